What follows belongs to an exercise in optimizing a design on an open flow for small area and a short achievable clock period; a production flow would make more cautious choices. Where RTL was checked, it was by simulation tests only, not by an equivalence proof against the original. Runs are listed by start time; runs that overlapped did not see each other's results, and the first one shown may already differ from the original design. Some runs may be left out. An edit can pass the tests and still lose a function that they never use. The RTL of runs 2, 3 and 11 was laid out without a check of its function. Power and IR drop assume default switching activity.

`flow/design.v`:
```
module yrc_lane_coder (
    input             clk,
    input             rst,
    input      [4:0]  cfg_bits,    
    input      [3:0]  cfg_thr,     
    input             in_valid,
    input             in_first,    
    input             in_eol,      
    input             in_plane,    
    input      [15:0] in_x,        
    input      [15:0] in_a,        
    input      [15:0] in_b,        
    input      [15:0] in_c,        
    input      [15:0] in_d,        
    output reg        out_valid,
    output reg [5:0]  out_len,     
    output reg [55:0] out_bits     
);
    localparam NCTX = 82;           
    reg        r_valid, r_first, r_eol, r_plane;
    reg [15:0] r_x, r_a, r_b, r_c, r_d;
    always @(posedge clk) begin
        if (rst) begin
            r_valid <= 1'b0;
        end else begin
            r_valid <= in_valid;
        end
        r_first <= in_first;
        r_eol   <= in_eol;
        r_plane <= in_plane;
        r_x     <= in_x;
        r_a     <= in_a;
        r_b     <= in_b;
        r_c     <= in_c;
        r_d     <= in_d;
    end
    wire [16:0] full  = 17'd1 << cfg_bits;           
    wire [16:0] mid   = 17'd1 << (cfg_bits - 5'd1);  
    wire [16:0] maxv  = full - 17'd1;
    wire [17:0] t1    = 18'd1 << cfg_thr;
    wire [17:0] t2    = t1 << 2;
    wire [17:0] t3    = t1 << 4;
    wire [31:0] a_init_raw = ({15'd0, full} + 32'd32) >> 6;
    wire [31:0] a_init = (a_init_raw < 32'd2) ? 32'd2 : a_init_raw;
    wire fresh = r_valid & r_first;
    reg  [NCTX*32-1:0] st_a;     
    reg  [NCTX*32-1:0] st_bs;    
    reg  [NCTX*7-1:0]  st_n;     
    reg  [NCTX*8-1:0]  st_c;     
    reg        run_q;
    reg [15:0] ra_q;
    reg [15:0] cnt_q;
    reg [4:0]  ri_q;
    wire        run_in  = fresh ? 1'b0 : run_q;
    wire [4:0]  ri_in   = fresh ? 5'd0 : ri_q;
    wire        flat    = (r_a == r_b) && (r_a == r_c) && (r_d == r_b);
    wire        in_run  = run_in | flat;
    wire [15:0] ra_eff  = run_in ? ra_q : r_a;
    wire [15:0] cnt_eff = run_in ? cnt_q : 16'd0;
    wire [3:0]  jr      = ri_in[4:1];
    wire [16:0] run_pow = 17'd1 << jr;
    wire        hit       = in_run && (r_x == ra_eff);
    wire        interrupt = in_run && !hit;
    wire        regular   = !hit;
    wire [16:0] cnt_inc   = {1'b0, cnt_eff} + 17'd1;
    wire        run_full  = (cnt_inc == run_pow);
    reg         run_d;
    reg [15:0]  cnt_d;
    reg [4:0]   ri_d;
    reg [5:0]   run_len;     
    reg [16:0]  run_val;
    always @* begin
        run_d   = 1'b0;
        cnt_d   = cnt_eff;
        ri_d    = ri_in;
        run_len = 6'd0;
        run_val = 17'd0;
        if (hit) begin
            if (run_full) begin
                run_len = 6'd1;
                run_val = 17'd1;
                cnt_d   = 16'd0;
                if (ri_in < 5'd31) ri_d = ri_in + 5'd1;
            end else begin
                cnt_d = cnt_inc[15:0];
            end
            if (r_eol) begin
                if (!run_full && cnt_inc != 17'd0) begin
                    run_len = 6'd1;
                    run_val = 17'd1;
                end
                run_d = 1'b0;
            end else begin
                run_d = 1'b1;
            end
        end else if (interrupt) begin
            run_len = 6'd1 + {2'd0, jr};
            run_val = {1'b0, cnt_eff} & (run_pow - 17'd1);
            if (ri_in > 5'd0) ri_d = ri_in - 5'd1;
            run_d = 1'b0;
        end
    end
    wire signed [17:0] g1 = $signed({2'b00, r_d}) - $signed({2'b00, r_b});
    wire signed [17:0] g2 = $signed({2'b00, r_a}) - $signed({2'b00, r_c});
    wire [17:0] g1m = g1[17] ? -g1 : g1;
    wire [17:0] g2m = g2[17] ? -g2 : g2;
    wire [2:0]  l1 = (g1m == 18'd0) ? 3'd0 : (g1m < t1) ? 3'd1 : (g1m < t2) ? 3'd2 :
                     (g1m < t3) ? 3'd3 : 3'd4;
    wire [2:0]  l2 = (g2m == 18'd0) ? 3'd0 : (g2m < t1) ? 3'd1 : (g2m < t2) ? 3'd2 :
                     (g2m < t3) ? 3'd3 : 3'd4;
    wire        q1_neg = g1[17] && (l1 != 3'd0);
    wire        q2_neg = g2[17] && (l2 != 3'd0);
    wire        neg = q1_neg || ((l1 == 3'd0) && q2_neg);
    wire signed [4:0] q1s = q1_neg ? -$signed({2'b00, l1}) : $signed({2'b00, l1});
    wire signed [4:0] q2s = q2_neg ? -$signed({2'b00, l2}) : $signed({2'b00, l2});
    wire signed [4:0] q1f = neg ? -q1s : q1s;
    wire signed [4:0] q2f = neg ? -q2s : q2s;
    wire signed [7:0] ctx_s = 8'sd9 * {{3{q1f[4]}}, q1f} + {{3{q2f[4]}}, q2f};
    wire [6:0]  idx = r_plane ? (ctx_s[6:0] + 7'd41) : ctx_s[6:0];
    wire [31:0]        cur_a  = fresh ? a_init : st_a[idx*32 +: 32];
    wire signed [31:0] cur_bs = fresh ? 32'sd0  : $signed(st_bs[idx*32 +: 32]);
    wire [6:0]         cur_n  = fresh ? 7'd1    : st_n[idx*7 +: 7];
    wire signed [7:0]  cur_c  = fresh ? 8'sd0   : $signed(st_c[idx*8 +: 8]);
    wire signed [18:0] sa  = $signed({3'b000, r_a});
    wire signed [18:0] sb  = $signed({3'b000, r_b});
    wire signed [18:0] sc  = $signed({3'b000, r_c});
    wire signed [18:0] sx  = $signed({3'b000, r_x});
    wire signed [18:0] abc = sa + sb - sc;
    wire signed [18:0] mn  = (sa < sb) ? sa : sb;
    wire signed [18:0] mx  = (sa < sb) ? sb : sa;
    wire signed [18:0] med = (abc < mn) ? mn : (abc > mx) ? mx : abc;
    wire signed [18:0] cext = {{11{cur_c[7]}}, cur_c};
    wire signed [18:0] px0 = neg ? (med - cext) : (med + cext);
    wire signed [18:0] smax = $signed({2'b00, maxv});
    wire signed [18:0] px  = (px0 < 19'sd0) ? 19'sd0 : (px0 > smax) ? smax : px0;
    wire signed [18:0] e0  = neg ? (px - sx) : (sx - px);
    wire signed [18:0] smid  = $signed({2'b00, mid});
    wire signed [18:0] sfull = $signed({2'b00, full});
    wire signed [18:0] e   = (e0 < -smid) ? (e0 + sfull) : (e0 >= smid) ? (e0 - sfull) : e0;
    wire [18:0] m = e[18] ? (-(e <<< 1) - 19'sd1) : (e <<< 1);
    reg [4:0] k;
    integer i;
    always @* begin
        k = 5'd16;
        for (i = 16; i >= 0; i = i - 1)
            if (({25'd0, cur_n} << i) >= {16'd0, cur_a}) k = i[4:0];
    end
    wire [18:0] mk = m >> k;
    wire        escape = (mk >= 19'd24);
    wire [17:0] low_mask = (18'd1 << k) - 18'd1;
    wire [5:0]  reg_len = escape ? (6'd24 + {1'b0, cfg_bits}) : (mk[5:0] + 6'd1 + {1'b0, k});
    wire [39:0] reg_val = escape ? {24'd0, m[15:0] & maxv[15:0]}
                                 : {22'd0, (18'd1 << k) | ({1'b0, m[16:0]} & low_mask)};
    wire signed [31:0] e32   = {{13{e[18]}}, e};
    wire [31:0]        abs_e = e[18] ? -e32 : e32;
    wire signed [31:0] bs1   = cur_bs + e32;
    wire [31:0]        a1    = cur_a + abs_e;
    wire               half  = (cur_n == 7'd64);
    wire [31:0]        a2    = half ? (a1 >> 1) : a1;
    wire signed [31:0] bs2   = half ? (bs1 >>> 1) : bs1;
    wire [6:0]         n2    = (half ? 7'd32 : cur_n) + 7'd1;
    wire signed [31:0] sn2   = {25'd0, n2};
    reg signed [31:0] bs_upd;
    reg signed [7:0]  c_upd;
    always @* begin
        bs_upd = bs2;
        c_upd  = cur_c;
        if (bs2 <= -sn2) begin
            bs_upd = bs2 + sn2;
            if (cur_c > -8'sd128) c_upd = cur_c - 8'sd1;
            if (bs_upd <= -sn2) bs_upd = -sn2 + 32'sd1;
        end else if (bs2 > 32'sd0) begin
            bs_upd = bs2 - sn2;
            if (cur_c < 8'sd127) c_upd = cur_c + 8'sd1;
            if (bs_upd > 32'sd0) bs_upd = 32'sd0;
        end
    end
    wire do_update = r_valid & regular;
    genvar gi;
    generate
        for (gi = 0; gi < NCTX; gi = gi + 1) begin : g_ctx
            always @(posedge clk) begin
                if (do_update && idx == gi) begin
                    st_a [gi*32 +: 32] <= a2;
                    st_bs[gi*32 +: 32] <= bs_upd;
                    st_n [gi*7  +: 7 ] <= n2;
                    st_c [gi*8  +: 8 ] <= c_upd;
                end else if (fresh) begin
                    st_a [gi*32 +: 32] <= a_init;
                    st_bs[gi*32 +: 32] <= 32'd0;
                    st_n [gi*7  +: 7 ] <= 7'd1;
                    st_c [gi*8  +: 8 ] <= 8'd0;
                end
            end
        end
    endgenerate
    always @(posedge clk) begin
        if (rst) begin
            run_q <= 1'b0;
            ri_q  <= 5'd0;
            cnt_q <= 16'd0;
            ra_q  <= 16'd0;
        end else if (r_valid) begin
            run_q <= run_d;
            ri_q  <= ri_d;
            cnt_q <= cnt_d;
            if (!run_in) ra_q <= r_a;
        end
    end
    wire [55:0] reg_part = regular ? {16'd0, reg_val} : 56'd0;
    wire [5:0]  reg_plen = regular ? reg_len : 6'd0;
    wire [55:0] code     = ({39'd0, run_val} << reg_plen) | reg_part;
    wire [5:0]  code_len = run_len + reg_plen;
    always @(posedge clk) begin
        if (rst) begin
            out_valid <= 1'b0;
            out_len   <= 6'd0;
            out_bits  <= 56'd0;
        end else begin
            out_valid <= r_valid;
            out_len   <= r_valid ? code_len : 6'd0;
            out_bits  <= r_valid ? code : 56'd0;
        end
    end
endmodule
```
`flow/run.sh`:
```
#!/bin/bash
# synth_recipe.tcl (not shown) runs the flow's synth.tcl, then flattens the netlist and writes it again
# the make line also repeats each setting of config.mk as NAME=value (left out here)
make -C /OpenROAD-flow-scripts/flow DESIGN_CONFIG=/design/flow/config.mk WORK_HOME=/design/flow/orfs CLKGATE_MAP_FILE= SYNTH_SCRIPT=/design/flow/synth_recipe.tcl finish
```
`flow/constraint.sdc`:
```
create_clock -name core_clock -period 36.0 [get_ports {clk}]
set_input_delay 7.2000 -clock core_clock [delete_from_list [all_inputs] [get_ports {clk}]]
set_output_delay 7.2000 -clock core_clock [all_outputs]
set_load 0.01 [all_outputs]
```
`flow/config.mk`:
```
export PLATFORM = sky130hd
export DESIGN_NAME = yrc_lane_coder
export DESIGN_NICKNAME = yrc_lane_coder
export VERILOG_FILES = /design/flow/design.v
export SDC_FILE = /design/flow/constraint.sdc
export NUM_CORES = 8
export LEC_CHECK = 0
export CAP_MARGIN = 20
export CORE_MARGIN = 2
export CORE_UTILIZATION = 40
export SETUP_SLACK_MARGIN = 1.5
export SLEW_MARGIN = 20
```
==> results of run 1 <==
-- registers in the layout, summed over array words and instances (netlist names), 5 cells and up --
name,count
cnt_q,16
out_bits,56
out_len,6
r_a,16
r_b,16
r_c,16
r_d,16
r_x,16
ra_q,16
ri_q,5
st_a,2624
st_bs,2624
st_c,656
st_n,574
-- timing repair --
item                                    in CTS  in global routing
gates cloned                                 0                  3
gates resized for setup                      1                 99
endpoints found under the hold margin        0                  0
hold buffers                                 0                  0
endpoints found under the setup margin     622               4212
pin swaps                                    1                  7
setup buffers                                1                  9
-- per-stage QoR --
step / instance area (um^2) / hold slack (ns) / utilization, % / TNS, ns / setup slack [ns]
detailed placement: 339900 / 0.4493 / 42.40 / 0 / 0.04572
floorplan: 321400 / 0.4357 / - / 0 / 1.503
global placement: 339700 / 0.4424 / 42.38 / -33.34 / -0.4127
global route: 362500 / 0.4740 / 45.22 / 0 / 1.440
CTS: 361800 / 0.4585 / 45.14 / 0 / 1.549
finish: 362500 / 0.4542 / 45.23 / 0 / 3.097
-- routing by layer --
metal  vias to the layer above  track usage, %  share of wire [%]
met5                         -               0              0.033
met2                     17934           45.69                 44
met3                      3367           9.729                 15
met4                        42           16.72                6.9
li1                      90208               -                  -
met1                    115292           39.13                 35
-- cell type report --
type	count	share of cell area (%)
antenna	58	0.04003
clock buffer	894	5.117
clock inverter	367	0.9332
inverter	394	0.4121
multi-input combinational	15287	31.84
sequential	6663	54.68
tap	10592	3.655
timing repair buffer	1256	3.325
-- final timing paths --
check	endpoint	depth (start not counted)	start	slack, ns
worst max-delay path	st_bs[40]	133	cfg_thr[0]	3.10
worst min-delay path	ra_q[6]	2	ra_q[6]	0.45
worst max register to register	st_bs[40]	137	r_a[0]	6.11
worst min register to register	ra_q[6]	2	ra_q[6]	0.45
-- logic make-up after synthesis --
family                     synth area share, %
other                                 0.001167
AOI/OAI and AO/OA                        4.882
and+or+nand+nor                          12.16
buffers and inverters                    3.334
DFF                                      61.71
xor gates and xnor gates                0.9941
adders and majority gates                2.669
muxes                                    14.24
-- cells in the final DEF (no fill, tap or decap), types with 80 or more instances in the layout --
master and n:
nand2_1 1243, mux2i_1 177, nand3_1 416, a21o_1 136
buf_12 163, nor2_1 6055, o21ai_0 437, ha_1 628
a31oi_1 101, nand2_4 172, buf_4 918, nor4_1 137
a21oi_1 1248, clkinv_2 86, clkbuf_16 714, clkdlybuf4s50_1 153
clkinv_1 175, nand2b_1 80, nor3_1 758, mux4_2 1901
xnor2_1 264, dfxtp_1 184, inv_1 372, and3_1 106
clkbuf_1 176, nand4_1 86, edfxtp_1 6478
-- critical path: cells and delay by family --
| kind | cells | cell delay, ns |
|---|---|---|
| mux | 3 | 0.78 |
| buf+inv | 15 | 2.73 |
| xor+xnor | 5 | 1.01 |
| fa+ha+maj | 14 | 4.59 |
| simple gates | 42 | 7.35 |
| compound gates | 54 | 10.14 |
==> results.txt, run 1 <==
CTS clk-pin slew, worst paths=0.06 ns; status=no timing/DRC/antenna violations; average size of a mapped cell=13.00 um^2; Yosys top cell by area=edfxtp_1; Core ar.=801,500 um^2; most frequent CP cell=a21oi_1; GPL Wtd Cong=0.9698; top cells by area, synth=edfxtp_1 61%, mux4_2 13%, nor2_1 7.1%, ha_1 2.5%, clkbuf_1 2.4%; CP Launch Type=primary input; fin nets=25,069; Slew Limit Fails=0; post-DP HPWL=753.3 mm; area of the multi-input gates=115,400 um^2; Arr. time, crit path=33.88 ns; Yosys cell types=132; commonest cells in the netlist=6,478 x edfxtp_1, 6,088 x nor2_1, 2,052 x clkbuf_1; synthesized area=321,200 um^2; min-delay worst type=reg2reg; clk_skew=0.09799 ns; Pre-antenna DRT Iters=7; global-route wire length before repair=1740 mm; RSZ-0062 raised after global routing=no; Worst EP required=36.98 ns; Yosys Warn Count=1; grt total ovfl=0; critical path's slowest cell=or3_2; total routed wirelength=1273 mm; clk sinks=6,663; Clock Latency Late Sink=1.21 ns; CTS tree=done; non-filler instance count after layout=35,511; I/O Pins=158; Port Buf Inserts=157; Remaining DRCs=0; initial antenna violation count=86; Seq/Total Area, Yosys=61.71%; max-cap viol count=0; DR WL/cell=35.85 um; clock period minus worst slack=32.90 ns; drt via density=6.388; Reg area=198,200 um^2; Fin. Hold Viols=0; placed cells=34,175; Iteration-0 DRC Markers=39,275; largest net degree at the start of global routing=101; ANT nets after route=0; Post-synth ARST share=0%; vias in the first global route=217,984; fill count=70,656; maximum root-to-sink buffer count=4; Worst Setup Path Type=in2reg; setup violators final=0; Initial Utilization=40.08%; synthesis-to-layout area growth=12.87%; Post-Synthesis Cells=24,717; Root Driver=clkbuf_16; #FFs+latches synth=6,663; Die Y=900.1 um; CP peak stage delay=0.58 ns; GR Util All Layers=30.37%; number of enable flip-flop cells after synthesis=6,478; Worst slew margin=3.096%; most numerous cell in the Yosys netlist=edfxtp_1; Crit. End Element=flop; Yosys top cell area share=60.56%; ratio of cells with drive above 1 in the final layout=18.26%; DIE AREA=810,200 um^2; fmax=30.39 MHz; worst slew pin tran=1.413 ns; Site Rows=329; die width=900.1 um; CTS buffer count=706; Top FF cell, synth=edfxtp_1; CTS H-tree lvls=6; vias post-DR=226,843; CP max FO=24; final worst path period share=91.40%
Power of run 1 is left out: the tool's default activity adds up to more than one toggle a clock period on the data nets, which glitch-free logic cannot reach.
==> inputs of run 2 (changes only) <==
==> flow/design.v (replaced) <==
module yrc_lane_coder (
    input             clk,
    input             rst,
    input      [4:0]  cfg_bits,    
    input      [3:0]  cfg_thr,     
    input             in_valid,
    input             in_first,    
    input             in_eol,      
    input             in_plane,    
    input      [15:0] in_x,        
    input      [15:0] in_a,        
    input      [15:0] in_b,        
    input      [15:0] in_c,        
    input      [15:0] in_d,        
    output reg        out_valid,
    output reg [5:0]  out_len,     
    output reg [55:0] out_bits     
);
    localparam NCTX = 82;           
    function [7:0] enc;
        input integer n;
        integer p, r, q1, q2;
        begin
            p = n / 41;
            r = n % 41;
            if (r < 5) begin
                q1 = 0; q2 = r;
            end else begin
                q1 = (r - 5) / 9 + 1;
                q2 = (r - 5) % 9 - 4;
            end
            enc = {p[0], q1[2:0], (q2 < 0) ? 1'b1 : 1'b0, (q2 < 0) ? -q2[2:0] : q2[2:0]};
        end
    endfunction
    function [9:0] satwrap;
        input [15:0] v;
        input [15:0] mx;
        input [15:0] bs;
        reg   [15:0] w;
        begin
            w = (v & mx) | ((|(v & bs)) ? ~mx : 16'd0);
            satwrap = (w[15:8] == {8{w[8]}}) ? {w[8], w[8:0]} : (w[15] ? 10'h200 : 10'h0ff);
        end
    endfunction
    reg        v0, f0, eol0, p0;
    reg [15:0] x0, a0, b0, c0, d0;
    reg [4:0]  cfg_b;
    reg [3:0]  cfg_t;
    always @(posedge clk) begin
        v0    <= rst ? 1'b0 : in_valid;
        f0    <= in_first;
        eol0  <= in_eol;
        p0    <= in_plane;
        x0    <= in_x;
        a0    <= in_a;
        b0    <= in_b;
        c0    <= in_c;
        d0    <= in_d;
        cfg_b <= cfg_bits;
        cfg_t <= cfg_thr;
    end
    wire [16:0] full_c = 17'd1 << cfg_b;
    wire [16:0] maxv_i = (17'd1 << cfg_bits) - 17'd1;
    reg  [15:0] maxv;                                 
    reg  [15:0] bsel;                                 
    always @(posedge clk) begin
        maxv <= maxv_i[15:0];
        bsel <= 16'd1 << (cfg_bits - 5'd1);
    end
    wire [31:0] ainit_raw = ({15'd0, full_c} + 32'd32) >> 6;
    wire [31:0] ainit_c   = (ainit_raw < 32'd2) ? 32'd2 : ainit_raw;
    wire [20:0] a_init = ainit_c[20:0];
    wire fresh1 = v0 & f0;
    wire [17:0] t1 = 18'd1 << cfg_t;
    wire [17:0] t2 = t1 << 2;
    wire [17:0] t3 = t1 << 4;
    wire [17:0] m1 = ~(t1 - 18'd1);      
    wire [17:0] m2 = ~(t2 - 18'd1);
    wire [17:0] m3 = ~(t3 - 18'd1);      
    wire signed [17:0] g1 = $signed({2'b00, d0}) - $signed({2'b00, b0});
    wire signed [17:0] g2 = $signed({2'b00, a0}) - $signed({2'b00, c0});
    wire [17:0] g1m = g1[17] ? -g1 : g1;
    wire [17:0] g2m = g2[17] ? -g2 : g2;
    wire [2:0]  l1 = (g1m == 18'd0) ? 3'd0 : ((g1m & m1) == 18'd0) ? 3'd1 :
                     ((g1m & m2) == 18'd0) ? 3'd2 : ((g1m & m3) == 18'd0) ? 3'd3 : 3'd4;
    wire [2:0]  l2 = (g2m == 18'd0) ? 3'd0 : ((g2m & m1) == 18'd0) ? 3'd1 :
                     ((g2m & m2) == 18'd0) ? 3'd2 : ((g2m & m3) == 18'd0) ? 3'd3 : 3'd4;
    wire        q1_neg = g1[17] && (l1 != 3'd0);
    wire        q2_neg = g2[17] && (l2 != 3'd0);
    wire        neg1 = q1_neg || ((l1 == 3'd0) && q2_neg);
    wire        q2f_neg = (l2 != 3'd0) && (q2_neg != neg1);
    wire [7:0]  idx1 = {p0, l1, q2f_neg, l2};
    wire        a_lt_b = a0 < b0;
    wire        c_ge_a = c0 >= a0;
    wire        c_ge_b = c0 >= b0;
    wire        c_le_a = c0 <= a0;
    wire        c_le_b = c0 <= b0;
    wire        m_min  = c_ge_a & c_ge_b;
    wire        m_max  = c_le_a & c_le_b & !m_min;
    wire        m_a    = m_min ? a_lt_b : m_max ? !a_lt_b : 1'b0;
    wire        m_b    = (m_min | m_max) & !m_a;
    wire [15:0] abc    = a0 + b0 - c0;
    wire [15:0] med1   = m_a ? a0 : m_b ? b0 : abc;
    wire [15:0] y1     = x0 - med1;
    wire [15:0] zz1  = (y1 ^ {16{neg1}}) + {15'd0, neg1};
    wire [15:0] hd1   = maxv - med1;
    wire [7:0]  medlo = (med1 > 16'd128) ? 8'd128 : med1[7:0];
    wire [7:0]  hdlo  = (hd1  > 16'd128) ? 8'd128 : hd1[7:0];
    wire [6:0]  medhi = (med1 > 16'd127) ? 7'd127 : med1[6:0];
    wire [6:0]  hdhi  = (hd1  > 16'd127) ? 7'd127 : hd1[6:0];
    wire [7:0]  lom1  = neg1 ? hdlo : medlo;      
    wire [6:0]  hi1   = neg1 ? medhi : hdhi;
    wire [15:0] eb1   = x0 ^ {16{neg1}};
    wire [9:0]  es_b1 = satwrap(eb1, maxv, bsel);
    wire [9:0]  es_a1 = satwrap(eb1 + 16'd1, maxv, bsel);
    reg        v3, f3;
    reg [7:0]  idx3;
    wire       we3;
    wire [19:0] new3;
    wire [19:0] cnb_init = {6'd1, 6'd0, 8'd0};
    wire [19:0] cnb_wd   = fresh1 ? cnb_init : new3;
    wire [NCTX*20-1:0] cnb_terms;
    wire [NCTX*21-1:0] a_terms;
    reg        v4, we4;
    reg [7:0]  idx4;
    wire [20:0] a_new4;
    wire [20:0] a_wd = f3 & v3 ? a_init : a_new4;
    genvar gi;
    generate
        for (gi = 0; gi < NCTX; gi = gi + 1) begin : g_st
            localparam [7:0] CODE = enc(gi);
            reg  [19:0] cnb;
            reg  [20:0] a;
            wire en_cnb = fresh1 | (we3 && (idx3 == CODE));
            wire en_a   = (v3 & f3) | (we4 && (idx4 == CODE));
            always @(posedge clk) begin
                if (en_cnb) cnb <= cnb_wd;
                if (en_a)   a   <= a_wd;
            end
            assign cnb_terms[gi*20 +: 20] = (idx1 == CODE) ? cnb : 20'd0;
            assign a_terms[gi*21 +: 21]   = (idx3 == CODE) ? a : 21'd0;
        end
    endgenerate
    reg  [19:0] cnb_rd;
    reg  [20:0] a_rd;
    integer n;
    always @* begin
        cnb_rd = 20'd0;
        a_rd   = 21'd0;
        for (n = 0; n < NCTX; n = n + 1) begin
            cnb_rd = cnb_rd | cnb_terms[n*20 +: 20];
            a_rd   = a_rd | a_terms[n*21 +: 21];
        end
    end
    wire        fwd1 = we3 && (idx3 == idx1);
    wire [19:0] cnb1 = fresh1 ? cnb_init : fwd1 ? new3 : cnb_rd;
    reg        eol3, flat3, xa3, neg3;
    reg [15:0] x3, zz3;
    reg [7:0]  lom3;
    reg [9:0]  es_b, es_a;
    reg [6:0]  hi3;
    reg [19:0] cnb3;
    always @(posedge clk) begin
        v3    <= rst ? 1'b0 : v0;
        f3    <= f0;
        eol3  <= eol0;
        flat3 <= (a0 == b0) && (a0 == c0) && (d0 == b0);
        xa3   <= x0 == a0;
        neg3  <= neg1;
        idx3  <= idx1;
        x3    <= x0;
        zz3   <= zz1;
        lom3  <= lom1;
        es_b  <= es_b1;
        es_a  <= es_a1;
        hi3   <= hi1;
        cnb3  <= cnb1;
    end
    wire fresh3 = v3 & f3;
    reg        run_q;
    reg [4:0]  ri_q;
    reg [14:0] cnt_q;
    reg [15:0] ra_q;
    wire        run_in  = fresh3 ? 1'b0 : run_q;
    wire [4:0]  ri_in   = fresh3 ? 5'd0 : ri_q;
    wire        in_run  = run_in | flat3;
    wire        hit     = in_run && (run_in ? (x3 == ra_q) : xa3);
    wire        interrupt = in_run && !hit;
    wire [14:0] cnt_eff = run_in ? cnt_q : 15'd0;
    wire [3:0]  jr      = ri_in[4:1];
    wire [15:0] run_pow = 16'd1 << jr;
    wire [15:0] cnt_inc = {1'b0, cnt_eff} + 16'd1;
    wire        run_full = (cnt_inc == run_pow);
    reg         run_d;
    reg [14:0]  cnt_d;
    reg [4:0]   ri_d;
    reg [4:0]   run_len;
    reg [14:0]  run_val;
    always @* begin
        run_d   = 1'b0;
        cnt_d   = cnt_eff;
        ri_d    = ri_in;
        run_len = 5'd0;
        run_val = 15'd0;
        if (hit) begin
            if (run_full) begin
                run_len = 5'd1;
                run_val = 15'd1;
                cnt_d   = 15'd0;
                if (ri_in < 5'd31) ri_d = ri_in + 5'd1;
            end else begin
                cnt_d = cnt_inc[14:0];
                if (eol3) begin
                    run_len = 5'd1;
                    run_val = 15'd1;
                end
            end
            run_d = !eol3;
        end else if (interrupt) begin
            run_len = 5'd1 + {1'b0, jr};
            run_val = cnt_eff & (run_pow[14:0] - 15'd1);
            if (ri_in > 5'd0) ri_d = ri_in - 5'd1;
        end
    end
    always @(posedge clk) begin
        if (rst) begin
            run_q <= 1'b0;
            ri_q  <= 5'd0;
            cnt_q <= 15'd0;
            ra_q  <= 16'd0;
        end else if (v3) begin
            run_q <= run_d;
            ri_q  <= ri_d;
            cnt_q <= cnt_d;
            if (!run_in) ra_q <= x3;
        end
    end
    assign we3 = v3 & !hit;
    wire [5:0]        cN  = cnb3[19:14];       
    wire [5:0]        cB6 = cnb3[13:8];        
    wire signed [7:0] cC  = cnb3[7:0];
    wire signed [6:0] cBs = {|cB6, cB6};
    wire              half = (cN == 6'd0);
    wire [6:0]        n2   = half ? 7'd33 : ({1'b0, cN} + 7'd1);
    wire        b8    = (cfg_b == 5'd8);
    wire [7:0]  hmask = maxv[15:8];           
    wire [7:0]  hsel  = bsel[15:8];           
    function [2:0] hflags;
        input [7:0] h;
        input [7:0] hm;
        input [7:0] hs;
        begin
            hflags = {h[0], ((h ^ {8{h[0]}}) & hm) == 8'd0, |(h & hs)};
        end
    endfunction
    wire        below = ($signed({cC[7], cC}) + $signed({1'b0, lom3})) < 9'sd0;
    wire        above = cC > $signed({1'b0, hi3});
    wire [15:0] eb    = x3 ^ {16{neg3}};
    wire [15:0] ea    = eb + 16'd1;
    wire [8:0]  l9    = {1'b0, zz3[7:0]} - {1'b0, cC[7:0]};
    wire [7:0]  hz    = zz3[15:8];
    wire [2:0]  fl_m  = hflags(hz - 8'd1, hmask, hsel);
    wire [2:0]  fl_0  = hflags(hz, hmask, hsel);
    wire [2:0]  fl_p  = hflags(hz + 8'd1, hmask, hsel);
    wire [2:0]  fl    = (!cC[7] &  l9[8]) ? fl_m :
                        ( cC[7] & !l9[8]) ? fl_p : fl_0;
    wire [9:0]  es_n  = b8    ? {l9[7], l9[7], l9[7:0]} :
                        fl[1] ? {fl[2], fl[2], l9[7:0]} :
                        (fl[0] ? 10'h200 : 10'h0ff);
    wire signed [9:0] es = below ? es_b : above ? es_a : es_n;
    wire signed [9:0] sbs  = {{3{cBs[6]}}, cBs};
    wire signed [9:0] sn2  = {3'd0, n2};
    wire signed [9:0] th_le  = (half ? -10'sd65  : -sn2)       - sbs;
    wire signed [9:0] th_le2 = (half ? -10'sd131 : -(sn2 <<< 1)) - sbs;
    wire signed [9:0] th_gt  = (half ? 10'sd1    : 10'sd0)     - sbs;
    wire signed [9:0] th_gt2 = (half ? 10'sd67   : sn2)        - sbs;
    wire        le  = es <= th_le;
    wire        le2 = es <= th_le2;
    wire        gt  = es > th_gt;
    wire        gt2 = es > th_gt2;
    wire [6:0]  n2h  = half ? 7'd66 : n2;
    wire [6:0]  k_0  = {cBs[6], cB6};
    wire [6:0]  k_le = k_0 + n2h;
    wire [6:0]  k_gt = k_0 - n2h;
    wire [6:0]  v_0  = es[6:0] + k_0;
    wire [6:0]  v_le = es[6:0] + k_le;
    wire [6:0]  v_gt = es[6:0] + k_gt;
    wire [5:0]  t_0  = half ? v_0[6:1]  : v_0[5:0];
    wire [5:0]  t_le = half ? v_le[6:1] : v_le[5:0];
    wire [5:0]  t_gt = half ? v_gt[6:1] : v_gt[5:0];
    wire [5:0]  t_lo = 6'd1 - n2[5:0];
    wire [5:0]  bs_upd = le ? (le2 ? t_lo : t_le) : gt ? (gt2 ? 6'd0 : t_gt) : t_0;
    wire [7:0]  c_dec = (cC == -8'sd128) ? cC : cC - 8'sd1;
    wire [7:0]  c_inc = (cC ==  8'sd127) ? cC : cC + 8'sd1;
    wire [7:0]  c_upd = le ? c_dec : gt ? c_inc : cC;
    assign new3 = {n2[5:0], bs_upd, c_upd};
    wire [15:0] e0 = below ? eb : above ? ea : (zz3 - {{8{cC[7]}}, cC});
    wire        esg = |(e0 & bsel);
    wire [15:0] e   = (e0 & maxv) | (esg ? ~maxv : 16'd0);
    wire [16:0] mm3 = {e, 1'b0} ^ {17{e[15]}};
    wire        fwd3 = we4 && (idx4 == idx3);
    wire [20:0] a3   = fresh3 ? a_init : fwd3 ? a_new4 : a_rd;
    wire [6:0]  nfull = {half, cN};
    reg  [20:0] a_above;         
    reg  [20:0] a_msb;           
    reg  [6:0]  a_top;           
    reg         a_stk;           
    reg  [4:0]  a_len;           
    integer i, j;
    always @* begin
        a_above[20] = 1'b0;
        for (i = 19; i >= 0; i = i - 1)
            a_above[i] = a_above[i + 1] | a3[i + 1];
        for (i = 0; i < 21; i = i + 1)
            a_msb[i] = a3[i] & !a_above[i];
        a_top = 7'd0;
        for (j = 0; j < 7; j = j + 1)
            for (i = 6 - j; i < 21; i = i + 1)
                a_top[j] = a_top[j] | (a_msb[i] & a3[i - 6 + j]);
        a_stk = 1'b0;
        for (i = 0; i < 14; i = i + 1)
            a_stk = a_stk | (a3[i] & a_above[i + 6]);
        a_len = 5'd0;
        for (i = 0; i < 21; i = i + 1)
            if (a_msb[i]) a_len = a_len | (i[4:0] + 5'd1);
    end
    wire [2:0]  n_len = nfull[6] ? 3'd7 : nfull[5] ? 3'd6 : nfull[4] ? 3'd5 : nfull[3] ? 3'd4 :
                        nfull[2] ? 3'd3 : nfull[1] ? 3'd2 : 3'd1;
    wire [6:0]  n_top = nfull << (3'd7 - n_len);
    wire        k_fit = {a_top, a_stk} <= {n_top, 1'b0};
    wire signed [6:0] k_raw = $signed({2'b00, a_len}) - $signed({4'b0000, n_len}) +
                              $signed({6'd0, !k_fit});
    wire [4:0]  k3 = (a_len == 5'd0 || k_raw < 7'sd0) ? 5'd0 :
                     (k_raw > 7'sd16) ? 5'd16 : k_raw[4:0];
    reg        half4, reg4;
    reg [20:0] a4;
    reg [16:0] m4;
    reg [4:0]  k4;
    reg [4:0]  rlen4;
    reg [14:0] rval4;
    always @(posedge clk) begin
        v4    <= rst ? 1'b0 : v3;
        we4   <= v3 & !hit;
        reg4  <= !hit;
        idx4  <= idx3;
        half4 <= half;
        a4    <= a3;
        m4    <= mm3;
        k4    <= k3;
        rlen4 <= run_len;
        rval4 <= run_val;
    end
    wire [21:0] a_sum  = {1'b0, a4} + {6'd0, m4[16:1]} + {21'd0, m4[0]};
    assign a_new4 = half4 ? a_sum[21:1] : a_sum[20:0];
    wire [16:0] mk4    = m4 >> k4;
    wire        escape = (mk4 >= 17'd24);
    wire [16:0] low_mask = (17'd1 << k4) - 17'd1;
    wire [5:0]  rg_len = !reg4 ? 6'd0 :
                         escape ? (6'd24 + {1'b0, cfg_b}) : (mk4[5:0] + 6'd1 + {1'b0, k4});
    wire [16:0] rg_val = !reg4 ? 17'd0 :
                         escape ? {1'b0, m4[15:0] & maxv}
                                : ((17'd1 << k4) | (m4 & low_mask));
    wire [55:0] code     = ({41'd0, rval4} << rg_len) | {39'd0, rg_val};
    wire [5:0]  code_len = {1'b0, rlen4} + rg_len;
    always @(posedge clk) begin
        out_valid <= v4;
        out_len   <= code_len;
        out_bits  <= code;
    end
endmodule
==> run 2 against run 1 <==
  * Cell area shrank 50%
  * Still clean
  * Wire length decreased by 44%
  * Critical path type is now reg2reg
  * Final cell count fell by 51%
  * Die area shrank 51%
  * Flip-flop and latch count shrank 2901
  * Non-clock buffer count shrank 580
  * Global-route usage increased by 4.3 points
==> results.txt, run 2 <==
max reg flops=1,722; CTS clk-pin slew, worst paths=0.07 ns (was 0.06 ns); status=no timing/DRC/antenna violations (unchanged); Seq/Total Area, Yosys=69.01% (was 61.71%); Switch Pwr=8.508 mW; Clock Latency Late Sink=1.10 ns (was 1.21 ns); Yosys cell types=106 (was 132); hold path cells=0 (was 2); RR Startpoint=idx3[4] (was r_a[0]); CTS H-tree lvls=5 (was 6); fmax=96.20 MHz (was 30.39 MHz); clk_skew=0.1666 ns (was 0.09799 ns); Crit. End Element=flop (unchanged); Root Driver=clkbuf_16 (unchanged); CP max FO=22 (was 24); Hold Slack=0.3321 ns (was 0.4542 ns); Site Rows=230 (was 329); Placed Area=169,400 um^2 (was 339,900 um^2); critical path's slowest cell=dfxtp_2 (was or3_2); Yosys top cell area share=63.94% (was 60.56%); global-route wire length before repair=950.5 mm (was 1740 mm); maximum root-to-sink buffer count=4 (unchanged); DR WL/cell=41.20 um (was 35.85 um); Core ar.=392,800 um^2 (was 801,500 um^2); Met3 Wirelength=106.2 mm (was 185.7 mm); die width=632.3 um (was 900.1 um); setup violators final=0 (unchanged); post-DP HPWL=442.3 mm (was 753.3 mm); max-cap viol count=0 (unchanged); synthesized area=157,900 um^2 (was 321,200 um^2); Port Buf Inserts=157 (unchanged); Max Used Layer=met5 (unchanged); Worst R2R Setup Slack=25.60 ns (was 6.11 ns); vias post-DR=118,598 (was 226,843); Top FF cell, synth=edfxtp_1 (unchanged); Setup Total Neg Slack=0 ns (unchanged); Cell Pwr Density=117.8 nW/um^2; top cells by area, synth=edfxtp_1 64%, dfxtp_1 5.1%, a22oi_1 3.5%, ha_1 2.2%, a221oi_1 2.1% (was edfxtp_1 61%, mux4_2 13%, nor2_1 7.1%, ha_1 2.5%, clkbuf_1 2.4%); Post-Synthesis Cells=11,282 (was 24,717); drt via density=6.857 (was 6.388); clk sinks=3,762 (was 6,663); largest registers=g_st.a x1722, g_st.cnb x1640, out_bits x56 (was st_a x2624, st_bs x2624, st_c x656); post-layout util=46.38% (was 45.23%); worst slew pin tran=1.281 ns (was 1.413 ns); Worst EP required=36.90 ns (was 36.98 ns); area of the multi-input gates=47,260 um^2 (was 115,400 um^2); I/O Pins=158 (unchanged); Fin. Hold Viols=0 (unchanged); Resize count post-CTS=0 (was 1); WL met1=248.6 mm (was 444.1 mm); hold-fix buffers at CTS=0 (unchanged); vias in the first global route=109,868 (was 217,984); hold path endpoint=out_valid (was ra_q[6]); most frequent CP cell=nand2_1 (was a21oi_1); most numerous cell in the Yosys netlist=edfxtp_1 (unchanged); placed cells=16,556 (was 34,175); Reg area=109,000 um^2 (was 198,200 um^2); largest net degree at the start of global routing=111 (was 101); hold path startpoint=v4 (was ra_q[6]); Worst slew margin=14.12% (was 3.096%); commonest cells in the netlist=3,362 x edfxtp_1, 735 x a22oi_1, 608 x nor2_1 (was 6,478 x edfxtp_1, 6,088 x nor2_1, 2,052 x clkbuf_1); grt total ovfl=0 (unchanged); R2R depth=33 (was 137); Flop pwr share=43.4%; total routed wirelength=712.5 mm (was 1273 mm); fill count=34,117 (was 70,656); Iteration-0 DRC Markers=22,476 (was 39,275); ANT nets after route=0 (unchanged); Slew Limit Fails=0 (unchanged); GR Util All Layers=34.64% (was 30.37%); most frequent cells in the layout=3,362 x edfxtp_1, 735 x a22oi_1, 599 x nand2_1 (was 6,478 x edfxtp_1, 6,055 x nor2_1, 1,901 x mux4_2); Pleak=61.46 nW; CP peak stage delay=0.77 ns (was 0.58 ns); post-CTS setup buffers=0 (was 1); Comb power frac=37.7%; CP Launch Type=flop (was primary input); Most flops, register=g_st.a; Int Power=12.96 mW; GPL Wtd Cong=1.016 (was 0.9698); clock period minus worst slack=10.40 ns (was 32.90 ns); fin nets=12,148 (was 25,069); CTS tree=done (unchanged); Remaining DRCs=0 (unchanged); Post-synth ARST share=0% (unchanged); Max VDD drop=0.5853 mV; most common cell after layout, fill and taps aside=edfxtp_1 (unchanged); Setup WS pre-CTS=25.85 ns (was 0.04572 ns); CTS buffer count=385 (was 706); number of enable flip-flop cells after synthesis=3,362 (was 6,478); Initial Utilization=40.19% (was 40.08%); Arr. time, crit path=11.30 ns (was 33.88 ns); initial antenna violation count=52 (was 86); total power=21.47 mW; non-filler instance count after layout=17,295 (was 35,511); RSZ-0062 raised after global routing=no (unchanged); Worst Setup Path Type=reg2reg (was in2reg); #FFs+latches synth=3,762 (was 6,663); Yosys Warn Count=1 (unchanged); routed wl met2=301.4 mm (was 555.2 mm); min-delay worst type=reg2reg (unchanged); setup ws final=25.60 ns (was 3.097 ns); synthesis-to-layout area growth=15.40% (was 12.87%); post-route cell area=182,200 um^2 (was 362,500 um^2); final worst path period share=28.88% (was 91.40%); Yosys top cell by area=edfxtp_1 (unchanged); average size of a mapped cell=13.99 um^2 (was 13.00 um^2); Crit Reg-Reg Endpoint=k4[2] (was st_bs[40]); DIE AREA=399,800 um^2 (was 810,200 um^2); Pre-antenna DRT Iters=9 (was 7); Die Y=632.3 um (was 900.1 um); Sw Ratio=39.62%; ratio of cells with drive above 1 in the final layout=12.60% (was 18.26%); Clk pwr share=19.0%
[run 2: layout make-up]
cell class | instances | area share (%)
clock inverters | 221 | 1.296
clock buffers | 477 | 5.647
multi-input cells | 6591 | 25.94
diodes | 34 | 0.04670
well taps | 5220 | 3.585
flip-flops and latches | 3762 | 59.81
inverters | 314 | 0.6469
repair buffers | 676 | 3.030
[run 2: power groups by stage]
| stage | clock network, mW | logic [mW] | registers, mW |
|---|---|---|---|
| after CTS | 4.07 | 7.81 | 9.29 |
| final | 4.08 | 8.09 | 9.31 |
| after global routing | 4.23 | 8.47 | 9.38 |
| after global placement | 0 | 7.56 | 9.32 |
| after detailed placement | 0 | 7.78 | 9.37 |
| after floorplan | 0 | 4.26 | 9.38 |
[run 2: how the worst max path moves through the flow]
stage	start	cells past startpoint	endpoint	slack, ns
after global routing	idx3[3]	32	k4[2]	25.40
after detailed placement	cfg_bits[0]	8	maxv[10]	25.85
after floorplan	cfg_bits[3]	9	maxv[10]	27.13
after CTS	idx3[3]	32	k4[2]	25.89
after global placement	cfg_bits[0]	8	maxv[10]	25.86
final	idx3[4]	33	k4[2]	25.60
[run 2: per-layer routing]
metal | GRT usage (%) | vias to the layer above
met5 | 0.1932 | -
met4 | 21.83 | 40
met3 | 10.81 | 2503
met2 | 50.71 | 10725
met1 | 44.62 | 59379
li1 | - | 45951
[run 2: logic make-up after synthesis]
logic type               Yosys count  share of synthesized area [%]
AO/OA/AOI/OAI                   3206                          14.82
multiplexers                     224                          1.463
buffers and inverters            929                          2.236
adder cells (fa/ha/maj)          323                          2.759
AND/OR/NAND/NOR                 2483                          7.742
flip-flops                      3762                          69.01
XOR/XNOR                         355                          1.969
[run 2: critical path, delay by kind of cell, from the launching register on]
| family | cells | cell delay, ns |
|---|---|---|
| AND/OR/NAND/NOR | 18 | 5.78 |
| AO/OA/AOI/OAI | 10 | 2.23 |
| flip-flops | 1 | 0.77 |
| adder cells (fa/ha/maj) | 3 | 0.77 |
| buffers and inverters | 2 | 0.69 |
==> inputs of run 3 (changes only) <==
==> flow/flow/run.sh (new file) <==
#!/bin/bash
# Layout: the standard ORFS flow (standard.sh), with repair_timing asked
# for a setup slack of 27 ns at the design's 36 ns clock (an achieved
# period of about 9 ns) instead of the default 1.5 ns. Everything else,
# synthesis included, is the standard flow. Full output in standard.log.
set -euo pipefail
cd "$(dirname "$0")/.."
bash standard.sh SETUP_SLACK_MARGIN=27 finish > standard.log 2>&1
==> flow/standard.sh (new file) <==
#!/bin/bash
# synth_recipe.tcl (not shown) runs the flow's synth.tcl, then flattens the netlist and writes it again
# the make line also repeats each setting of config.mk as NAME=value (left out here)
make -C /OpenROAD-flow-scripts/flow DESIGN_CONFIG=/design/flow/config.mk WORK_HOME=/design/flow/orfs CLKGATE_MAP_FILE= SYNTH_SCRIPT=/design/flow/synth_recipe.tcl "${@:-finish}"
removed: flow/run.sh
==> run 3 against run 2 <==
  * The layout now fails its checks (max-slew violations)
  * Largest cell class unchanged
  * Wire length rose by 0.19%
  * Non-clock buffer count rose by 16
  * Final cell count rose by 0.16%
  * First-iteration DRC count fell by 0.86%
  * Utilization rose by 0.17 points
  * Global-route usage barely moved
  * Area after synthesis did not move
  * Fmax rose by 15%
==> results.txt, run 3 <==
status=finished with violations (was no timing/DRC/antenna violations); layout check faults=max-slew violations; Fin. Hold Viols=0 (unchanged); CP Launch Type=flop (unchanged); largest registers=g_st.a x1722, g_st.cnb x1640, out_bits x56 (unchanged); Core ar.=392,800 um^2 (unchanged); post-DP HPWL=442.3 mm (unchanged); Iteration-0 DRC Markers=22,283 (was 22,476); setup violators final=0 (unchanged); Post-synth ARST share=0% (unchanged); max reg flops=1,722 (unchanged); grt total ovfl=0 (unchanged); critical path's slowest cell=nor4_1 (was dfxtp_2); CP Launch Point=b0[3] (was idx3[4]); CTS tree=done (unchanged); Worst slew margin=-2.981% (was 14.12%); Top FF cell, synth=edfxtp_1 (unchanged); clock period minus worst slack=9.072 ns (was 10.40 ns); GR Util All Layers=34.63% (was 34.64%); die width=632.3 um (unchanged); CP peak stage delay=0.95 ns (was 0.77 ns); Initial Utilization=40.19% (unchanged); Site Rows=230 (unchanged); non-filler instance count after layout=17,323 (was 17,295); most common cell after layout, fill and taps aside=edfxtp_1 (unchanged); met1 GRT Util=44.30% (was 44.62%); vias post-DR=119,028 (was 118,598); Yosys top cell area share=63.94% (unchanged); ratio of cells with drive above 1 in the final layout=13.30% (was 12.60%); fin nets=12,168 (was 12,148); DIE AREA=399,800 um^2 (unchanged); Most flops, register=g_st.a (unchanged); fmax=110.2 MHz (was 96.20 MHz); GR Layer Usage met3=11.27% (was 10.81%); Yosys top cell by area=edfxtp_1 (unchanged); synthesized area=157,900 um^2 (unchanged); max-cap viol count=0 (unchanged); min-delay worst type=reg2reg (unchanged); RSZ-0062 raised after global routing=yes (was no); global route hottest layer=met2 (unchanged); Port Buf Inserts=157 (unchanged); Placed Area=169,400 um^2 (unchanged); total routed wirelength=713.9 mm (was 712.5 mm); post-route cell area=182,900 um^2 (was 182,200 um^2); Die Y=632.3 um (unchanged); #FFs+latches synth=3,762 (unchanged); CTS H-tree lvls=5 (unchanged); most frequent cells in the layout=3,362 x edfxtp_1, 734 x a22oi_1, 589 x nand2_1 (was 3,362 x edfxtp_1, 735 x a22oi_1, 599 x nand2_1); initial antenna violation count=53 (was 52); Post-Synthesis Cells=11,282 (unchanged); top cells by area, synth=edfxtp_1 64%, dfxtp_1 5.1%, a22oi_1 3.5%, ha_1 2.2%, a221oi_1 2.1% (unchanged); synthesis-to-layout area growth=15.81% (was 15.40%); DR WL/cell=41.21 um (was 41.20 um); I/O Pins=158 (unchanged); Setup Total Neg Slack=0 ns (unchanged); RR Startpoint=b0[3] (was idx3[4]); most frequent CP cell=a21oi_1 (was nand2_1); maximum root-to-sink buffer count=4 (unchanged); Pre-antenna DRT Iters=9 (unchanged); hold path startpoint=v4 (unchanged); Root Driver=clkbuf_16 (unchanged); critical path, cell by cell=inv_1 > ha_1 > a21oi_1 > a21oi_1 > o21ba_2 > or2_0 > o311ai_1 > and4_1 > a31oi_1 > xnor2_1 > a21oi_1 > or4_1 > nand4_1 > nor2_2 > buf_4 > buf_4 > a221oi_1 > nand4_1 > or4_1 > nor4_1 > a211oi_1; Yosys cell types=106 (unchanged); number of enable flip-flop cells after synthesis=3,362 (unchanged); largest net degree at the start of global routing=111 (unchanged); met2 Use GR=50.77% (was 50.71%); Seq/Total Area, Yosys=69.01% (unchanged); placed cells=16,556 (unchanged); Worst Setup Path Type=reg2reg (unchanged); clk sinks=3,762 (unchanged); Remaining DRCs=0 (unchanged); vias in the first global route=110,091 (was 109,868); most numerous cell in the Yosys netlist=edfxtp_1 (unchanged); global-route wire length before repair=950.4 mm (was 950.5 mm); ANT nets after route=0 (unchanged); worst slew pin tran=1.545 ns (was 1.281 ns); clk_skew=0.1692 ns (was 0.1666 ns); Yosys Warn Count=1 (unchanged); drt via density=6.871 (was 6.857); average size of a mapped cell=13.99 um^2 (unchanged); Clock Latency Late Sink=1.10 ns (about the same); CTS buffer count=385 (unchanged); Slew Limit Fails=49 (was 0); final worst path period share=25.20% (was 28.88%); GPL Wtd Cong=1.016 (unchanged); Arr. time, crit path=9.86 ns (was 11.30 ns); CP max FO=11 (was 22); Worst EP required=36.79 ns (was 36.90 ns); CTS clk-pin slew, worst paths=0.06 ns (was 0.07 ns); Crit. End Element=flop (unchanged); commonest cells in the netlist=3,362 x edfxtp_1, 735 x a22oi_1, 608 x nor2_1 (unchanged)
==> run 3: cell counts after synthesis <==
Identical to the previous run, type by type.
==> run 3: worst paths after layout <==
kind,depth (start not counted),slack (ns),end
hold reg to reg,0,0.33,out_valid
hold / removal,0,0.33,out_valid
setup / recovery,21,26.93,cnb3[5]
setup reg to reg,21,26.93,cnb3[5]
==> run 3: layout make-up <==
type / count / area [um^2]
clock inverters: 221 / 2361
diodes: 42 / 105.1
well taps: 5220 / 6531
flip-flops and latches: 3762 / 109000
multi-input cells: 6595 / 47690
inverters: 314 / 1181
repair buffers: 692 / 5713
fillers: 34095 / 210000
clock buffers: 477 / 10290
==> run 3: critical path: cells and delay by family, from the launching register on <==
kind / cells / cell delay [ns]
simple gates: 8 / 4.38
compound gates: 8 / 2.47
buf+inv: 3 / 0.78
fa+ha+maj: 1 / 0.51
flops: 1 / 0.42
xor+xnor: 1 / 0.30
==> run 3: per-layer routing <==
metal,share of wire (%),vias to the layer above
li1,-,46008
met1,35,59498
met2,42,10910
met3,15,2568
met4,8.0,44
met5,0.041,-
==> run 3: per-stage QoR <==
step | hold slack (ns) | util, % | worst slack, ns
floorplan | 0.3096 | - | 27.13
global placement | 0.3118 | 43.10 | 25.86
detailed placement | 0.3174 | 43.11 | 25.85
CTS | 0.3299 | 46.36 | 26.92
global route | 0.3436 | 46.53 | 26.90
finish | 0.3322 | 46.55 | 26.93
==> run 3: cells by family after synthesis <==
logic type	share of synthesized area, %
and+or+nand+nor	7.742
adders and majority gates	2.759
buffers and inverters	2.236
muxes	1.463
AOI/OAI and AO/OA	14.82
DFF	69.01
xor gates and xnor gates	1.969
==> run 3: timing repair <==
item,4_1_cts,5_1_grt
gates resized for setup,98,96
setup endpoints to repair,912,1007
pin swaps,5,12
setup buffers,7,12
hold buffers,0,0
gates cloned,0,4
Power of run 3 is not shown: the default activity estimate is doubtful for this run.
==> inputs of run 4 (changes only) <==
--- a/flow/design.v
+++ b/flow/design.v
@@ -60,12 +60,14 @@
         cfg_t <= cfg_thr;
     end
     wire [16:0] full_c = 17'd1 << cfg_b;
-    wire [16:0] maxv_i = (17'd1 << cfg_bits) - 17'd1;
-    reg  [15:0] maxv;                                 
-    reg  [15:0] bsel;                                 
+    wire [16:0] maxv_c = full_c - 17'd1;
+    wire [15:0] maxv1  = maxv_c[15:0];                
+    wire [15:0] bsel1  = 16'd1 << (cfg_b - 5'd1);     
+    reg  [15:0] maxv;
+    reg  [15:0] bsel;
     always @(posedge clk) begin
-        maxv <= maxv_i[15:0];
-        bsel <= 16'd1 << (cfg_bits - 5'd1);
+        maxv <= maxv1;
+        bsel <= bsel1;
     end
     wire [31:0] ainit_raw = ({15'd0, full_c} + 32'd32) >> 6;
     wire [31:0] ainit_c   = (ainit_raw < 32'd2) ? 32'd2 : ainit_raw;
@@ -77,33 +79,41 @@
     wire [17:0] m1 = ~(t1 - 18'd1);      
     wire [17:0] m2 = ~(t2 - 18'd1);
     wire [17:0] m3 = ~(t3 - 18'd1);      
-    wire signed [17:0] g1 = $signed({2'b00, d0}) - $signed({2'b00, b0});
-    wire signed [17:0] g2 = $signed({2'b00, a0}) - $signed({2'b00, c0});
-    wire [17:0] g1m = g1[17] ? -g1 : g1;
-    wire [17:0] g2m = g2[17] ? -g2 : g2;
-    wire [2:0]  l1 = (g1m == 18'd0) ? 3'd0 : ((g1m & m1) == 18'd0) ? 3'd1 :
+    wire signed [16:0] g1  = {1'b0, d0} - {1'b0, b0};      
+    wire signed [16:0] dca = {1'b0, c0} - {1'b0, a0};      
+    wire signed [16:0] dcb = {1'b0, c0} - {1'b0, b0};      
+    wire signed [16:0] dab = {1'b0, a0} - {1'b0, b0};      
+    wire        z1  = (g1  == 17'd0);
+    wire        zca = (dca == 17'd0);
+    wire        zcb = (dcb == 17'd0);
+    wire        zab = (dab == 17'd0);
+    wire [15:0] dbd = b0 - d0;
+    wire [15:0] dac = a0 - c0;
+    wire [17:0] g1m = {2'b00, g1[16] ? dbd : g1[15:0]};
+    wire [17:0] g2m = {2'b00, dca[16] ? dac : dca[15:0]};
+    wire [2:0]  l1 = z1 ? 3'd0 : ((g1m & m1) == 18'd0) ? 3'd1 :
                      ((g1m & m2) == 18'd0) ? 3'd2 : ((g1m & m3) == 18'd0) ? 3'd3 : 3'd4;
-    wire [2:0]  l2 = (g2m == 18'd0) ? 3'd0 : ((g2m & m1) == 18'd0) ? 3'd1 :
+    wire [2:0]  l2 = zca ? 3'd0 : ((g2m & m1) == 18'd0) ? 3'd1 :
                      ((g2m & m2) == 18'd0) ? 3'd2 : ((g2m & m3) == 18'd0) ? 3'd3 : 3'd4;
-    wire        q1_neg = g1[17] && (l1 != 3'd0);
-    wire        q2_neg = g2[17] && (l2 != 3'd0);
-    wire        neg1 = q1_neg || ((l1 == 3'd0) && q2_neg);
-    wire        q2f_neg = (l2 != 3'd0) && (q2_neg != neg1);
+    wire        q1_neg = g1[16] && !z1;
+    wire        q2_neg = !dca[16] && !zca;                 
+    wire        neg1 = q1_neg || (z1 && q2_neg);
+    wire        q2f_neg = !zca && (q2_neg != neg1);
     wire [7:0]  idx1 = {p0, l1, q2f_neg, l2};
-    wire        a_lt_b = a0 < b0;
-    wire        c_ge_a = c0 >= a0;
-    wire        c_ge_b = c0 >= b0;
-    wire        c_le_a = c0 <= a0;
-    wire        c_le_b = c0 <= b0;
+    wire        a_lt_b = dab[16];
+    wire        c_ge_a = !dca[16];
+    wire        c_ge_b = !dcb[16];
+    wire        c_le_a = dca[16] | zca;
+    wire        c_le_b = dcb[16] | zcb;
     wire        m_min  = c_ge_a & c_ge_b;
     wire        m_max  = c_le_a & c_le_b & !m_min;
     wire        m_a    = m_min ? a_lt_b : m_max ? !a_lt_b : 1'b0;
     wire        m_b    = (m_min | m_max) & !m_a;
-    wire [15:0] abc    = a0 + b0 - c0;
+    wire [15:0] abc    = b0 - dca[15:0];
     wire [15:0] med1   = m_a ? a0 : m_b ? b0 : abc;
     wire [15:0] y1     = x0 - med1;
     wire [15:0] zz1  = (y1 ^ {16{neg1}}) + {15'd0, neg1};
-    wire [15:0] hd1   = maxv - med1;
+    wire [15:0] hd1   = maxv1 - med1;
     wire [7:0]  medlo = (med1 > 16'd128) ? 8'd128 : med1[7:0];
     wire [7:0]  hdlo  = (hd1  > 16'd128) ? 8'd128 : hd1[7:0];
     wire [6:0]  medhi = (med1 > 16'd127) ? 7'd127 : med1[6:0];
@@ -111,14 +121,16 @@
     wire [7:0]  lom1  = neg1 ? hdlo : medlo;      
     wire [6:0]  hi1   = neg1 ? medhi : hdhi;
     wire [15:0] eb1   = x0 ^ {16{neg1}};
-    wire [9:0]  es_b1 = satwrap(eb1, maxv, bsel);
-    wire [9:0]  es_a1 = satwrap(eb1 + 16'd1, maxv, bsel);
+    wire [9:0]  es_b1 = satwrap(eb1, maxv1, bsel1);
+    wire [9:0]  es_a1 = satwrap(eb1 + 16'd1, maxv1, bsel1);
     reg        v3, f3;
     reg [7:0]  idx3;
     wire       we3;
     wire [19:0] new3;
     wire [19:0] cnb_init = {6'd1, 6'd0, 8'd0};
-    wire [19:0] cnb_wd   = fresh1 ? cnb_init : new3;
+    reg  [19:0] w4;              
+    wire        ww4;
+    wire [19:0] cnb_wd   = fresh1 ? cnb_init : w4;
     wire [NCTX*20-1:0] cnb_terms;
     wire [NCTX*21-1:0] a_terms;
     reg        v4, we4;
@@ -131,7 +143,7 @@
             localparam [7:0] CODE = enc(gi);
             reg  [19:0] cnb;
             reg  [20:0] a;
-            wire en_cnb = fresh1 | (we3 && (idx3 == CODE));
+            wire en_cnb = fresh1 | (ww4 && (idx4 == CODE));
             wire en_a   = (v3 & f3) | (we4 && (idx4 == CODE));
             always @(posedge clk) begin
                 if (en_cnb) cnb <= cnb_wd;
@@ -153,7 +165,8 @@
         end
     end
     wire        fwd1 = we3 && (idx3 == idx1);
-    wire [19:0] cnb1 = fresh1 ? cnb_init : fwd1 ? new3 : cnb_rd;
+    wire        fwdw = ww4 && (idx4 == idx1);
+    wire [19:0] cnb1 = fresh1 ? cnb_init : fwd1 ? new3 : fwdw ? w4 : cnb_rd;
     reg        eol3, flat3, xa3, neg3;
     reg [15:0] x3, zz3;
     reg [7:0]  lom3;
@@ -164,7 +177,7 @@
         v3    <= rst ? 1'b0 : v0;
         f3    <= f0;
         eol3  <= eol0;
-        flat3 <= (a0 == b0) && (a0 == c0) && (d0 == b0);
+        flat3 <= zab && zca && z1;
         xa3   <= x0 == a0;
         neg3  <= neg1;
         idx3  <= idx1;
@@ -300,7 +313,29 @@
     wire [16:0] mm3 = {e, 1'b0} ^ {17{e[15]}};
     wire        fwd3 = we4 && (idx4 == idx3);
     wire [20:0] a3   = fresh3 ? a_init : fwd3 ? a_new4 : a_rd;
-    wire [6:0]  nfull = {half, cN};
+    reg        reg4;
+    reg [6:0]  nfull4;
+    reg [20:0] a4;
+    reg [16:0] m4;
+    reg [4:0]  rlen4;
+    reg [14:0] rval4;
+    wire       half4 = nfull4[6];
+    always @(posedge clk) begin
+        v4    <= rst ? 1'b0 : v3;
+        we4   <= v3 & !hit;
+        reg4  <= !hit;
+        idx4  <= idx3;
+        nfull4 <= {half, cN};
+        w4    <= new3;
+        a4    <= a3;
+        m4    <= mm3;
+        rlen4 <= run_len;
+        rval4 <= run_val;
+    end
+    wire [21:0] a_sum  = {1'b0, a4} + {6'd0, m4[16:1]} + {21'd0, m4[0]};
+    assign a_new4 = half4 ? a_sum[21:1] : a_sum[20:0];
+    assign ww4 = we4 & !fresh3;
+    wire [6:0]  nfull = nfull4;
     reg  [20:0] a_above;         
     reg  [20:0] a_msb;           
     reg  [6:0]  a_top;           
@@ -310,16 +345,16 @@
     always @* begin
         a_above[20] = 1'b0;
         for (i = 19; i >= 0; i = i - 1)
-            a_above[i] = a_above[i + 1] | a3[i + 1];
+            a_above[i] = a_above[i + 1] | a4[i + 1];
         for (i = 0; i < 21; i = i + 1)
-            a_msb[i] = a3[i] & !a_above[i];
+            a_msb[i] = a4[i] & !a_above[i];
         a_top = 7'd0;
         for (j = 0; j < 7; j = j + 1)
             for (i = 6 - j; i < 21; i = i + 1)
-                a_top[j] = a_top[j] | (a_msb[i] & a3[i - 6 + j]);
+                a_top[j] = a_top[j] | (a_msb[i] & a4[i - 6 + j]);
         a_stk = 1'b0;
         for (i = 0; i < 14; i = i + 1)
-            a_stk = a_stk | (a3[i] & a_above[i + 6]);
+            a_stk = a_stk | (a4[i] & a_above[i + 6]);
         a_len = 5'd0;
         for (i = 0; i < 21; i = i + 1)
             if (a_msb[i]) a_len = a_len | (i[4:0] + 5'd1);
@@ -330,40 +365,33 @@
     wire        k_fit = {a_top, a_stk} <= {n_top, 1'b0};
     wire signed [6:0] k_raw = $signed({2'b00, a_len}) - $signed({4'b0000, n_len}) +
                               $signed({6'd0, !k_fit});
-    wire [4:0]  k3 = (a_len == 5'd0 || k_raw < 7'sd0) ? 5'd0 :
+    wire [4:0]  k4c = (a_len == 5'd0 || k_raw < 7'sd0) ? 5'd0 :
                      (k_raw > 7'sd16) ? 5'd16 : k_raw[4:0];
-    reg        half4, reg4;
-    reg [20:0] a4;
-    reg [16:0] m4;
-    reg [4:0]  k4;
-    reg [4:0]  rlen4;
-    reg [14:0] rval4;
+    reg        v5, reg5;
+    reg [16:0] m5;
+    reg [4:0]  k5;
+    reg [4:0]  rlen5;
+    reg [14:0] rval5;
     always @(posedge clk) begin
-        v4    <= rst ? 1'b0 : v3;
-        we4   <= v3 & !hit;
-        reg4  <= !hit;
-        idx4  <= idx3;
-        half4 <= half;
-        a4    <= a3;
-        m4    <= mm3;
-        k4    <= k3;
-        rlen4 <= run_len;
-        rval4 <= run_val;
+        v5    <= rst ? 1'b0 : v4;
+        reg5  <= reg4;
+        m5    <= m4;
+        k5    <= k4c;
+        rlen5 <= rlen4;
+        rval5 <= rval4;
     end
-    wire [21:0] a_sum  = {1'b0, a4} + {6'd0, m4[16:1]} + {21'd0, m4[0]};
-    assign a_new4 = half4 ? a_sum[21:1] : a_sum[20:0];
-    wire [16:0] mk4    = m4 >> k4;
-    wire        escape = (mk4 >= 17'd24);
-    wire [16:0] low_mask = (17'd1 << k4) - 17'd1;
-    wire [5:0]  rg_len = !reg4 ? 6'd0 :
-                         escape ? (6'd24 + {1'b0, cfg_b}) : (mk4[5:0] + 6'd1 + {1'b0, k4});
-    wire [16:0] rg_val = !reg4 ? 17'd0 :
-                         escape ? {1'b0, m4[15:0] & maxv}
-                                : ((17'd1 << k4) | (m4 & low_mask));
-    wire [55:0] code     = ({41'd0, rval4} << rg_len) | {39'd0, rg_val};
-    wire [5:0]  code_len = {1'b0, rlen4} + rg_len;
+    wire [16:0] mk5    = m5 >> k5;
+    wire        escape = (mk5 >= 17'd24);
+    wire [16:0] low_mask = (17'd1 << k5) - 17'd1;
+    wire [5:0]  rg_len = !reg5 ? 6'd0 :
+                         escape ? (6'd24 + {1'b0, cfg_b}) : (mk5[5:0] + 6'd1 + {1'b0, k5});
+    wire [16:0] rg_val = !reg5 ? 17'd0 :
+                         escape ? {1'b0, m5[15:0] & maxv}
+                                : ((17'd1 << k5) | (m5 & low_mask));
+    wire [55:0] code     = ({41'd0, rval5} << rg_len) | {39'd0, rg_val};
+    wire [5:0]  code_len = {1'b0, rlen5} + rg_len;
     always @(posedge clk) begin
-        out_valid <= v4;
+        out_valid <= v5;
         out_len   <= code_len;
         out_bits  <= code;
     end
==> flow/run.sh (new file) <==
#!/bin/bash
# synth_recipe.tcl (not shown) runs the flow's synth.tcl, then flattens the netlist and writes it again
# the make line also repeats each setting of config.mk as NAME=value (left out here)
make -C /OpenROAD-flow-scripts/flow DESIGN_CONFIG=/design/flow/config.mk WORK_HOME=/design/flow/orfs CLKGATE_MAP_FILE= SYNTH_SCRIPT=/design/flow/synth_recipe.tcl finish
--- a/flow/config.mk
+++ b/flow/config.mk
@@ -7,6 +7,8 @@
 export LEC_CHECK = 0
 export CAP_MARGIN = 20
 export CORE_MARGIN = 2
-export CORE_UTILIZATION = 40
+export CORE_UTILIZATION = 55
+export CTS_CLUSTER_DIAMETER = 80
+export CTS_CLUSTER_SIZE = 25
 export SETUP_SLACK_MARGIN = 1.5
 export SLEW_MARGIN = 20
removed: flow/flow/run.sh
removed: flow/standard.sh
==> run 4 against run 3 <==
  * The run now finishes clean
  * Area after synthesis rose by 1.8%
  * First-iteration DRC count rose by 1.9%
  * Sequential share of layout area rose by 2.5 points
  * Clock-buffer cell count fell by 220
  * Clock skew fell by 0.042 ns
  * Global-route usage rose by 7.6 points
  * Hold slack got worse by 0.013 ns
  * Wire length fell by 10%
  * Die area fell by 26%
  * Utilization rose by 14 points
  * Synthesized cell count rose by 2.7%
  * Flip-flop and latch count rose by 64
  * Highest routed layer unchanged
==> results.txt, run 4 <==
Die Y=544.7 um (was 632.3 um); largest registers=g_st.a x1722, g_st.cnb x1640, out_bits x56 (unchanged); synthesized-area fraction occupied by adder cells=2.815% (was 2.759%); R2R depth=18 (was 21); Worst EP required=36.88 ns (was 36.79 ns); CTS tree=done (unchanged); largest family of logic cells by synthesized area=compound AO/OA/AOI/OAI gates (unchanged); post-CTS setup buffers=0 (was 7); total power=14.88 mW; vias post-DR=116,525 (was 119,028); Post-Synthesis Cells=11,582 (was 11,282); Compound-Gate Fraction of Synth Area=14.84% (was 14.82%); hold-fix buffers at CTS=0 (unchanged); DR WL/cell=40.28 um (was 41.21 um); worst slew pin tran=1.338 ns (was 1.545 ns); setup violators final=0 (unchanged); critical path's slowest cell=nand2b_1 (was nor4_1); ANT nets after route=0 (unchanged); initial antenna violation count=40 (was 53); Yosys Warn Count=1 (unchanged); drt via density=7.341 (was 6.871); Yosys top cell by area=edfxtp_1 (unchanged); ratio of cells with drive above 1 in the final layout=10.73% (was 13.30%); average size of a mapped cell=13.88 um^2 (was 13.99 um^2); post-route cell area=177,500 um^2 (was 182,900 um^2); fmax=104.8 MHz (was 110.2 MHz); post-synthesis mux area share=1.246% (was 1.463%); die width=544.7 um (was 632.3 um); clk sinks=3,826 (was 3,762); global route hottest layer=met2 (unchanged); Crit. path cell count=18 (was 21); top cells by area, synth=edfxtp_1 63%, dfxtp_1 5.8%, a22oi_1 3.7%, ha_1 2.4%, a22o_1 1.8% (was edfxtp_1 64%, dfxtp_1 5.1%, a22oi_1 3.5%, ha_1 2.2%, a221oi_1 2.1%); synthesized area=160,800 um^2 (was 157,900 um^2); Site Rows=198 (was 230); Resize count post-CTS=0 (was 98); CP max FO=32 (was 11); Pleak=59.70 nW; global-route wire length before repair=866.9 mm (was 950.4 mm); Yosys cell types=120 (was 106); Top FF cell, synth=edfxtp_1 (unchanged); Setup Total Neg Slack=0 ns (unchanged); grt total ovfl=0 (unchanged); most numerous cell in the Yosys netlist=edfxtp_1 (unchanged); critical path, cell by cell=buf_4 > nor3_1 > nand2b_1 > ha_1 > nor2_1 > mux2i_1 > o32ai_1 > o311ai_0 > nor4_1 > o32ai_1 > or4_1 > and3_1 > or3_1 > a2111oi_0 > nand4_1 > nand2b_1 > o221ai_1 > a21oi_1 (was inv_1 > ha_1 > a21oi_1 > a21oi_1 > o21ba_2 > or2_0 > o311ai_1 > and4_1 > a31oi_1 > xnor2_1 > a21oi_1 > or4_1 > nand4_1 > nor2_2 > buf_4 > buf_4 > a221oi_1 > nand4_1 > or4_1 > nor4_1 > a211oi_1); Fin. Hold Viols=0 (unchanged); largest net degree at the start of global routing=83 (was 111); synthesis-to-layout area growth=10.38% (was 15.81%); Max VDD drop=0.1327 mV; Worst Path Buf+Inv=1 (was 3); CTS buffer count=197 (was 385); Most flops, register=g_st.a (unchanged); min-delay worst type=reg2reg (unchanged); most common cell after layout, fill and taps aside=edfxtp_1 (unchanged); max-cap viol count=0 (unchanged); max reg flops=1,722 (unchanged); Core ar.=290,800 um^2 (was 392,800 um^2); maximum root-to-sink buffer count=4 (unchanged); Iteration-0 DRC Markers=22,708 (was 22,283); I/O Pins=158 (unchanged); Worst Setup Path Type=reg2reg (unchanged); Arr. time, crit path=10.42 ns (was 9.86 ns); final worst path period share=26.50% (was 25.20%); DIE AREA=296,700 um^2 (was 399,800 um^2); GR Layer Usage met3=14.88% (was 11.27%); clock period minus worst slack=9.540 ns (was 9.072 ns); Simple-Gate Fraction of Synth Area=8.310% (was 7.742%); fin nets=12,289 (was 12,168); Crit. End Element=flop (unchanged); clk_skew=0.1272 ns (was 0.1692 ns); GPL Wtd Cong=1.001 (was 1.016); met2 Use GR=61.35% (was 50.77%); Yosys top cell area share=62.79% (was 63.94%); Clock Latency Late Sink=0.97 ns (was 1.10 ns); Placed Area=171,100 um^2 (was 169,400 um^2); CP delay by family, top=simple AND/OR/NAND/NOR gates (unchanged); Pre-antenna DRT Iters=10 (was 9); Remaining DRCs=0 (unchanged); CTS H-tree lvls=4 (was 5); CP Launch Type=flop (unchanged); post-DP HPWL=400.2 mm (was 442.3 mm); status=no timing/DRC/antenna violations (was finished with violations); post-layout util=61.02% (was 46.55%); Seq/Total Area, Yosys=68.57% (was 69.01%); Post-synth ARST share=0% (unchanged); Cell Pwr Density=83.82 nW/um^2; CP peak stage delay=0.97 ns (was 0.95 ns); Slew Limit Fails=0 (was 49); RSZ-0062 raised after global routing=no (was yes); most frequent cells in the layout=3,362 x edfxtp_1, 793 x a22oi_1, 706 x nand2_1 (was 3,362 x edfxtp_1, 734 x a22oi_1, 589 x nand2_1); Initial Utilization=55.28% (was 40.19%); commonest cells in the netlist=3,362 x edfxtp_1, 793 x a22oi_1, 714 x nand2_1 (was 3,362 x edfxtp_1, 735 x a22oi_1, 608 x nor2_1); GR Util All Layers=42.23% (was 34.63%); #FFs+latches synth=3,826 (was 3,762); met1 GRT Util=56.85% (was 44.30%); Worst slew margin=10.74% (was -2.981%); Root Driver=clkbuf_16 (unchanged); number of enable flip-flop cells after synthesis=3,362 (unchanged); CTS clk-pin slew, worst paths=0.10 ns (was 0.06 ns); Port Buf Inserts=157 (unchanged); xor and xnor area share after synthesis=1.977% (was 1.969%); vias in the first global route=107,124 (was 110,091); total routed wirelength=639.4 mm (was 713.9 mm); hold path cells=0 (unchanged)
run 4: changes by cell type after synthesis, sizes merged, moves of 28 or more:
cell    previous run  this run
ha               281       309
nand2            606       716
o21ai            432       525
mux2i            182       145
buf               84       127
a221oi           377       324
nand3            235       275
a22oi            737       793
dfxtp            400       464
o22ai            115        67
clkbuf           531       471
a21o             152        98
nor2             608       548
run 4: cell type report:
class / count / area, um^2
well taps: 3900 / 4880
inverters: 328 / 1234
diodes: 15 / 37.54
multi-input cells: 6830 / 49330
fillers: 22117 / 113400
flip-flops and latches: 3826 / 110200
clock inverters: 48 / 799.5
clock buffers: 257 / 5249
repair buffers: 670 / 5688
run 4: worst reg2reg max path, stage by stage (launching register included):
cell	delay [ns]
dfxtp_1	0.30
buf_4	0.23
nor3_1	0.41
nand2b_1	0.47
ha_1	0.57
nor2_1	0.27
mux2i_1	0.14
o32ai_1	0.94
o311ai_0	0.24
nor4_1	0.46
o32ai_1	0.19
or4_1	0.89
and3_1	0.56
or3_1	0.40
a2111oi_0	0.58
nand4_1	0.87
nand2b_1	0.97
o221ai_1	0.72
a21oi_1	0.34
run 4: per-layer routing:
| layer | routed length (um) | vias up |
|---|---|---|
| li1 | - | 46451 |
| met1 | 226100 | 57715 |
| met4 | 39290 | 38 |
| met2 | 270300 | 10294 |
| met5 | 267 | - |
| met3 | 103400 | 2027 |
run 4: through the flow:
stage	setup slack, ns	instances	hold WS, ns
global route	26.22	15860	0.3316
detailed placement	26.76	15544	0.3121
finish	26.46	15874	0.3196
floorplan	28.34	11582	0.3096
global placement	26.83	15534	0.3126
CTS	26.82	15849	0.3219
run 4: cell families after synthesis:
family,after synthesis
fa+ha+maj,343
mux,183
buf+inv,926
simple gates,2665
xor+xnor,363
flops,3826
compound gates,3276
run 4: power breakdown:
| part | internal (mW) | switching, mW | total, mW |
|---|---|---|---|
| Sequential | 6.49 | 0.305 | 6.79 |
| Combinational | 1.65 | 3.88 | 5.53 |
| Clock | 1.09 | 1.47 | 2.56 |
run 4: worst paths after layout:
| kind | start | endpoint | slack [ns] |
|---|---|---|---|
| worst max-delay path | cfg_t[3] | cnb3[2] | 26.46 |
| worst min-delay path | reg4 | reg5 | 0.32 |
| worst max register to register | cfg_t[3] | cnb3[2] | 26.46 |
| worst min register to register | reg4 | reg5 | 0.32 |
==> inputs of run 5 (changes only) <==
==> flow/flow/run.sh (new file) <==
#!/bin/bash
# Layout: the standard ORFS flow (standard.sh) with two changes:
# - repair_timing is asked for a setup slack of 27.5 ns at the design's 36 ns
#   clock (an achieved period of about 8.5 ns) instead of the default 1.5 ns;
# - after global route, post_grt.tcl repairs max slew and capacitance again.
# Synthesis, floorplan, power grid, placement, CTS and routing are otherwise
# the standard flow. Full output in standard.log (ORFS's own logs are under
# orfs/logs).
set -euo pipefail
cd "$(dirname "$0")/.."
bash standard.sh SETUP_SLACK_MARGIN=27.5 POST_GLOBAL_ROUTE_TCL="$PWD/flow/post_grt.tcl" finish > standard.log 2>&1
==> flow/flow/post_grt.tcl (new file) <==
log_cmd estimate_parasitics -global_routing
log_cmd global_route -start_incremental
log_cmd repair_design -slew_margin 30 -cap_margin 30 -match_cell_footprint -verbose
log_cmd detailed_placement
log_cmd global_route -end_incremental
log_cmd estimate_parasitics -global_routing
write_guides $::env(RESULTS_DIR)/route.guide
==> flow/standard.sh (new file) <==
#!/bin/bash
# synth_recipe.tcl (not shown) runs the flow's synth.tcl, then flattens the netlist and writes it again
# the make line also repeats each setting of config.mk as NAME=value (left out here)
make -C /OpenROAD-flow-scripts/flow DESIGN_CONFIG=/design/flow/config.mk WORK_HOME=/design/flow/orfs CLKGATE_MAP_FILE= SYNTH_SCRIPT=/design/flow/synth_recipe.tcl "${@:-finish}"
removed: flow/run.sh
==> run 5 against run 4 <==
  * Area after synthesis stayed put
  * Non-clock buffer count increased by 20
  * Die area stayed put
  * Utilization rose by 0.23 points
==> results.txt, run 5 <==
status=no timing/DRC/antenna violations (unchanged); fin nets=12,310 (was 12,289); worst slew pin tran=1.270 ns (was 1.338 ns); Arr. time, crit path=1.37 ns (was 10.42 ns); Post-synth ARST share=0% (unchanged); post-CTS setup buffers=1 (was 0); Max VDD drop=0.1299 mV (was 0.1327 mV); final worst path period share=23.81% (was 26.50%); Iteration-0 DRC Markers=22,693 (was 22,708); I/O Pins=158 (unchanged); post-DP HPWL=400.2 mm (unchanged); Remaining DRCs=0 (unchanged); synthesis-to-layout area growth=10.79% (was 10.38%); Worst EP required=28.80 ns (was 36.88 ns); max-cap viol count=0 (unchanged); largest registers=g_st.a x1722, g_st.cnb x1640, out_bits x56 (unchanged); maximum root-to-sink buffer count=4 (unchanged); Core ar.=290,800 um^2 (unchanged); critical path, cell by cell=buf_6 (was buf_4 > nor3_1 > nand2b_1 > ha_1 > nor2_1 > mux2i_1 > o32ai_1 > o311ai_0 > nor4_1 > o32ai_1 > or4_1 > and3_1 > or3_1 > a2111oi_0 > nand4_1 > nand2b_1 > o221ai_1 > a21oi_1); commonest cells in the netlist=3,362 x edfxtp_1, 793 x a22oi_1, 714 x nand2_1 (unchanged); average size of a mapped cell=13.88 um^2 (unchanged); Fin. Hold Viols=0 (unchanged); most numerous cell in the Yosys netlist=edfxtp_1 (unchanged); max reg flops=1,722 (unchanged); clock period minus worst slack=8.571 ns (was 9.540 ns); area of the multi-input gates=49,670 um^2 (was 49,330 um^2); number of enable flip-flop cells after synthesis=3,362 (unchanged); Placed Area=171,100 um^2 (unchanged); Initial Utilization=55.28% (unchanged); Crit. path cell count=1 (was 18); vias post-DR=116,937 (was 116,525); Port Buf Inserts=157 (unchanged); grt total ovfl=0 (unchanged); die width=544.7 um (unchanged); Worst Path Buf+Inv=1 (unchanged); DIE AREA=296,700 um^2 (unchanged); Yosys top cell by area=edfxtp_1 (unchanged); Simple-Gate Fraction of Synth Area=8.310% (unchanged); Seq/Total Area, Yosys=68.57% (unchanged); Cell Pwr Density=83.68 nW/um^2 (was 83.82 nW/um^2); CTS buffer count=197 (unchanged); CTS tree=done (unchanged); Compound-Gate Fraction of Synth Area=14.84% (unchanged); fmax=116.7 MHz (was 104.8 MHz); global-route wire length before repair=867.8 mm (was 866.9 mm); Resize count post-CTS=332 (was 0); Worst slew margin=15.32% (was 10.74%); CP Launch Type=flop (unchanged); Worst Setup Path Type=reg2out (was reg2reg); drt via density=7.356 (was 7.341); post-route cell area=178,100 um^2 (was 177,500 um^2); xor and xnor area share after synthesis=1.977% (unchanged); Yosys top cell area share=62.79% (unchanged); hold path cells=0 (unchanged); total routed wirelength=640.4 mm (was 639.4 mm); Crit. End Element=output pin (was flop); synthesized-area fraction occupied by adder cells=2.815% (unchanged); Slew Limit Fails=0 (unchanged); ratio of cells with drive above 1 in the final layout=12.30% (was 10.73%); synthesized area=160,800 um^2 (unchanged); Reg area=110,300 um^2 (was 110,200 um^2); RR Startpoint=b0[11] (was cfg_t[3]); CTS H-tree lvls=4 (unchanged); Post-Synthesis Cells=11,582 (unchanged); Pre-antenna DRT Iters=10 (unchanged); #FFs+latches synth=3,826 (unchanged); clk sinks=3,826 (unchanged); Pleak=60.08 nW (was 59.70 nW); CP delay by family, top=flip-flops (was simple AND/OR/NAND/NOR gates); fill count=22,065 (was 22,117); Root Driver=clkbuf_16 (unchanged); critical path's slowest cell=dfxtp_2 (was nand2b_1); most frequent cells in the layout=3,362 x edfxtp_1, 793 x a22oi_1, 702 x nand2_1 (was 3,362 x edfxtp_1, 793 x a22oi_1, 706 x nand2_1); post-synthesis mux area share=1.246% (unchanged); hold-fix buffers at CTS=0 (unchanged); vias in the first global route=107,237 (was 107,124); DR WL/cell=40.28 um (about the same); hold path startpoint=reg4 (unchanged); largest net degree at the start of global routing=83 (unchanged); Site Rows=198 (unchanged); hold path endpoint=reg5 (unchanged); R2R depth=20 (was 18); setup violators final=0 (unchanged); Yosys Warn Count=1 (unchanged); min-delay worst type=reg2reg (unchanged); Setup Total Neg Slack=0 ns (unchanged); GPL Wtd Cong=1.001 (unchanged); total power=14.91 mW (was 14.88 mW); initial antenna violation count=35 (was 40); largest family of logic cells by synthesized area=compound AO/OA/AOI/OAI gates (unchanged); setup ws final=27.43 ns (was 26.46 ns); Crit Reg-Reg Endpoint=cnb3[4] (was cnb3[2]); ANT nets after route=0 (unchanged); GR Util All Layers=42.27% (was 42.23%); CP max FO=1 (was 32); Most flops, register=g_st.a (unchanged); Setup WS pre-CTS=26.76 ns (unchanged); CTS clk-pin slew, worst paths=0.09 ns (was 0.10 ns); Top FF cell, synth=edfxtp_1 (unchanged); Worst R2R Setup Slack=27.72 ns (was 26.46 ns); CP peak stage delay=0.36 ns (was 0.97 ns); Die Y=544.7 um (unchanged); post-layout util=61.25% (was 61.02%); clk_skew=0.1274 ns (was 0.1272 ns); most common cell after layout, fill and taps aside=edfxtp_1 (unchanged); top cells by area, synth=edfxtp_1 63%, dfxtp_1 5.8%, a22oi_1 3.7%, ha_1 2.4%, a22o_1 1.8% (unchanged); Clock Latency Late Sink=0.97 ns (about the same); Yosys cell types=120 (unchanged)
run 5: worst max-delay path by stage:
stage	slack [ns]	endpoint	from
3_5_place_dp	26.76	cnb3[0]	cfg_t[3]
2_1_floorplan	28.34	ri_q[2]	rst
4_1_cts	27.36	out_len[2]	out_len[2]
3_3_place_gp	26.83	hi3[4]	a0[6]
6_report	27.43	out_bits[1]	out_bits[1]
run 5: area by class of cell:
cell class                 instances  area share, %
multi-input combinational       6831          27.88
clock buffer                     257          2.946
sequential                      3826          61.92
timing repair buffer             690          3.341
antenna                           17        0.02388
clock inverter                    48         0.4488
tap                             3900          2.739
inverter                         328         0.6925
run 5: logic make-up (layout without fill, tap and decap cells):
kind of cell,after synthesis,after routing
xor+xnor,363,363
fa+ha+maj,343,343
flops,3826,3826
other cells,0,17
mux,183,183
compound gates,3276,3276
buf+inv,926,1323
simple gates,2665,2666
run 5: metrics by stage:
| stage | instances | hold WS, ns |
|---|---|---|
| after CTS | 15850 | 0.3219 |
| after detailed placement | 15544 | 0.3121 |
| final | 15897 | 0.3190 |
| after floorplan | 11582 | 0.3096 |
| after global placement | 15534 | 0.3126 |
run 5: layer usage:
layer  GRT usage, %  share of wire (%)  vias up
met5              0              0.039        -
met4          19.77                6.1       36
met3          14.94                 16     2021
met2          61.47                 42    10529
met1          56.88                 35    57837
li1               -                  -    46514
run 5: power by group:
group / leakage (nW) / total (mW) / switching (mW) / internal, mW
Clock: 2.90 / 2.56 / 1.47 / 1.09
Combinational: 22.4 / 5.55 / 3.89 / 1.67
Sequential: 34.8 / 6.80 / 0.309 / 6.49
==> inputs of run 6 (changes only) <==
--- a/flow/design.v
+++ b/flow/design.v
@@ -39,7 +39,7 @@
         reg   [15:0] w;
         begin
             w = (v & mx) | ((|(v & bs)) ? ~mx : 16'd0);
-            satwrap = (w[15:8] == {8{w[8]}}) ? {w[8], w[8:0]} : (w[15] ? 10'h200 : 10'h0ff);
+            satwrap = (w[15:8] == {8{w[8]}}) ? {w[8], w[8:0]} : (w[15] ? 10'h300 : 10'h0ff);
         end
     endfunction
     reg        v0, f0, eol0, p0;
@@ -63,12 +63,12 @@
     wire [16:0] maxv_c = full_c - 17'd1;
     wire [15:0] maxv1  = maxv_c[15:0];                
     wire [15:0] bsel1  = 16'd1 << (cfg_b - 5'd1);     
-    reg  [15:0] maxv;
-    reg  [15:0] bsel;
-    always @(posedge clk) begin
-        maxv <= maxv1;
-        bsel <= bsel1;
-    end
+    reg  [4:0]  cfg_b3;
+    always @(posedge clk)
+        cfg_b3 <= cfg_b;
+    wire [16:0] maxv_c3 = (17'd1 << cfg_b3) - 17'd1;
+    wire [15:0] maxv   = maxv_c3[15:0];
+    wire [15:0] bsel   = 16'd1 << (cfg_b3 - 5'd1);
     wire [31:0] ainit_raw = ({15'd0, full_c} + 32'd32) >> 6;
     wire [31:0] ainit_c   = (ainit_raw < 32'd2) ? 32'd2 : ainit_raw;
     wire [20:0] a_init = ainit_c[20:0];
@@ -111,13 +111,13 @@
     wire        m_b    = (m_min | m_max) & !m_a;
     wire [15:0] abc    = b0 - dca[15:0];
     wire [15:0] med1   = m_a ? a0 : m_b ? b0 : abc;
-    wire [15:0] y1     = x0 - med1;
-    wire [15:0] zz1  = (y1 ^ {16{neg1}}) + {15'd0, neg1};
-    wire [15:0] hd1   = maxv1 - med1;
-    wire [7:0]  medlo = (med1 > 16'd128) ? 8'd128 : med1[7:0];
-    wire [7:0]  hdlo  = (hd1  > 16'd128) ? 8'd128 : hd1[7:0];
-    wire [6:0]  medhi = (med1 > 16'd127) ? 7'd127 : med1[6:0];
-    wire [6:0]  hdhi  = (hd1  > 16'd127) ? 7'd127 : hd1[6:0];
+    wire [15:0] zz1  = neg1 ? (med1 - x0) : (x0 - med1);
+    wire        med_lt128 = (med1[15:7] == 9'd0);
+    wire        hd_lt128  = &(med1[15:7] | ~maxv1[15:7]);
+    wire [7:0]  medlo = med_lt128 ? med1[7:0]   : 8'd128;
+    wire [7:0]  hdlo  = hd_lt128  ? ~med1[7:0]  : 8'd128;
+    wire [6:0]  medhi = med_lt128 ? med1[6:0]   : 7'd127;
+    wire [6:0]  hdhi  = hd_lt128  ? ~med1[6:0]  : 7'd127;
     wire [7:0]  lom1  = neg1 ? hdlo : medlo;      
     wire [6:0]  hi1   = neg1 ? medhi : hdhi;
     wire [15:0] eb1   = x0 ^ {16{neg1}};
@@ -255,7 +255,7 @@
     wire signed [6:0] cBs = {|cB6, cB6};
     wire              half = (cN == 6'd0);
     wire [6:0]        n2   = half ? 7'd33 : ({1'b0, cN} + 7'd1);
-    wire        b8    = (cfg_b == 5'd8);
+    wire        b8    = (cfg_b3 == 5'd8);
     wire [7:0]  hmask = maxv[15:8];           
     wire [7:0]  hsel  = bsel[15:8];           
     function [2:0] hflags;
@@ -279,7 +279,7 @@
                         ( cC[7] & !l9[8]) ? fl_p : fl_0;
     wire [9:0]  es_n  = b8    ? {l9[7], l9[7], l9[7:0]} :
                         fl[1] ? {fl[2], fl[2], l9[7:0]} :
-                        (fl[0] ? 10'h200 : 10'h0ff);
+                        (fl[0] ? 10'h300 : 10'h0ff);
     wire signed [9:0] es = below ? es_b : above ? es_a : es_n;
     wire signed [9:0] sbs  = {{3{cBs[6]}}, cBs};
     wire signed [9:0] sn2  = {3'd0, n2};
@@ -384,7 +384,7 @@
     wire        escape = (mk5 >= 17'd24);
     wire [16:0] low_mask = (17'd1 << k5) - 17'd1;
     wire [5:0]  rg_len = !reg5 ? 6'd0 :
-                         escape ? (6'd24 + {1'b0, cfg_b}) : (mk5[5:0] + 6'd1 + {1'b0, k5});
+                         escape ? (6'd24 + {1'b0, cfg_b3}) : (mk5[5:0] + 6'd1 + {1'b0, k5});
     wire [16:0] rg_val = !reg5 ? 17'd0 :
                          escape ? {1'b0, m5[15:0] & maxv}
                                 : ((17'd1 << k5) | (m5 & low_mask));
==> flow/flow/run.sh (replaced) <==
#!/bin/bash
# Layout: the standard ORFS flow (standard.sh, synth_recipe.tcl) with these
# changes:
# - synthesis maps adders with Yosys's own Brent-Kung carry chain instead of
#   ORFS's Kogge-Stone one (SYNTH_OPERATIONS_ARGS), and leaves them to ABC
#   instead of fixed half/full-adder cells (no ADDER_MAP_FILE); registers and
#   their names are those of the standard synthesis;
# - repair_timing is asked for a setup slack of 27.8 ns at the design's 36 ns
#   clock (an achieved period of about 8.2 ns) instead of the default 1.5 ns;
# - after global route, post_grt.tcl repairs max slew and capacitance again.
# Floorplan, power grid, placement, CTS and routing are otherwise the
# standard flow. Full output in standard.log (ORFS's own logs are under
# orfs/logs).
set -euo pipefail
cd "$(dirname "$0")/.."
bash standard.sh SYNTH_OPERATIONS_ARGS=-noshare ADDER_MAP_FILE= \
  SETUP_SLACK_MARGIN=27.8 POST_GLOBAL_ROUTE_TCL="$PWD/flow/post_grt.tcl" \
  finish > standard.log 2>&1
==> run 6 against run 5 <==
  * Sequential share of layout area is 2.8 points higher
  * Fmax is 0.30% higher
  * Clock power decreased by 5%
  * Register-to-register slack better by 0.02 ns
  * Total power decreased by 8.3%
  * Die area is 4.4% lower
  * Clock-buffer cell count shrank 15
  * Via count down 8.0%
  * Largest power group unchanged
  * Highest routed layer unchanged
==> results.txt, run 6 <==
critical path, cell by cell=buf_6 (unchanged); area of the multi-input gates=43,580 um^2 (was 49,670 um^2); total power=13.66 mW (was 14.91 mW); Max VDD drop=0.1916 mV (was 0.1299 mV); clk_skew=0.1053 ns (was 0.1274 ns); Top FF cell, synth=edfxtp_1 (unchanged); Simple-Gate Fraction of Synth Area=7.841% (was 8.310%); post-DP HPWL=356.9 mm (was 400.2 mm); CTS tree=done (unchanged); CP max FO=1 (unchanged); CP peak stage delay=0.34 ns (was 0.36 ns); post-CTS setup buffers=1 (unchanged); Setup WS pre-CTS=26.06 ns (was 26.76 ns); DR WL/cell=39.12 um (was 40.28 um); die width=532.5 um (was 544.7 um); fmax=117.0 MHz (was 116.7 MHz); Initial Utilization=55.12% (was 55.28%); vias post-DR=107,622 (was 116,937); Crit. End Element=output pin (unchanged); GPL Wtd Cong=0.9981 (was 1.001); Core ar.=278,700 um^2 (was 290,800 um^2); drt via density=7.228 (was 7.356); Reg area=109,700 um^2 (was 110,300 um^2); xor and xnor area share after synthesis=2.415% (was 1.977%); fin nets=11,143 (was 12,310); I/O Pins=158 (unchanged); clock period minus worst slack=8.546 ns (was 8.571 ns); Clock Latency Late Sink=0.97 ns (about the same); Yosys top cell area share=65.73% (was 62.79%); CTS buffer count=188 (was 197); #FFs+latches synth=3,797 (was 3,826); Die Y=532.5 um (was 544.7 um); CTS clk-pin slew, worst paths=0.09 ns (about the same); max-cap viol count=0 (unchanged); Port Buf Inserts=157 (unchanged); Site Rows=194 (was 198); CP delay by family, top=flip-flops (unchanged); Most flops, register=g_st.a (unchanged); critical path's slowest cell=dfxtp_2 (unchanged); Seq/Total Area, Yosys=71.40% (was 68.57%); DIE AREA=283,500 um^2 (was 296,700 um^2); vias in the first global route=99,455 (was 107,237); Remaining DRCs=0 (unchanged); min-delay worst type=reg2reg (unchanged); ratio of cells with drive above 1 in the final layout=12.67% (was 12.30%); GR Util All Layers=40.12% (was 42.27%); synthesized area=153,600 um^2 (was 160,800 um^2); fill count=21,256 (was 22,065); Pre-antenna DRT Iters=10 (unchanged); average size of a mapped cell=14.15 um^2 (was 13.88 um^2); RR Startpoint=b0[0] (was b0[11]); Setup Total Neg Slack=0 ns (unchanged); Worst EP required=28.80 ns (about the same); final worst path period share=23.74% (was 23.81%); Compound-Gate Fraction of Synth Area=14.63% (was 14.84%); CP Launch Type=flop (unchanged); Cell Pwr Density=80.55 nW/um^2 (was 83.68 nW/um^2); setup ws final=27.45 ns (was 27.43 ns); top cells by area, synth=edfxtp_1 66%, dfxtp_1 5.7%, a22oi_1 3.6%, a221oi_1 2.2%, a22o_1 2.0% (was edfxtp_1 63%, dfxtp_1 5.8%, a22oi_1 3.7%, ha_1 2.4%, a22o_1 1.8%); largest net degree at the start of global routing=95 (was 83); total routed wirelength=582.5 mm (was 640.4 mm); Post-synth ARST share=0% (unchanged); setup violators final=0 (unchanged); post-route cell area=169,600 um^2 (was 178,100 um^2); Worst slew margin=22.49% (was 15.32%); Arr. time, crit path=1.35 ns (was 1.37 ns); Yosys cell types=92 (was 120); Iteration-0 DRC Markers=18,298 (was 22,693); Pleak=54.74 nW (was 60.08 nW); hold-fix buffers at CTS=0 (unchanged); most numerous cell in the Yosys netlist=edfxtp_1 (unchanged); Root Driver=clkbuf_16 (unchanged); Worst Setup Path Type=reg2out (unchanged); ANT nets after route=0 (unchanged); CTS H-tree lvls=4 (unchanged); synthesized-area fraction occupied by adder cells=0.7535% (was 2.815%); largest family of logic cells by synthesized area=compound AO/OA/AOI/OAI gates (unchanged); Post-Synthesis Cells=10,852 (was 11,582); initial antenna violation count=28 (was 35); synthesis-to-layout area growth=10.42% (was 10.79%); grt total ovfl=0 (unchanged); maximum root-to-sink buffer count=4 (unchanged); CP Launch Point=out_bits[0] (was out_bits[1]); Fin. Hold Viols=0 (unchanged); post-synthesis mux area share=0.9922% (was 1.246%); max reg flops=1,722 (unchanged); most frequent cells in the layout=3,362 x edfxtp_1, 734 x a22oi_1, 666 x nand2_1 (was 3,362 x edfxtp_1, 793 x a22oi_1, 702 x nand2_1); Yosys Warn Count=1 (unchanged); commonest cells in the netlist=3,362 x edfxtp_1, 734 x a22oi_1, 677 x nand2_1 (was 3,362 x edfxtp_1, 793 x a22oi_1, 714 x nand2_1); hold path startpoint=rval4[8] (was reg4); clk sinks=3,797 (was 3,826); number of enable flip-flop cells after synthesis=3,362 (unchanged); Placed Area=163,100 um^2 (was 171,100 um^2); Worst Path Buf+Inv=1 (unchanged); worst slew pin tran=1.154 ns (was 1.270 ns); status=no timing/DRC/antenna violations (unchanged); Yosys top cell by area=edfxtp_1 (unchanged); Slew Limit Fails=0 (unchanged); Resize count post-CTS=328 (was 332); global-route wire length before repair=797.5 mm (was 867.8 mm); most common cell after layout, fill and taps aside=edfxtp_1 (unchanged); largest registers=g_st.a x1722, g_st.cnb x1640, out_bits x56 (unchanged)
==> run 6: cell count changes in the layout (fill, tap and decap cells not counted), sizes merged, moves of 68 or more <==
cell / before / now
ha: 309 / 0
nor3: 221 / 153
a21oi: 420 / 336
nor2: 548 / 644
inv: 343 / 154
a21o: 98 / 29
maj3: 2 / 113
xnor2: 238 / 317
==> run 6: routing by layer <==
| layer | GRT usage [%] | vias to the layer above | part of all wire (%) | wire, um |
|---|---|---|---|---|
| li1 | - | 43635 | - | - |
| met4 | 22.06 | 14 | 7.0 | 40770 |
| met1 | 54.69 | 54373 | 36 | 211600 |
| met5 | 0 | - | 0.022 | 127 |
| met3 | 8.659 | 1511 | 12 | 72530 |
| met2 | 60.40 | 8089 | 44 | 257400 |
==> run 6: layout make-up <==
type	count	area share (%)
repair buffers	665	3.285
inverters	141	0.3135
clock buffers	242	2.942
multi-input cells	6255	25.69
flip-flops and latches	3797	64.68
well taps	3724	2.747
clock inverters	43	0.3054
diodes	23	0.03393
==> run 6: final timing paths <==
kind                 endpoint  slack [ns]  depth (start not counted)
hold reg to reg      rval5[8]        0.33                          0
setup / recovery  out_bits[0]       27.45                          1
setup reg to reg      cnb3[6]       27.74                         25
hold / removal       rval5[8]        0.33                          0
==> run 6: logic make-up after synthesis <==
group	Yosys count
AO/OA/AOI/OAI	3070
multiplexers	144
flip-flops	3797
AND/OR/NAND/NOR	2505
buffers and inverters	801
XOR/XNOR	422
adder cells (fa/ha/maj)	113
==> run 6: where the power goes <==
part | internal [mW] | leakage (nW) | switching, mW
clock | 1.01 | 2.66 | 1.42
sequential | 6.49 | 34.6 | 0.310
combinational | 1.24 | 17.5 | 3.19
==> run 6: per-stage QoR <==
stage | hold slack, ns | instances | util [%]
3_5_place_dp | 0.3121 | 14559 | 58.53
3_3_place_gp | 0.3111 | 14548 | 58.49
2_1_floorplan | 0.3096 | 10852 | -
4_1_cts | 0.3320 | 14845 | 60.52
6_report | 0.3320 | 14890 | 60.87
==> inputs of run 7 (changes only) <==
==> flow/flow/run.sh (replaced) <==
#!/bin/bash
# Layout: the standard ORFS flow (standard.sh, synth_recipe.tcl) with these
# changes:
# - synthesis maps adders with Yosys's own Brent-Kung carry chain instead of
#   ORFS's Kogge-Stone one (SYNTH_OPERATIONS_ARGS), and leaves them to ABC
#   instead of fixed half/full-adder cells (no ADDER_MAP_FILE); registers and
#   their names are those of the standard synthesis;
# - repair_timing is asked for a setup slack of 27.5 ns at the design's 36 ns
#   clock (an achieved period of about 8.5 ns) instead of the default 1.5 ns;
# - after global route, post_grt.tcl repairs max slew and capacitance again.
# Floorplan, power grid, placement, CTS and routing are otherwise the
# standard flow. Full output in standard.log (ORFS's own logs are under
# orfs/logs).
set -euo pipefail
cd "$(dirname "$0")/.."
bash standard.sh SYNTH_OPERATIONS_ARGS=-noshare ADDER_MAP_FILE= \
  SETUP_SLACK_MARGIN=27.5 POST_GLOBAL_ROUTE_TCL="$PWD/flow/post_grt.tcl" \
  finish > standard.log 2>&1
==> run 7 against run 6 <==
  * Still clean on timing, DRC and antenna
  * Clock-buffer cell count is 15 lower
  * Via count decreased by 0.18%
  * Critical path depth unchanged
  * Final cell count down 0.21%
  * Cell area fell by 0.10%
  * Non-clock buffer count fell by 8
  * Utilization decreased by 0.062 points
  * Sequential power hardly changed
  * Area after synthesis unchanged
  * Largest cell class unchanged
==> results.txt, run 7 <==
Fin. Hold Viols=0 (unchanged); final worst path period share=23.81% (was 23.74%); commonest cells in the netlist=3,362 x edfxtp_1, 734 x a22oi_1, 677 x nand2_1 (unchanged); critical path's slowest cell=dfxtp_1 (was dfxtp_2); CP delay by family, top=flip-flops (unchanged); I/O Pins=158 (unchanged); min-delay worst type=reg2reg (unchanged); Initial Utilization=55.12% (unchanged); Iteration-0 DRC Markers=18,789 (was 18,298); Port Buf Inserts=157 (unchanged); Seq/Total Area, Yosys=71.40% (unchanged); Switch Pwr=4.922 mW (was 4.926 mW); CTS buffer count=190 (was 188); post-DP HPWL=355.5 mm (was 356.9 mm); total routed wirelength=582.4 mm (was 582.5 mm); DIE AREA=283,500 um^2 (unchanged); Sw Ratio=35.98% (was 36.06%); Flop pwr share=49.7% (was 49.8%); post-layout util=60.81% (was 60.87%); CP max FO=1 (unchanged); Die Y=532.5 um (unchanged); Root Driver=clkbuf_16 (unchanged); CTS tree=done (unchanged); Worst Path Buf+Inv=1 (unchanged); drt via density=7.230 (was 7.228); Most flops, register=g_st.a (unchanged); grt total ovfl=0 (unchanged); most numerous cell in the Yosys netlist=edfxtp_1 (unchanged); Clk pwr share=18.0% (was 17.8%); CP peak stage delay=0.33 ns (was 0.34 ns); Clock Latency Late Sink=0.95 ns (was 0.97 ns); Placed Area=163,000 um^2 (was 163,100 um^2); Pleak=54.69 nW (was 54.74 nW); post-CTS setup buffers=6 (was 1); Post-Synthesis Cells=10,852 (unchanged); CP Launch Type=flop (unchanged); Worst slew margin=21.73% (was 22.49%); Pre-antenna DRT Iters=7 (was 10); ANT nets after route=0 (unchanged); placed cells=14,544 (was 14,559); post-route cell area=169,400 um^2 (was 169,600 um^2); Crit. End Element=output pin (unchanged); initial antenna violation count=25 (was 28); clock period minus worst slack=8.570 ns (was 8.546 ns); Comb power frac=32.3% (was 32.5%); synthesis-to-layout area growth=10.31% (was 10.42%); ratio of cells with drive above 1 in the final layout=12.58% (was 12.67%); die width=532.5 um (unchanged); Resize count post-CTS=306 (was 328); Remaining DRCs=0 (unchanged); clk_skew=0.04722 ns (was 0.1053 ns); Worst EP required=28.80 ns (about the same); maximum root-to-sink buffer count=4 (unchanged); synthesized area=153,600 um^2 (unchanged); Cell Pwr Density=80.74 nW/um^2 (was 80.55 nW/um^2); Slew Limit Fails=0 (unchanged); Yosys top cell by area=edfxtp_1 (unchanged); Int Power=8.758 mW (was 8.736 mW); non-filler instance count after layout=14,859 (was 14,890); total power=13.68 mW (was 13.66 mW); GPL Wtd Cong=0.9705 (was 0.9981); Arr. time, crit path=1.37 ns (was 1.35 ns); Site Rows=194 (unchanged); most frequent cells in the layout=3,362 x edfxtp_1, 734 x a22oi_1, 664 x nand2_1 (was 3,362 x edfxtp_1, 734 x a22oi_1, 666 x nand2_1); Yosys top cell area share=65.73% (unchanged); Yosys Warn Count=1 (unchanged); vias in the first global route=99,114 (was 99,455); fin nets=11,136 (was 11,143); largest net degree at the start of global routing=106 (was 95); most common cell after layout, fill and taps aside=edfxtp_1 (unchanged); Top FF cell, synth=edfxtp_1 (unchanged); Hold Slack=0.3341 ns (was 0.3320 ns); clk sinks=3,797 (unchanged); number of enable flip-flop cells after synthesis=3,362 (unchanged); #FFs+latches synth=3,797 (unchanged); critical path, cell by cell=buf_2 (was buf_6); top cells by area, synth=edfxtp_1 66%, dfxtp_1 5.7%, a22oi_1 3.6%, a221oi_1 2.2%, a22o_1 2.0% (unchanged); fmax=116.7 MHz (was 117.0 MHz); global-route wire length before repair=797.8 mm (was 797.5 mm); max reg flops=1,722 (unchanged); CTS H-tree lvls=4 (unchanged); setup violators final=0 (unchanged); setup ws final=27.43 ns (was 27.45 ns); Post-synth ARST share=0% (unchanged); worst slew pin tran=1.164 ns (was 1.154 ns); max-cap viol count=0 (unchanged); Setup WS pre-CTS=26.32 ns (was 26.06 ns); Yosys cell types=92 (unchanged); DR WL/cell=39.20 um (was 39.12 um); Max VDD drop=0.2287 mV (was 0.1916 mV); GR Util All Layers=40.13% (was 40.12%); Core ar.=278,700 um^2 (unchanged); Worst Setup Path Type=reg2out (unchanged); hold-fix buffers at CTS=0 (unchanged); vias post-DR=107,428 (was 107,622); average size of a mapped cell=14.15 um^2 (unchanged); Setup Total Neg Slack=0 ns (unchanged); largest registers=g_st.a x1722, g_st.cnb x1640, out_bits x56 (unchanged); CTS clk-pin slew, worst paths=0.09 ns (about the same); status=no timing/DRC/antenna violations (unchanged)
-- run 7: cell counts after synthesis --
Identical to the previous run, type by type.
-- run 7: power by group through the flow --
stage	registers (mW)	clock network (mW)	logic [mW]
final	6.80	2.46	4.41
after global placement	6.87	0	4.13
after detailed placement	6.89	0	4.24
after CTS	6.79	2.47	4.25
after floorplan	6.82	0	2.72
-- run 7: metal layers --
metal / global-route usage [%] / vias up / share of wire [%]
li1: - / 43539 / -
met1: 54.37 / 54062 / 36
met2: 60.57 / 8270 / 44
met3: 8.670 / 1537 / 13
met4: 22.55 / 20 / 6.8
met5: 0 / - / 0.024
-- run 7: cells by family after synthesis --
kind of cell	synth area share, %
buf+inv	1.967
simple gates	7.841
fa+ha+maj	0.7535
compound gates	14.63
xor+xnor	2.415
flops	71.40
mux	0.9922
-- run 7: area by class of cell --
type	instances	area [um^2]
repair buffers	657	5421
clock inverters	49	653.1
flip-flops and latches	3797	109700
fillers	21318	109200
well taps	3724	4659
clock buffers	227	5030
multi-input cells	6254	43410
diodes	10	25.02
inverters	141	536.8
-- run 7: path summary, 6_finish.rpt --
| check | startpoint | to | slack, ns | depth (start not counted) |
|---|---|---|---|---|
| worst max-delay path | out_bits[26] | out_bits[26] | 27.43 | 1 |
| worst min-delay path | eol0 | eol3 | 0.33 | 0 |
| worst max register to register | b0[0] | cnb3[6] | 27.48 | 25 |
| worst min register to register | eol0 | eol3 | 0.33 | 0 |
==> inputs of run 8 (changes only) <==
--- a/flow/design.v
+++ b/flow/design.v
@@ -231,7 +231,7 @@
             run_d = !eol3;
         end else if (interrupt) begin
             run_len = 5'd1 + {1'b0, jr};
-            run_val = cnt_eff & (run_pow[14:0] - 15'd1);
+            run_val = cnt_eff;       
             if (ri_in > 5'd0) ri_d = ri_in - 5'd1;
         end
     end
@@ -282,25 +282,20 @@
                         (fl[0] ? 10'h300 : 10'h0ff);
     wire signed [9:0] es = below ? es_b : above ? es_a : es_n;
     wire signed [9:0] sbs  = {{3{cBs[6]}}, cBs};
-    wire signed [9:0] sn2  = {3'd0, n2};
-    wire signed [9:0] th_le  = (half ? -10'sd65  : -sn2)       - sbs;
-    wire signed [9:0] th_le2 = (half ? -10'sd131 : -(sn2 <<< 1)) - sbs;
-    wire signed [9:0] th_gt  = (half ? 10'sd1    : 10'sd0)     - sbs;
-    wire signed [9:0] th_gt2 = (half ? 10'sd67   : sn2)        - sbs;
-    wire        le  = es <= th_le;
-    wire        le2 = es <= th_le2;
-    wire        gt  = es > th_gt;
-    wire        gt2 = es > th_gt2;
-    wire [6:0]  n2h  = half ? 7'd66 : n2;
-    wire [6:0]  k_0  = {cBs[6], cB6};
-    wire [6:0]  k_le = k_0 + n2h;
-    wire [6:0]  k_gt = k_0 - n2h;
-    wire [6:0]  v_0  = es[6:0] + k_0;
-    wire [6:0]  v_le = es[6:0] + k_le;
-    wire [6:0]  v_gt = es[6:0] + k_gt;
-    wire [5:0]  t_0  = half ? v_0[6:1]  : v_0[5:0];
-    wire [5:0]  t_le = half ? v_le[6:1] : v_le[5:0];
-    wire [5:0]  t_gt = half ? v_gt[6:1] : v_gt[5:0];
+    wire signed [9:0] n2h  = half ? 10'sd66  : {3'd0, n2};
+    wire signed [9:0] n2d  = half ? 10'sd131 : {2'd0, n2, 1'b0};
+    wire signed [9:0] s_0  = es + sbs;                   
+    wire signed [9:0] s_le = es + (sbs + n2h);           
+    wire signed [9:0] s_l2 = es + (sbs + n2d);           
+    wire signed [9:0] s_gt = es + (sbs - n2h);           
+    wire        z_le = (s_le[9:1] == 9'd0);
+    wire        le   = s_le[9] | (z_le & (half | !s_le[0]));      
+    wire        le2  = s_l2[9] | (s_l2 == 10'sd0);                
+    wire        gt   = !s_0[9] & ((s_0[9:1] != 9'd0) | (!half & s_0[0]));    
+    wire        gt2  = !s_gt[9] & ((s_gt[9:1] != 9'd0) | (!half & s_gt[0]));  
+    wire [5:0]  t_0  = half ? s_0[6:1]  : s_0[5:0];
+    wire [5:0]  t_le = half ? s_le[6:1] : s_le[5:0];
+    wire [5:0]  t_gt = half ? s_gt[6:1] : s_gt[5:0];
     wire [5:0]  t_lo = 6'd1 - n2[5:0];
     wire [5:0]  bs_upd = le ? (le2 ? t_lo : t_le) : gt ? (gt2 ? 6'd0 : t_gt) : t_0;
     wire [7:0]  c_dec = (cC == -8'sd128) ? cC : cC - 8'sd1;
@@ -386,7 +381,7 @@
     wire [5:0]  rg_len = !reg5 ? 6'd0 :
                          escape ? (6'd24 + {1'b0, cfg_b3}) : (mk5[5:0] + 6'd1 + {1'b0, k5});
     wire [16:0] rg_val = !reg5 ? 17'd0 :
-                         escape ? {1'b0, m5[15:0] & maxv}
+                         escape ? {1'b0, m5[15:0]}      
                                 : ((17'd1 << k5) | (m5 & low_mask));
     wire [55:0] code     = ({41'd0, rval5} << rg_len) | {39'd0, rg_val};
     wire [5:0]  code_len = {1'b0, rlen5} + rg_len;
==> flow/flow/run.sh (replaced) <==
#!/bin/bash
# Layout: the standard ORFS flow (standard.sh, synth_recipe.tcl) with these
# changes:
# - synthesis maps adders with Yosys's own Brent-Kung carry chain instead of
#   ORFS's Kogge-Stone one (SYNTH_OPERATIONS_ARGS), and leaves them to ABC
#   instead of fixed half/full-adder cells (no ADDER_MAP_FILE); registers and
#   their names are those of the standard synthesis;
# - the port buffers are buf_1 cells (resized later where timing needs it);
# - CTS clusters 25 sinks within 80 um and inserts no dummy loads;
# - repair_timing is asked for a setup slack of 27.8 ns at the design's 36 ns
#   clock (an achieved period of about 8.2 ns) instead of the default 1.5 ns;
# - after global route, post_grt.tcl repairs max slew and capacitance again.
# Floorplan, power grid, placement and routing are otherwise the standard
# flow. Full output in standard.log (ORFS's own logs are under orfs/logs).
set -euo pipefail
cd "$(dirname "$0")/.."
bash standard.sh SYNTH_OPERATIONS_ARGS=-noshare ADDER_MAP_FILE= \
  BUFFER_PORTS_ARGS="-buffer_cell sky130_fd_sc_hd__buf_1" \
  CTS_ARGS="-sink_clustering_enable -repair_clock_nets -sink_clustering_size 25 -sink_clustering_max_diameter 80 -dont_use_dummy_load" \
  SETUP_SLACK_MARGIN=27.8 POST_GLOBAL_ROUTE_TCL="$PWD/flow/post_grt.tcl" \
  finish > standard.log 2>&1
==> run 8 against run 7 <==
  * Critical path type unchanged
  * Still clean
  * Synthesized cell count grew 1.3%
  * Die area grew 0.68%
  * Critical path depth is the same
  * Critical endpoint is now out_len[2]
==> results.txt, run 8 <==
Root Driver=clkbuf_16 (unchanged); Yosys cell types=89 (was 92); Port Buf Inserts=157 (unchanged); setup ws final=27.47 ns (was 27.43 ns); Resize count post-CTS=101 (was 306); CP delay by family, top=flip-flops (unchanged); top cells by area, synth=edfxtp_1 65%, dfxtp_1 5.6%, a22oi_1 3.4%, a221oi_1 2.2%, a22o_1 2.0% (was edfxtp_1 66%, dfxtp_1 5.7%, a22oi_1 3.6%, a221oi_1 2.2%, a22o_1 2.0%); maximum root-to-sink buffer count=4 (unchanged); hold-fix buffers at CTS=0 (unchanged); initial antenna violation count=36 (was 25); Yosys top cell by area=edfxtp_1 (unchanged); Pre-antenna DRT Iters=9 (was 7); max reg flops=1,722 (unchanged); Site Rows=194 (unchanged); Worst EP required=28.80 ns (about the same); number of enable flip-flop cells after synthesis=3,362 (unchanged); max-cap viol count=0 (unchanged); clk sinks=3,797 (unchanged); most numerous cell in the Yosys netlist=edfxtp_1 (unchanged); CP Launch Type=flop (unchanged); fin nets=11,252 (was 11,136); Core ar.=279,600 um^2 (was 278,700 um^2); critical path's slowest cell=dfxtp_1 (unchanged); largest net degree at the start of global routing=83 (was 106); I/O Pins=158 (unchanged); Iteration-0 DRC Markers=20,303 (was 18,789); critical path, cell by cell=buf_2 (unchanged); most common cell after layout, fill and taps aside=edfxtp_1 (unchanged); Arr. time, crit path=1.33 ns (was 1.37 ns); global-route wire length before repair=827.8 mm (was 797.8 mm); Top FF cell, synth=edfxtp_1 (unchanged); GR Util All Layers=41.80% (was 40.13%); most frequent cells in the layout=3,362 x edfxtp_1, 706 x a22oi_1, 655 x nand2_1 (was 3,362 x edfxtp_1, 734 x a22oi_1, 664 x nand2_1); final worst path period share=23.69% (was 23.81%); vias in the first global route=101,199 (was 99,114); synthesized area=154,700 um^2 (was 153,600 um^2); Setup Total Neg Slack=0 ns (unchanged); Slew Limit Fails=0 (unchanged); Cell Pwr Density=82.15 nW/um^2 (was 80.74 nW/um^2); die width=534.3 um (was 532.5 um); Worst Setup Path Type=reg2out (unchanged); fmax=117.3 MHz (was 116.7 MHz); Die Y=534.3 um (was 532.5 um); setup violators final=0 (unchanged); grt total ovfl=0 (unchanged); clk_skew=0.1559 ns (was 0.04722 ns); post-CTS setup buffers=6 (unchanged); commonest cells in the netlist=3,362 x edfxtp_1, 706 x a22oi_1, 666 x nand2_1 (was 3,362 x edfxtp_1, 734 x a22oi_1, 677 x nand2_1); GPL Wtd Cong=0.9812 (was 0.9705); status=no timing/DRC/antenna violations (unchanged); Fin. Hold Viols=0 (unchanged); CTS tree=done (unchanged); total routed wirelength=610.2 mm (was 582.4 mm); DIE AREA=285,500 um^2 (was 283,500 um^2); drt via density=7.452 (was 7.230); DR WL/cell=40.96 um (was 39.20 um); Setup WS pre-CTS=26.36 ns (was 26.32 ns); Clock Latency Late Sink=0.97 ns (was 0.95 ns); ratio of cells with drive above 1 in the final layout=12.25% (was 12.58%); post-DP HPWL=370.4 mm (was 355.5 mm); synthesis-to-layout area growth=9.378% (was 10.31%); average size of a mapped cell=14.07 um^2 (was 14.15 um^2); Yosys top cell area share=65.28% (was 65.73%); Initial Utilization=55.31% (was 55.12%); Post-Synthesis Cells=10,988 (was 10,852); vias post-DR=110,995 (was 107,428); Remaining DRCs=0 (unchanged); Post-synth ARST share=0% (unchanged); Max VDD drop=0.1383 mV (was 0.2287 mV); Worst slew margin=22.01% (was 21.73%); CTS buffer count=188 (was 190); Pleak=54.46 nW (was 54.69 nW); Most flops, register=g_st.a (unchanged); ANT nets after route=0 (unchanged); Yosys Warn Count=1 (unchanged); min-delay worst type=reg2reg (unchanged); worst slew pin tran=1.161 ns (was 1.164 ns); Seq/Total Area, Yosys=70.91% (was 71.40%); CP max FO=1 (unchanged); CP peak stage delay=0.32 ns (was 0.33 ns); clock period minus worst slack=8.527 ns (was 8.570 ns); Worst Path Buf+Inv=1 (unchanged); #FFs+latches synth=3,797 (unchanged); total power=13.90 mW (was 13.68 mW); Crit. End Element=output pin (unchanged); largest registers=g_st.a x1722, g_st.cnb x1640, out_bits x56 (unchanged); CTS clk-pin slew, worst paths=0.09 ns (about the same); CTS H-tree lvls=4 (unchanged)
-- run 8: cell count changes after synthesis, moves of 17 or more --
cell | previous run | this run
or3_1 | 34 | 52
nand3_1 | 218 | 254
nor3_1 | 152 | 169
maj3_1 | 92 | 69
a21oi_1 | 334 | 379
o21ai_0 | 496 | 443
clkbuf_1 | 585 | 621
o221ai_1 | 21 | 40
nor2_1 | 643 | 613
xnor2_1 | 317 | 297
a22oi_1 | 734 | 706
mux2i_1 | 116 | 150
-- run 8: path summary, 6_finish.rpt --
check / depth (start not counted) / slack [ns] / end / from
max: 1 / 27.47 / out_len[2] / out_len[2]
min: 0 / 0.27 / rval5[0] / rval4[0]
max reg2reg: 24 / 27.82 / cnb3[2] / c0[9]
min reg2reg: 0 / 0.27 / rval5[0] / rval4[0]
-- run 8: kinds of logic (layout without fill, tap and decap cells) --
group,after synthesis,count (layout),share of synthesized area (%)
mux,178,178,1.197
compound gates,3144,3144,14.99
simple gates,2560,2560,8.073
flops,3797,3797,70.91
buf+inv,826,993,2.013
other cells,0,16,0
xor+xnor,400,400,2.265
fa+ha+maj,83,83,0.5485
-- run 8: layout make-up --
class | count | area, um^2
well taps | 3724 | 4659
inverters | 128 | 480.5
flip-flops and latches | 3797 | 109700
diodes | 16 | 40.04
multi-input cells | 6365 | 44500
clock buffers | 188 | 4705
fillers | 21343 | 110500
repair buffers | 677 | 5049
-- run 8: metal layers --
metal	routed length, um	share of wire (%)	vias to the layer above	global-route usage (%)
li1	-	-	44193	-
met1	219200	36	55703	57.53
met2	260100	43	9436	60.51
met3	96260	16	1631	13.89
met4	34440	5.6	32	18.89
met5	203	0.033	-	0
-- run 8: report_power, final --
part | internal (mW) | switching [mW] | total, mW
registers | 6.49 | 0.331 | 6.82
clock network | 0.932 | 1.34 | 2.27
logic | 1.30 | 3.51 | 4.81
total | 8.72 | 5.18 | 13.9
-- run 8: stage by stage --
step | hold WS (ns) | cell area [um^2] | util (%) | cells
3_5_place_dp | 0.3121 | 163300 | 58.41 | 14663
4_1_cts | 0.2756 | 168300 | 60.19 | 14857
2_1_floorplan | 0.3096 | 154700 | - | 10988
6_report | 0.2711 | 169200 | 60.49 | 14895
3_3_place_gp | 0.3096 | 163200 | 58.38 | 14659
==> inputs of run 9 (changes only) <==
--- a/flow/config.mk
+++ b/flow/config.mk
@@ -7,7 +7,7 @@
 export LEC_CHECK = 0
 export CAP_MARGIN = 20
 export CORE_MARGIN = 2
-export CORE_UTILIZATION = 55
+export CORE_UTILIZATION = 62
 export CTS_CLUSTER_DIAMETER = 80
 export CTS_CLUSTER_SIZE = 25
 export SETUP_SLACK_MARGIN = 1.5
==> run 9 against run 8 <==
  * Still clean on timing, DRC and antenna
  * Cell area decreased by 0.41%
  * Via count up 0.94%
  * Synthesized cell count is the same
  * Sequential power about the same
  * First-iteration DRC count grew 9.3%
  * Critical path depth unchanged
  * Sequential share of layout area rose by 0.27 points
  * Final cell count down 2.7%
  * Critical endpoint is now out_len[1]
==> results.txt, run 9 <==
post-CTS setup buffers=4 (was 6); Post-Synthesis Cells=10,988 (unchanged); Seq/Total Area, Yosys=70.91% (unchanged); Switch Pwr=5.148 mW (was 5.175 mW); Slew Limit Fails=0 (unchanged); Pre-antenna DRT Iters=10 (was 9); Yosys top cell area share=65.28% (unchanged); ratio of cells with drive above 1 in the final layout=12.18% (was 12.25%); total routed wirelength=586.9 mm (was 610.2 mm); Arr. time, crit path=1.31 ns (was 1.33 ns); drt via density=7.734 (was 7.452); top cells by area, synth=edfxtp_1 65%, dfxtp_1 5.6%, a22oi_1 3.4%, a221oi_1 2.2%, a22o_1 2.0% (unchanged); global-route wire length before repair=799.7 mm (was 827.8 mm); number of enable flip-flop cells after synthesis=3,362 (unchanged); CP Launch Type=flop (unchanged); Max VDD drop=0.1559 mV (was 0.1383 mV); Remaining DRCs=0 (unchanged); post-layout util=67.81% (was 60.49%); post-DP HPWL=355.3 mm (was 370.4 mm); Root Driver=clkbuf_16 (unchanged); fin nets=11,231 (was 11,252); CP peak stage delay=0.33 ns (was 0.32 ns); largest registers=g_st.a x1722, g_st.cnb x1640, out_bits x56 (unchanged); synthesis-to-layout area growth=8.931% (was 9.378%); Worst EP required=28.80 ns (about the same); post-route cell area=168,500 um^2 (was 169,200 um^2); synthesized area=154,700 um^2 (unchanged); largest net degree at the start of global routing=83 (unchanged); Top FF cell, synth=edfxtp_1 (unchanged); GPL Wtd Cong=1.027 (was 0.9812); Initial Utilization=62.25% (was 55.31%); ANT nets after route=0 (unchanged); Yosys Warn Count=1 (unchanged); setup violators final=0 (unchanged); Clk pwr share=15.9% (was 16.3%); DIE AREA=253,500 um^2 (was 285,500 um^2); most common cell after layout, fill and taps aside=edfxtp_1 (unchanged); maximum root-to-sink buffer count=3 (was 4); I/O Pins=158 (unchanged); min-delay worst type=reg2reg (unchanged); status=no timing/DRC/antenna violations (unchanged); Die Y=503.4 um (was 534.3 um); Fin. Hold Viols=0 (unchanged); average size of a mapped cell=14.07 um^2 (unchanged); fmax=117.5 MHz (was 117.3 MHz); Comb power frac=34.8% (was 34.6%); hold-fix buffers at CTS=0 (unchanged); Placed Area=162,700 um^2 (was 163,300 um^2); most frequent cells in the layout=3,362 x edfxtp_1, 706 x a22oi_1, 655 x nand2_1 (unchanged); Port Buf Inserts=157 (unchanged); worst slew pin tran=1.293 ns (was 1.161 ns); CP delay by family, top=flip-flops (unchanged); Clock Latency Late Sink=0.96 ns (was 0.97 ns); Hold Slack=0.3276 ns (was 0.2711 ns); Yosys top cell by area=edfxtp_1 (unchanged); max reg flops=1,722 (unchanged); vias post-DR=112,034 (was 110,995); vias in the first global route=102,020 (was 101,199); Sw Ratio=37.21% (was 37.24%); CTS buffer count=182 (was 188); GR Util All Layers=45.52% (was 41.80%); Site Rows=183 (was 194); Post-synth ARST share=0% (unchanged); total power=13.83 mW (was 13.90 mW); CP max FO=1 (unchanged); critical path, cell by cell=buf_6 (was buf_2); Int Power=8.686 mW (was 8.721 mW); Core ar.=248,400 um^2 (was 279,600 um^2); Flop pwr share=49.3% (was 49.1%); Iteration-0 DRC Markers=22,185 (was 20,303); Yosys cell types=89 (unchanged); CTS H-tree lvls=4 (unchanged); CTS clk-pin slew, worst paths=0.09 ns (about the same); CTS tree=done (unchanged); clock period minus worst slack=8.510 ns (was 8.527 ns); critical path's slowest cell=dfxtp_2 (was dfxtp_1); Pleak=54.32 nW (was 54.46 nW); final worst path period share=23.64% (was 23.69%); Cell Pwr Density=82.12 nW/um^2 (was 82.15 nW/um^2); commonest cells in the netlist=3,362 x edfxtp_1, 706 x a22oi_1, 666 x nand2_1 (unchanged); clk sinks=3,797 (unchanged); grt total ovfl=0 (unchanged); Worst slew margin=13.77% (was 22.01%); initial antenna violation count=42 (was 36); clk_skew=0.1678 ns (was 0.1559 ns); Worst Setup Path Type=reg2out (unchanged); max-cap viol count=0 (unchanged); Crit. End Element=output pin (unchanged); Worst Path Buf+Inv=1 (unchanged); most numerous cell in the Yosys netlist=edfxtp_1 (unchanged); Most flops, register=g_st.a (unchanged); Setup Total Neg Slack=0 ns (unchanged); die width=503.4 um (was 534.3 um); #FFs+latches synth=3,797 (unchanged); DR WL/cell=40.52 um (was 40.96 um); Resize count post-CTS=107 (was 101)
[run 9: layer usage]
layer / vias up / track usage (%) / wire length, um
li1: 44110 / - / -
met1: 54964 / 60.58 / 197600
met2: 10838 / 64.79 / 246100
met3: 2072 / 18.71 / 105500
met4: 50 / 22.54 / 37280
met5: - / 0.1523 / 457
[run 9: worst paths after layout]
| check | from | to | slack (ns) | cells past startpoint |
|---|---|---|---|---|
| worst max-delay path | out_len[1] | out_len[1] | 27.49 | 1 |
| worst min-delay path | v5 | out_valid | 0.33 | 0 |
| worst max register to register | b0[2] | cnb3[12] | 27.73 | 25 |
| worst min register to register | v5 | out_valid | 0.33 | 0 |
[run 9: cells by family (layout without fill, tap and decap cells)]
kind of cell / Yosys count / in the layout / synth area share [%]
fa+ha+maj: 83 / 83 / 0.5485
xor+xnor: 400 / 400 / 2.265
flops: 3797 / 3797 / 70.91
compound gates: 3144 / 3144 / 14.99
mux: 178 / 178 / 1.197
simple gates: 2560 / 2560 / 8.073
buf+inv: 826 / 972 / 2.013
other cells: 0 / 22 / 0
[run 9: cell type report]
class,count,area (um^2)
diodes,22,55.05
clock buffers,182,4554
fillers,17105,79960
inverters,128,480.5
multi-input cells,6365,44490
flip-flops and latches,3797,109700
well taps,3330,4167
repair buffers,662,4994
[run 9: power by group through the flow]
stage / Clock, mW / Combinational [mW] / Sequential, mW
floorplan: 0 / 2.93 / 6.82
global placement: 0 / 4.38 / 6.87
detailed placement: 0 / 4.51 / 6.90
CTS: 2.18 / 4.53 / 6.80
finish: 2.20 / 4.81 / 6.82
[run 9: per-stage QoR]
step	worst slack (ns)	cells
floorplan	27.93	10988
detailed placement	27.16	14253
finish	27.49	14486
CTS	27.47	14439
global placement	27.23	14248
==> inputs of run 10 (changes only) <==
==> flow/flow/post_grt.tcl (replaced) <==
log_cmd estimate_parasitics -global_routing
log_cmd global_route -start_incremental
log_cmd repair_design -slew_margin 15 -cap_margin 15 -match_cell_footprint -verbose
log_cmd detailed_placement
log_cmd global_route -end_incremental
log_cmd estimate_parasitics -global_routing
write_guides $::env(RESULTS_DIR)/route.guide
==> flow/config.mk (replaced) <==
export PLATFORM = sky130hd
export DESIGN_NAME = yrc_lane_coder
export DESIGN_NICKNAME = yrc_lane_coder
export VERILOG_FILES = /design/flow/design.v
export SDC_FILE = /design/flow/constraint.sdc
export NUM_CORES = 8
export LEC_CHECK = 0
export CAP_MARGIN = 0
export CORE_MARGIN = 2
export CORE_UTILIZATION = 55
export CTS_CLUSTER_DIAMETER = 80
export CTS_CLUSTER_SIZE = 25
export SETUP_SLACK_MARGIN = 1.5
export SLEW_MARGIN = 0
==> run 10 against run 9 <==
  * Register-to-register slack improved by 0.07 ns
  * Final cell count increased by 2.6%
  * Sequential share of layout area about the same
  * Combinational power decreased by 1%
  * Still clean on timing, DRC and antenna
  * Clock power increased by 3%
  * Highest routed layer unchanged
  * Cell area about the same
  * Die area increased by 13%
  * Via count decreased by 1.4%
  * Clock skew about the same
  * Critical path type unchanged
  * Flip-flop and latch count unchanged
==> results.txt, run 10 <==
clock period minus worst slack=8.524 ns (was 8.510 ns); Cell Pwr Density=82.14 nW/um^2 (was 82.12 nW/um^2); synthesized area=154,700 um^2 (unchanged); post-CTS setup buffers=3 (was 4); Crit. End Element=output pin (unchanged); vias in the first global route=101,484 (was 102,020); largest net degree at the start of global routing=83 (unchanged); CP peak stage delay=0.34 ns (was 0.33 ns); setup ws final=27.48 ns (was 27.49 ns); CP delay by family, top=flip-flops (unchanged); Root Driver=clkbuf_16 (unchanged); GR Util All Layers=41.77% (was 45.52%); fin nets=11,224 (was 11,231); Slew Limit Fails=0 (unchanged); DR WL/cell=40.97 um (was 40.52 um); CTS tree=done (unchanged); Yosys top cell area share=65.28% (unchanged); ANT nets after route=0 (unchanged); CTS H-tree lvls=4 (unchanged); DIE AREA=285,500 um^2 (was 253,500 um^2); area of the multi-input gates=44,430 um^2 (was 44,490 um^2); post-DP HPWL=370.2 mm (was 355.3 mm); total routed wirelength=609.0 mm (was 586.9 mm); Crit Reg-Reg Endpoint=zz3[15] (was cnb3[12]); Iteration-0 DRC Markers=20,747 (was 22,185); Top FF cell, synth=edfxtp_1 (unchanged); worst slew pin tran=1.370 ns (was 1.293 ns); critical path, cell by cell=buf_6 (unchanged); Most flops, register=g_st.a (unchanged); Yosys cell types=89 (unchanged); critical path's slowest cell=dfxtp_2 (unchanged); drt via density=7.432 (was 7.734); Setup Total Neg Slack=0 ns (unchanged); maximum root-to-sink buffer count=4 (was 3); most common cell after layout, fill and taps aside=edfxtp_1 (unchanged); average size of a mapped cell=14.07 um^2 (unchanged); final worst path period share=23.68% (was 23.64%); Fin. Hold Viols=0 (unchanged); hold-fix buffers at CTS=0 (unchanged); Met3 Wirelength=97.84 mm (was 105.5 mm); Worst Path Buf+Inv=1 (unchanged); max reg flops=1,722 (unchanged); Yosys Warn Count=1 (unchanged); fill count=21,362 (was 17,105); routed wl met2=257.0 mm (was 246.1 mm); Site Rows=194 (was 183); setup violators final=0 (unchanged); Post-synth ARST share=0% (unchanged); Worst EP required=28.80 ns (about the same); commonest cells in the netlist=3,362 x edfxtp_1, 706 x a22oi_1, 666 x nand2_1 (unchanged); CP Launch Type=flop (unchanged); Worst R2R Setup Slack=27.80 ns (was 27.73 ns); global-route wire length before repair=827.5 mm (was 799.7 mm); Remaining DRCs=0 (unchanged); max-cap viol count=0 (unchanged); Initial Utilization=55.31% (was 62.25%); clk sinks=3,797 (unchanged); Pre-antenna DRT Iters=7 (was 10); top cells by area, synth=edfxtp_1 65%, dfxtp_1 5.6%, a22oi_1 3.4%, a221oi_1 2.2%, a22o_1 2.0% (unchanged); clk_skew=0.1677 ns (was 0.1678 ns); initial antenna violation count=35 (was 42); Clock Latency Late Sink=0.97 ns (was 0.96 ns); number of enable flip-flop cells after synthesis=3,362 (unchanged); GPL Wtd Cong=0.9812 (was 1.027); Pleak=54.18 nW (was 54.32 nW); largest registers=g_st.a x1722, g_st.cnb x1640, out_bits x56 (unchanged); status=no timing/DRC/antenna violations (unchanged); CTS clk-pin slew, worst paths=0.09 ns (about the same); Worst slew margin=7.821% (was 13.77%); most frequent cells in the layout=3,362 x edfxtp_1, 706 x a22oi_1, 656 x nand2_1 (was 3,362 x edfxtp_1, 706 x a22oi_1, 655 x nand2_1); Setup WS pre-CTS=26.13 ns (was 27.16 ns); vias post-DR=110,481 (was 112,034); Arr. time, crit path=1.32 ns (was 1.31 ns); Core ar.=279,600 um^2 (was 248,400 um^2); Reg area=109,700 um^2 (about the same); Die Y=534.3 um (was 503.4 um); Max Used Layer=met5 (unchanged); CP max FO=1 (unchanged); hold path startpoint=reg4 (was v5); hold path cells=0 (unchanged); total power=13.84 mW (was 13.83 mW); Port Buf Inserts=157 (unchanged); most numerous cell in the Yosys netlist=edfxtp_1 (unchanged); Max VDD drop=0.1390 mV (was 0.1559 mV); fmax=117.3 MHz (was 117.5 MHz); Yosys top cell by area=edfxtp_1 (unchanged); RR Startpoint=a0[11] (was b0[2]); Seq/Total Area, Yosys=70.91% (unchanged); R2R depth=22 (was 25); Post-Synthesis Cells=10,988 (unchanged); WL met1=217.6 mm (was 197.6 mm); Hold Slack=0.3321 ns (was 0.3276 ns); min-delay worst type=reg2reg (unchanged); ratio of cells with drive above 1 in the final layout=11.87% (was 12.18%); Resize count post-CTS=105 (was 107); hold path endpoint=reg5 (was out_valid); CTS buffer count=186 (was 182); #FFs+latches synth=3,797 (unchanged); grt total ovfl=0 (unchanged); Worst Setup Path Type=reg2out (unchanged); die width=534.3 um (was 503.4 um); synthesis-to-layout area growth=8.963% (was 8.931%); I/O Pins=158 (unchanged)
[run 10: cell counts after synthesis]
Identical to the previous run, type by type.
[run 10: report_power, final]
group | internal, mW | switching, mW
Sequential | 6.50 | 0.330
Clock | 0.923 | 1.33
Combinational | 1.27 | 3.49
[run 10: cell families after synthesis]
group / after synthesis / share of synthesized area, %
adder cells (fa/ha/maj): 83 / 0.5485
multiplexers: 178 / 1.197
XOR/XNOR: 400 / 2.265
buffers and inverters: 826 / 2.013
AND/OR/NAND/NOR: 2560 / 8.073
flip-flops: 3797 / 70.91
AO/OA/AOI/OAI: 3144 / 14.99
[run 10: layer usage]
metal,global-route usage (%),up-vias
met5,0,-
met3,13.52,1666
met1,57.61,55351
li1,-,44107
met2,60.31,9331
met4,19.53,26
[run 10: cell type report]
class                           count  area share (%)
Clock buffer                      186           2.762
Multi-Input combinational cell   6365           26.36
Timing Repair Buffer              651           2.697
Sequential cell                  3797           65.11
Tap cell                         3724           2.765
Antenna cell                       14         0.02079
Inverter                          128          0.2851
[run 10: worst max-delay path by stage]
| stage | from | end | slack, ns | cells past startpoint |
|---|---|---|---|---|
| detailed placement | b0[0] | cnb3[19] | 26.13 | 24 |
| floorplan | m4[0] | g_st[0].a[13] | 27.93 | 17 |
| CTS | out_bits[37] | out_bits[37] | 27.42 | 1 |
| finish | out_bits[36] | out_bits[36] | 27.48 | 1 |
| global placement | b0[0] | cnb3[19] | 26.12 | 24 |
[run 10: stage by stage]
step                instance area (um^2)  util, %  cells
floorplan                         154700        -  10988
global placement                  163200    58.38  14659
detailed placement                163200    58.38  14659
CTS                               168200    60.14  14848
finish                            168500    60.27  14865
==> inputs of run 11 (changes only) <==
--- a/flow/design.v
+++ b/flow/design.v
@@ -269,7 +269,6 @@
     wire        below = ($signed({cC[7], cC}) + $signed({1'b0, lom3})) < 9'sd0;
     wire        above = cC > $signed({1'b0, hi3});
     wire [15:0] eb    = x3 ^ {16{neg3}};
-    wire [15:0] ea    = eb + 16'd1;
     wire [8:0]  l9    = {1'b0, zz3[7:0]} - {1'b0, cC[7:0]};
     wire [7:0]  hz    = zz3[15:8];
     wire [2:0]  fl_m  = hflags(hz - 8'd1, hmask, hsel);
@@ -302,7 +301,9 @@
     wire [7:0]  c_inc = (cC ==  8'sd127) ? cC : cC + 8'sd1;
     wire [7:0]  c_upd = le ? c_dec : gt ? c_inc : cC;
     assign new3 = {n2[5:0], bs_upd, c_upd};
-    wire [15:0] e0 = below ? eb : above ? ea : (zz3 - {{8{cC[7]}}, cC});
+    wire        clamp = below | above;
+    wire [8:0]  ncc   = -{cC[7], cC};
+    wire [15:0] e0 = (clamp ? eb : zz3) + (clamp ? {15'd0, above} : {{7{ncc[8]}}, ncc});
     wire        esg = |(e0 & bsel);
     wire [15:0] e   = (e0 & maxv) | (esg ? ~maxv : 16'd0);
     wire [16:0] mm3 = {e, 1'b0} ^ {17{e[15]}};
--- a/flow/config.mk
+++ b/flow/config.mk
@@ -7,7 +7,7 @@
 export LEC_CHECK = 0
 export CAP_MARGIN = 0
 export CORE_MARGIN = 2
-export CORE_UTILIZATION = 55
+export CORE_UTILIZATION = 60
 export CTS_CLUSTER_DIAMETER = 80
 export CTS_CLUSTER_SIZE = 25
 export SETUP_SLACK_MARGIN = 1.5
==> run 11 against run 10 <==
  * Still clean
  * Combinational power down 5.5%
  * Via count increased by 0.40%
  * Clock skew grew 0.013 ns
  * Setup slack got worse by 0.024 ns
  * Critical endpoint is now out_bits[38]
==> results.txt, run 11 <==
status=no timing/DRC/antenna violations (unchanged); CTS buffer count=195 (was 186); largest family of logic cells by synthesized area=compound AO/OA/AOI/OAI gates (unchanged); vias post-DR=110,924 (was 110,481); worst slew pin tran=1.420 ns (was 1.370 ns); most numerous cell in the Yosys netlist=edfxtp_1 (unchanged); GR Util All Layers=43.85% (was 41.77%); Switch Pwr=4.936 mW (was 5.156 mW); max reg flops=1,722 (unchanged); Seq/Total Area, Yosys=70.42% (was 70.91%); Clock Latency Late Sink=0.96 ns (was 0.97 ns); Comb power frac=33.3% (was 34.4%); Worst EP required=28.80 ns (about the same); Post-synth ARST share=0% (unchanged); Remaining DRCs=0 (unchanged); average size of a mapped cell=14.05 um^2 (was 14.07 um^2); Worst Setup Path Type=reg2out (unchanged); Sw Ratio=36.46% (was 37.25%); most common cell after layout, fill and taps aside=edfxtp_1 (unchanged); Port Buf Inserts=157 (unchanged); grt total ovfl=0 (unchanged); initial antenna violation count=35 (unchanged); synthesized area=155,700 um^2 (was 154,700 um^2); post-CTS setup buffers=1 (was 3); ratio of cells with drive above 1 in the final layout=12.08% (was 11.87%); critical path's slowest cell=dfxtp_2 (unchanged); Simple-Gate Fraction of Synth Area=8.310% (was 8.073%); Site Rows=187 (was 194); fill count=18,489 (was 21,362); vias in the first global route=102,639 (was 101,484); Compound-Gate Fraction of Synth Area=15.30% (was 14.99%); Yosys top cell by area=edfxtp_1 (unchanged); Slew Limit Fails=0 (unchanged); CTS H-tree lvls=4 (unchanged); Root Driver=clkbuf_16 (unchanged); Hold Slack=0.3247 ns (was 0.3321 ns); global-route wire length before repair=806.5 mm (was 827.5 mm); #FFs+latches synth=3,797 (unchanged); CP peak stage delay=0.34 ns (about the same); Flop pwr share=49.8% (was 49.3%); CP Launch Type=flop (unchanged); post-DP HPWL=359.6 mm (was 370.2 mm); clock period minus worst slack=8.548 ns (was 8.524 ns); Clk pwr share=17.0% (was 16.3%); GR Layer Usage met3=11.53% (was 13.52%); CP delay by family, top=flip-flops (unchanged); number of enable flip-flop cells after synthesis=3,362 (unchanged); most frequent cells in the layout=3,362 x edfxtp_1, 680 x nand2_1, 604 x a22oi_1 (was 3,362 x edfxtp_1, 706 x a22oi_1, 656 x nand2_1); Yosys top cell area share=64.83% (was 65.28%); Core ar.=258,800 um^2 (was 279,600 um^2); met1 GRT Util=57.70% (was 57.61%); met2 Use GR=64.94% (was 60.31%); top cells by area, synth=edfxtp_1 65%, dfxtp_1 5.6%, a22oi_1 2.9%, a221oi_1 2.4%, a22o_1 2.1% (was edfxtp_1 65%, dfxtp_1 5.6%, a22oi_1 3.4%, a221oi_1 2.2%, a22o_1 2.0%); max-cap viol count=0 (unchanged); CP max FO=1 (unchanged); Setup Total Neg Slack=0 ns (unchanged); Crit. End Element=output pin (unchanged); drt via density=7.567 (was 7.432); Worst Path Buf+Inv=1 (unchanged); hold-fix buffers at CTS=0 (unchanged); largest registers=g_st.a x1722, g_st.cnb x1640, out_bits x56 (unchanged); Iteration-0 DRC Markers=20,569 (was 20,747); xor and xnor area share after synthesis=2.214% (was 2.265%); Yosys Warn Count=1 (unchanged); Yosys cell types=127 (was 89); maximum root-to-sink buffer count=4 (unchanged); Max VDD drop=0.1523 mV (was 0.1390 mV); Arr. time, crit path=1.35 ns (was 1.32 ns); ANT nets after route=0 (unchanged); GPL Wtd Cong=1.017 (was 0.9812); setup violators final=0 (unchanged); min-delay worst type=reg2reg (unchanged); largest net degree at the start of global routing=103 (was 83); critical path, cell by cell=buf_6 (unchanged); global route hottest layer=met2 (unchanged); fin nets=11,344 (was 11,224); Worst R2R Setup Slack=27.74 ns (was 27.80 ns); Pre-antenna DRT Iters=9 (was 7); DIE AREA=263,600 um^2 (was 285,500 um^2); Top FF cell, synth=edfxtp_1 (unchanged); Fin. Hold Viols=0 (unchanged); Post-Synthesis Cells=11,082 (was 10,988); Cell Pwr Density=80.23 nW/um^2 (was 82.14 nW/um^2); CTS tree=done (unchanged); post-synthesis mux area share=1.203% (was 1.197%); total power=13.54 mW (was 13.84 mW); Most flops, register=g_st.a (unchanged); DR WL/cell=40.22 um (was 40.97 um); synthesis-to-layout area growth=8.375% (was 8.963%); I/O Pins=158 (unchanged); synthesized-area fraction occupied by adder cells=0.5054% (was 0.5485%); fmax=117.0 MHz (was 117.3 MHz); Die Y=513.5 um (was 534.3 um); final worst path period share=23.75% (was 23.68%); clk_skew=0.1806 ns (was 0.1677 ns); Worst slew margin=4.586% (was 7.821%); clk sinks=3,797 (unchanged); Resize count post-CTS=107 (was 105); CTS clk-pin slew, worst paths=0.09 ns (about the same); total routed wirelength=589.6 mm (was 609.0 mm); Initial Utilization=60.18% (was 55.31%); Int Power=8.604 mW (was 8.686 mW); commonest cells in the netlist=3,362 x edfxtp_1, 691 x nand2_1, 677 x nor2_1 (was 3,362 x edfxtp_1, 706 x a22oi_1, 666 x nand2_1); die width=513.5 um (was 534.3 um); Pleak=54.72 nW (was 54.18 nW)
## run 11: power by group through the flow
stage,sequential (mW),combinational [mW],clock [mW]
6_report,6.74,4.50,2.30
4_1_cts,6.72,4.34,2.28
3_5_place_dp,6.82,4.32,0
3_3_place_gp,6.79,4.21,0
2_1_floorplan,6.74,2.84,0
## run 11: layout make-up
cell class | instances | area (um^2) | share of cell area [%]
inverter | 149 | 566.8 | 0.3358
multi-input combinational | 6483 | 44980 | 26.65
sequential | 3797 | 109700 | 65.00
clock buffer | 195 | 4880 | 2.891
tap | 3402 | 4257 | 2.522
timing repair buffer | 623 | 4352 | 2.578
antenna | 10 | 25.02 | 0.01483
## run 11: worst paths after layout
path / from / end / cells past startpoint
worst min-delay path: rval4[11] / rval5[11] / 0
worst min register to register: rval4[11] / rval5[11] / 0
worst max-delay path: out_bits[38] / out_bits[38] / 1
worst max register to register: b0[1] / cnb3[18] / 26
## run 11: kinds of logic after synthesis
family	Yosys count
flip-flops	3797
AO/OA/AOI/OAI	3187
AND/OR/NAND/NOR	2647
buffers and inverters	803
XOR/XNOR	389
multiplexers	182
adder cells (fa/ha/maj)	77
## run 11: routing by layer
metal / wire length [um] / part of all wire (%)
met1: 200300 / 34
met2: 254400 / 43
met3: 85900 / 15
met4: 48870 / 8.3
met5: 116 / 0.020
## run 11: per-stage QoR
step,cell area [um^2],cells,worst slack (ns),utilization (%)
floorplan,155700,11082,28.36,-
global placement,163200,14440,26.14,63.05
detailed placement,163200,14442,26.92,63.06
CTS,168300,14638,27.40,65.04
finish,168800,14659,27.45,65.22

[port drivers added, routing unchanged]
How much do the figures lean on ideal ports? The routed layouts below were timed once more, with nothing changed but the port constraints. Step 1 assumes that a clkbuf_16 drives the clock port and a buf_2 every other input. Step 2 also shifts input and output timing later by t, the mid clock arrival at the registers, as if the neighbouring blocks saw the same clock. Three values: ideal, step 1, step 2; two values: the first two.
run	shift t [ns]	setup slack, ns	worst setup path at the end
run 1	1.303	3.097 / 3.209 / 1.906	input to register
run 2	1.125	25.605 / 25.605 / 25.605	register to register
run 3	1.130	26.928 / 26.928 / 26.153	input to register
run 4	1.008	26.460 / 26.460 / 26.460	register to register
run 5	1.007	27.429 / 27.330 / 27.720	register to register
run 6	1.021	27.454 / 27.347 / 27.633	input to register
run 7	1.039	27.430 / 27.307 / 27.476	register to register
run 8	0.996	27.473 / 27.371 / 27.819	register to register
run 9	0.952	27.490 / 27.403 / 27.730	register to register
run 10	0.991	27.476 / 27.371 / 27.693	input to register
run 11	0.976	27.452 / 27.344 / 27.736	register to register
The setup slack of run 1, which loses most, moves by +0.112 ns with the drivers and by -1.191 ns with both steps.
